What follows belongs to an exercise in optimizing a design on an open flow for small area, a short achievable clock period and few clock cycles per item; a production flow would make more cautious choices.
RTL that was checked went through simulation tests only; none was proved equivalent to the original.
Order is by start time. A run may have started before the one above it ended, and the first run may already hold edits.
Not every run is shown, and edits may drop behaviour that the tests do not exercise.
No functional check of the RTL was part of run 2.

[run.sh]
#!/bin/bash
# synth_recipe.tcl (not shown) runs the flow's synth.tcl, then flattens the netlist and writes it again
# the make line also repeats each setting of config.mk as NAME=value (left out here)
make -C /OpenROAD-flow-scripts/flow DESIGN_CONFIG=/design/flow/config.mk WORK_HOME=/design/flow/orfs CLKGATE_MAP_FILE= SYNTH_SCRIPT=/design/flow/synth_recipe.tcl finish
[config.mk]
export PLATFORM = sky130hd
export DESIGN_NAME = pxr_ctx_coder
export DESIGN_NICKNAME = pxr_ctx_coder
export VERILOG_FILES = /design/flow/design.v
export SDC_FILE = /design/flow/constraint.sdc
export NUM_CORES = 4
export LEC_CHECK = 0
export CAP_MARGIN = 20
export CORE_MARGIN = 2
export CORE_UTILIZATION = 40
export SLEW_MARGIN = 20
[constraint.sdc]
create_clock -name core_clock -period 60.0 [get_ports {clk}]
set_input_delay 12.0000 -clock core_clock [delete_from_list [all_inputs] [get_ports {clk}]]
set_output_delay 12.0000 -clock core_clock [all_outputs]
set_load 0.01 [all_outputs]
[design.v]
module pxr_ctx_coder (
    input  wire        clk,
    input  wire        rst,
    input  wire        in_valid,
    output wire        in_ready,
    input  wire        in_init,
    input  wire        in_intr,
    input  wire [15:0] in_x,
    input  wire [15:0] in_a,
    input  wire [15:0] in_b,
    input  wire [15:0] in_c,
    input  wire [15:0] in_d,
    input  wire [3:0]  cfg_delta,
    input  wire [4:0]  cfg_bits,
    input  wire [15:0] cfg_t1,
    input  wire [15:0] cfg_t2,
    input  wire [15:0] cfg_t3,
    output reg         out_valid,
    input  wire        out_ready,
    output reg  [5:0]  out_len,
    output reg  [31:0] out_code,
    output reg  [15:0] out_rec
);
    localparam NCTX = 66;
    reg [3:0]  r_delta;
    reg [15:0] r_maxv;
    reg [16:0] r_range;
    reg [4:0]  r_qbits;
    reg [15:0] r_t1, r_t2, r_t3;
    reg [21:0] ctx_a [0:NCTX-1];
    reg [6:0]  ctx_n [0:NCTX-1];
    wire accept = in_valid && in_ready;
    assign in_ready = !out_valid || out_ready;
    wire [16:0] i_maxv  = (17'd1 << cfg_bits) - 17'd1;
    wire [5:0]  i_step  = {1'b0, cfg_delta, 1'b1};
    wire [16:0] i_range = (i_maxv + {12'd0, cfg_delta, 1'b0}) / {11'd0, i_step} + 17'd1;
    reg  [4:0]  i_qbits;
    integer j;
    always @* begin
        i_qbits = 5'd0;
        for (j = 0; j < 17; j = j + 1)
            if ((18'd1 << j) < {1'b0, i_range})
                i_qbits = j[4:0] + 5'd1;
    end
    wire [16:0] i_a0_raw = (i_range + 17'd32) >> 6;
    wire [21:0] i_a0 = (i_a0_raw < 17'd2) ? 22'd2 : {5'd0, i_a0_raw};
    wire [15:0] ab_max = (in_a > in_b) ? in_a : in_b;
    wire [15:0] ab_min = (in_a > in_b) ? in_b : in_a;
    reg  [15:0] pred_reg;
    always @* begin
        if (in_c >= ab_max)
            pred_reg = ab_min;
        else if (in_c <= ab_min)
            pred_reg = ab_max;
        else
            pred_reg = in_a + in_b - in_c;
    end
    wire [15:0] g1 = (in_d > in_b) ? in_d - in_b : in_b - in_d;
    wire [15:0] g2 = (in_b > in_c) ? in_b - in_c : in_c - in_b;
    wire [15:0] g3 = (in_c > in_a) ? in_c - in_a : in_a - in_c;
    wire [1:0] qz1 = (g1 < r_t1) ? 2'd0 : (g1 < r_t2) ? 2'd1 : (g1 < r_t3) ? 2'd2 : 2'd3;
    wire [1:0] qz2 = (g2 < r_t1) ? 2'd0 : (g2 < r_t2) ? 2'd1 : (g2 < r_t3) ? 2'd2 : 2'd3;
    wire [1:0] qz3 = (g3 < r_t1) ? 2'd0 : (g3 < r_t2) ? 2'd1 : (g3 < r_t3) ? 2'd2 : 2'd3;
    wire [15:0] g_ab = (in_a > in_b) ? in_a - in_b : in_b - in_a;
    wire        intr_a = (g_ab <= {12'd0, r_delta});
    wire [15:0] pred = in_intr ? (intr_a ? in_a : in_b) : pred_reg;
    wire [6:0]  ctx  = in_intr ? (intr_a ? 7'd64 : 7'd65) : {1'b0, qz1, qz2, qz3};
    wire [5:0]         step = {1'b0, r_delta, 1'b1};
    wire signed [17:0] err  = $signed({2'b00, in_x}) - $signed({2'b00, pred});
    wire               err_pos = (err > 0);
    wire [17:0]        num  = err_pos ? (err + {14'd0, r_delta}) : ({14'd0, r_delta} - err);
    wire [17:0]        qmag = num / {12'd0, step};
    wire signed [18:0] qs   = err_pos ? $signed({1'b0, qmag}) : -$signed({1'b0, qmag});
    wire signed [24:0] recv = $signed({9'd0, pred}) + qs * $signed({1'b0, step});
    wire [15:0]        rec  = (recv < 0) ? 16'd0 :
                              (recv > $signed({9'd0, r_maxv})) ? r_maxv : recv[15:0];
    reg signed [19:0] qr;
    always @* begin
        qr = {qs[18], qs};
        if (qr < 0)
            qr = qr + $signed({3'd0, r_range});
        if (qr >= $signed({3'd0, (r_range + 17'd1) >> 1}))
            qr = qr - $signed({3'd0, r_range});
    end
    wire [19:0] qr_abs = (qr < 0) ? -qr : qr;
    wire [19:0] mval   = (qr < 0) ? (-(qr <<< 1) - 20'sd1) : (qr <<< 1);
    wire [21:0] cur_a = ctx_a[ctx];
    wire [6:0]  cur_n = ctx_n[ctx];
    reg  [4:0]  k;
    integer i;
    always @* begin
        k = r_qbits;
        for (i = 16; i >= 0; i = i - 1)
            if (i <= r_qbits && ({16'd0, cur_n} << i) >= {1'b0, cur_a})
                k = i[4:0];
    end
    wire [4:0]  umax = 5'd31 - r_qbits;
    wire [19:0] mhi  = mval >> k;
    reg  [5:0]  code_len;
    reg  [31:0] code_bits;
    always @* begin
        if (mhi < {15'd0, umax}) begin
            code_len  = mhi[5:0] + 6'd1 + {1'b0, k};
            code_bits = (32'd1 << k) | ({12'd0, mval} & ((32'd1 << k) - 32'd1));
        end else begin
            code_len  = 6'd32;
            code_bits = (32'd1 << r_qbits) | {12'd0, mval - 20'd1};
        end
    end
    wire [21:0] a_sum = cur_a + {2'd0, qr_abs};
    wire [21:0] a_new = (cur_n == 7'd64) ? (a_sum >> 1) : a_sum;
    wire [6:0]  n_new = ((cur_n == 7'd64) ? 7'd32 : cur_n) + 7'd1;
    integer c;
    always @(posedge clk) begin
        if (accept && in_init) begin
            r_delta <= cfg_delta;
            r_maxv  <= i_maxv[15:0];
            r_range <= i_range;
            r_qbits <= i_qbits;
            r_t1    <= cfg_t1;
            r_t2    <= cfg_t2;
            r_t3    <= cfg_t3;
            for (c = 0; c < NCTX; c = c + 1) begin
                ctx_a[c] <= i_a0;
                ctx_n[c] <= 7'd1;
            end
        end else if (accept) begin
            ctx_a[ctx] <= a_new;
            ctx_n[ctx] <= n_new;
        end
    end
    always @(posedge clk) begin
        if (rst) begin
            out_valid <= 1'b0;
        end else if (accept && !in_init) begin
            out_valid <= 1'b1;
            out_len   <= code_len;
            out_code  <= code_bits;
            out_rec   <= rec;
        end else if (out_ready) begin
            out_valid <= 1'b0;
        end
    end
endmodule
==> impl_results.md, run 1 <==
* Final Setup Violations at 0
* Crit path max fanout at 24
* Critical path class: in -> reg
* Post-route clock period utilization at between 90% and 100%
* CTS buffer count at between 200 and 250
* Final Hold Viols at 0
* Distinct cell type count of the synthesized netlist at around 140
* GRT overflow at 0
* Vias in the first global route at ~98000
* Clock Tree Root: clkbuf_16
* Full die area at approximately 330000 sq um
* Placed cell areas at between 100000 and 150000 sq um
* Startpoint types: input port
* Worst rel slew slack at roughly 18%
* Drt drc at 0
* Largest net degree at the start of global routing at ~110
* Post-synth top area share at 47.2%
* Clk_skew at ~0.15 ns
* Gr usage total at between 20% and 30%
* Internal reg-to-reg setup slack at 13.86 ns
* Detailed placement HPWL at between 200000 and 300000 microns
* CP dominant cell by count: a21oi_2
* DRT antenna net count at 0
* Mapped Cells at approximately 12000
* Per-cell routed wire length at about 25 microns
* Clock-pin slew on the worst setup and hold paths at approximately 0.060 ns
* Layout area overhead at 15.5%
* Most common cell after layout, fill and taps aside: edfxtp_1
* Setup tns final at 0 ns
* Hold depth at 2
* NumNets Final at ~14000
* Minimum clock period at 57.96 ns
* Yosys warning count at 1
* Post-synthesis sequential area ratio at ~47%
* Hold Crit Start: r_maxv[15]
* # rows at 210
* Hold-fix buffers, CTS at 0
* Asr flop ratio synth at 0%
* Gpl congestion at around 0.95
* Final wirelength at around 440000 microns
* DRT iter0 DRCs at 10800
* Mean Syn Cell Area at between 10 and 15 sq um
* Share of cells above drive strength 1 at approximately 16%
* Hold Slack at just over 0.6 ns
* Crit path arrival time at about 60 ns
* Global-route wire length before repair at approximately 650000 microns
* Slew @ Worst Pin at 1.22 ns
* Dpl cells at approximately 17000
* HP Class: reg -> reg
* Vias per cell at between 5 and 6
* First-pass iteration count of the detailed router at 6
* DIE WIDTH at 577 microns
* Worst-Skew Late Latency at ~0.98 ns
* Post-Syn Area at approximately 130000 sq um
* Yosys reg bits at 2067
* Maxcap violations at 0
* Max incr delay on CP at between 0.5 and 0.6 ns
* H-tree Lvls at 4
* Core Box Area at 327000 sq um
* CP startpoint: in_a[0]
* Post-synth EDFFs at a little over 2000
* Post-route design area at 152000 sq um
* Synth Flop Type: edfxtp_1
* Required time of the critical path at between 60 and 70 ns
* Final cell count without fillers at ~17000
* Most frequent cells in the layout: edfxtp_1, nor2_1, nand2_1, a21oi_1, buf_4
* FF-to-FF Start: r_delta[1]
* Clk sinks at roughly 2100
* CTS tree: built
* Initial antenna violation count at 8
* Slowest CP cell: or4b_4
* Die Y at between 500 and 600 microns
* Fin. max-slew vios at 0
* Via Count at between 100k and 150k
* Critical path endpoint category: register
* Ports at ~200
* Dominant cell type by area after synthesis: edfxtp_1
* Max frequency at roughly 0.017 GHz
* Status: timing/DRC/antenna clean
* Max Root-Sink Buffers at 4
* Cells on worst reg2reg path at about 250
* PortBufs at a little under 200
* Starting Density at 40.1%
* Ranking of synthesized cells by area: edfxtp_1, mux4_2, ha_1
synthesized netlist by cell type (41+ instances only):
library cell / count
or2_2: 41
o211ai_1: 92
a21oi_1: 996
ha_1: 744
inv_1: 462
nor2b_1: 132
nor3_1: 126
mux4_2: 466
and2_1: 159
clkbuf_1: 662
a31oi_1: 100
a21o_1: 190
and3_1: 57
mux2i_1: 156
nor2_1: 2071
nand4_1: 61
o21bai_1: 61
mux2_2: 50
xor2_1: 131
o21a_1: 138
fa_1: 102
edfxtp_1: 2066
a211oi_1: 121
buf_1: 166
nand2_1: 1248
nand3_1: 174
xnor2_1: 301
nand2b_1: 116
o21ai_0: 563
o31ai_1: 46
a311oi_1: 44
cell families after synthesis:
| group | share of synthesized area (%) |
|---|---|
| xor+xnor | 2.96 |
| simple gates | 14.6 |
| buf+inv | 3.95 |
| flops | 47.3 |
| mux | 9.67 |
| compound gates | 12.9 |
| fa+ha+maj | 8.67 |
| other cells | 0.00286 |
repair_timing:
action,in CTS,in global routing
gates resized for setup,0,238
setup endpoints to repair,0,1510
hold endpoints to repair,0,0
setup buffers,0,90
critical path, delay by kind of cell:
kind	cells	cell delay, ns
xor gates and xnor gates	8	1.19
adders and majority gates	26	7.22
AOI/OAI and AO/OA	102	17.16
muxes	10	2.76
buffers and inverters	19	2.47
and+or+nand+nor	96	15.69
area by class of cell:
| class | instances | area, sq um |
|---|---|---|
| inverters | 469 | 1770 |
| repair buffers | 1012 | 8690 |
| fillers | 30000 | 175000 |
| well taps | 4346 | 5440 |
| flip-flops and latches | 2067 | 62100 |
| clock buffers | 268 | 5830 |
| clock inverters | 132 | 1410 |
| diodes | 2 | 5.00 |
| multi-input cells | 9080 | 66600 |
through the flow:
stage / setup WS [ns] / util [%]
2_1_floorplan: -0.421 / -
3_3_place_gp: 0.0687 / 43.6
3_5_place_dp: -0.453 / 43.6
4_1_cts: 0.225 / 45.8
5_1_grt: -0.539 / 46.4
6_report: 2.04 / 46.4
final timing paths:
kind / to
setup / recovery: ctx_a[17][20]
hold / removal: out_rec[15]
setup reg to reg: ctx_a[17][20]
hold reg to reg: out_rec[15]
flip-flops by register name, indices dropped and copies added, names as in the netlist:
name,flops
ctx_n,466
out_rec,16
r_delta,4
r_maxv,16
out_len,6
r_qbits,5
r_t1,16
r_t3,16
out_valid,1
r_t2,16
ctx_a,1456
r_range,17
out_code,32
metal layers:
metal | global-route usage (%) | vias up | share of wire (%)
li1 | - | 46100 | -
met5 | 0 | - | 0.0030
met2 | 42.6 | 4458 | 47
met3 | 4.10 | 799 | 8.4
met1 | 33.7 | 49600 | 40
met4 | 10.4 | 2 | 4.5
Testbench counts, summed over its fixed seeds: cycles 63,340, items 63,308.
Power of run 1 is not shown: default switching activity piles up to over one toggle a cycle in this logic, so the estimate is an artifact.
==> run 2, diff against run 1 <==
==> design.v (replaced) <==
module pxr_ctx_coder (
    input  wire        clk,
    input  wire        rst,
    input  wire        in_valid,
    output wire        in_ready,
    input  wire        in_init,
    input  wire        in_intr,
    input  wire [15:0] in_x,
    input  wire [15:0] in_a,
    input  wire [15:0] in_b,
    input  wire [15:0] in_c,
    input  wire [15:0] in_d,
    input  wire [3:0]  cfg_delta,
    input  wire [4:0]  cfg_bits,
    input  wire [15:0] cfg_t1,
    input  wire [15:0] cfg_t2,
    input  wire [15:0] cfg_t3,
    output reg         out_valid,
    input  wire        out_ready,
    output reg  [5:0]  out_len,
    output reg  [31:0] out_code,
    output reg  [15:0] out_rec
);
    localparam NCTX = 66;
    localparam AW   = 21;           
    localparam R1   = 3;            
    localparam R2   = 7;            
    reg        rdy;                 
    reg        sv;                  
    reg        ipend;               
    wire       adv = !sv;
    assign in_ready = rdy;
    wire       accept = in_valid && rdy;
    reg [3:0]  p_delta;             
    reg [4:0]  p_bits;
    reg [3:0]  r_delta;
    reg [4:0]  r_bits;
    reg [16:0] r_range;
    reg [4:0]  r_qbits;
    reg [15:0] r_t1, r_t2, r_t3;
    wire [15:0] r_maxv = ~(16'hffff << r_bits);
    wire [4:0]  s_div  = {r_delta, 1'b1};
    reg [AW-1:0] ctx_a [0:NCTX-1];
    reg [5:0]    ctx_n [0:NCTX-1];    
    function [20:0] div_rows;           
        input [4:0]  r_in;
        input [15:0] w_in;
        input [4:0]  s;
        input integer hi;
        input integer lo;
        integer p;
        reg [5:0]  t;
        reg [6:0]  d;
        reg [4:0]  r;
        reg [15:0] w;
        begin
            r = r_in;
            w = w_in;
            for (p = 15; p >= 0; p = p - 1) begin
                if (p <= hi && p >= lo) begin
                    t = {r, w[p]};
                    d = {1'b0, t} - {2'b00, s};
                    if (!d[6]) begin
                        r    = d[4:0];
                        w[p] = 1'b1;
                    end else begin
                        r    = t[4:0];
                        w[p] = 1'b0;
                    end
                end
            end
            div_rows = {r, w};
        end
    endfunction
    function [15:0] mag;
        input [16:0] v;
        begin
            mag = v[16] ? (~v[15:0] + 16'd1) : v[15:0];
        end
    endfunction
    function [1:0] qz;
        input [15:0] g;
        input [15:0] t1, t2, t3;
        begin
            qz = (g < t1) ? 2'd0 : (g < t2) ? 2'd1 : (g < t3) ? 2'd2 : 2'd3;
        end
    endfunction
    reg        v0, t0, i0;
    reg [15:0] x0, a0, b0, c0, d0;
    wire [16:0] dab = {1'b0, a0} - {1'b0, b0};
    wire [16:0] dcb = {1'b0, c0} - {1'b0, b0};
    wire [16:0] dca = {1'b0, c0} - {1'b0, a0};
    wire [16:0] ddb = {1'b0, d0} - {1'b0, b0};
    wire        ab_gt = !dab[16] && (dab[15:0] != 16'd0);
    wire        c_max = !dca[16] && !dcb[16];                           
    wire        c_min = (dca[16] || dca[15:0] == 16'd0) &&
                        (dcb[16] || dcb[15:0] == 16'd0);                
    wire [15:0] p_abc = a0 + b0 - c0;
    wire [15:0] pred_reg = c_max ? (ab_gt ? b0 : a0) :
                           c_min ? (ab_gt ? a0 : b0) : p_abc;
    wire [15:0] g_ab   = mag(dab);
    wire        intr_a = (g_ab[15:4] == 12'd0) && (g_ab[3:0] <= r_delta);
    wire [15:0] pred   = i0 ? (intr_a ? a0 : b0) : pred_reg;
    wire [6:0]  ctx_l1 = i0 ? (intr_a ? 7'd64 : 7'd65) :
                         {1'b0, qz(mag(ddb), r_t1, r_t2, r_t3),
                                qz(mag(dcb), r_t1, r_t2, r_t3),
                                qz(mag(dca), r_t1, r_t2, r_t3)};
    wire [16:0] x_pd  = {1'b0, x0} + {13'd0, r_delta};
    wire [16:0] x_md  = {1'b0, x0} - {13'd0, r_delta};      
    wire        e_pos = x0 > pred;
    wire [16:0] num_p = x_pd - {1'b0, pred};                  
    wire [16:0] num_n = {1'b0, pred} - x_md;                  
    wire [16:0] num_t = {1'b0, r_maxv} + {12'd0, r_delta, 1'b0};
    wire [16:0] num   = t0 ? num_t : e_pos ? num_p : num_n;
    wire [20:0] dv1 = div_rows({4'd0, num[16]}, num[15:0], s_div, 15, 16 - R1);
    reg        v1, t1, pos1;
    reg [6:0]  ctx1;
    reg [15:0] x1;
    reg [4:0]  r1;
    reg [15:0] w1;
    wire [20:0] dv2 = div_rows(r1, w1, s_div, 15 - R1, 16 - R1 - R2);
    reg        v2, t2, pos2;
    reg [6:0]  ctx2;
    reg [15:0] x2;
    reg [4:0]  r2;
    reg [15:0] w2;
    wire [20:0] dv3 = div_rows(r2, w2, s_div, 15 - R1 - R2, 0);
    reg        v3, t3, pos3;
    reg [6:0]  ctx3;
    reg [15:0] x3;
    reg [4:0]  r3;                      
    reg [15:0] q3;                      
    wire [15:0] hm   = r_range[16:1];                    
    wire        wrap = (q3 > hm) || (q3 == hm && pos3 && !r_range[0]);
    wire [16:0] rmq  = r_range - {1'b0, q3};
    wire [15:0] aq   = wrap ? rmq[15:0] : q3;            
    wire        neg  = (q3 != 16'd0) && (pos3 ? wrap : !wrap);
    wire signed [5:0]  dr   = $signed({2'b00, r_delta}) - $signed({1'b0, r3});
    wire signed [17:0] recv = pos3 ? $signed({2'b00, x3}) + dr : $signed({2'b00, x3}) - dr;
    wire [15:0]        rec  = recv[17] ? 16'd0 :
                              (recv[16:0] > {1'b0, r_maxv}) ? r_maxv : recv[15:0];
    wire [AW-1:0] cur_a  = ctx_a[ctx3];
    wire [5:0]    cur_n6 = ctx_n[ctx3];
    wire [6:0]    cur_n  = {cur_n6 == 6'd0, cur_n6};
    wire [AW-1:0] bm1 = cur_a - {{(AW-1){1'b0}}, 1'b1};
    reg  [4:0]    m_len;
    reg  [2:0]    n_len;
    integer i;
    always @* begin
        m_len = 5'd0;
        for (i = 0; i < AW; i = i + 1)
            if (bm1[i]) m_len = i[4:0] + 5'd1;
        n_len = 3'd0;
        for (i = 0; i < 7; i = i + 1)
            if (cur_n[i]) n_len = i[2:0] + 3'd1;
    end
    wire signed [5:0] kd = $signed({1'b0, m_len}) - $signed({3'b000, n_len});
    wire [AW-1:0] bsh    = bm1 >> kd[4:0];
    wire          kstep  = !(bsh[6:0] < cur_n);
    wire [5:0]    k0     = (cur_a == {AW{1'b0}} || kd[5]) ? 6'd0 : {1'b0, kd[4:0]} + {5'd0, kstep};
    wire [4:0]    k      = (k0 > {1'b0, r_qbits}) ? r_qbits : k0[4:0];
    wire [AW:0]   a_sum = {1'b0, cur_a} + {{(AW-15){1'b0}}, aq};
    wire          n64   = (cur_n6 == 6'd0);
    wire [AW-1:0] a_upd = n64 ? a_sum[AW:1] : a_sum[AW-1:0];
    wire [5:0]    n_upd = n64 ? 6'd33 : cur_n6 + 6'd1;
    reg  [4:0]  tq_bits;
    always @* begin
        tq_bits = 5'd0;
        for (i = 0; i < 16; i = i + 1)
            if (q3[i]) tq_bits = i[4:0] + 5'd1;
    end
    wire [10:0]   ta_raw = ({1'b0, q3} + 17'd33) >> 6;
    wire [AW-1:0] ta0    = (ta_raw < 11'd2) ? 2 : ta_raw;
    wire [AW-1:0] wr_a  = t3 ? ta0 : a_upd;
    wire [5:0]    wr_n  = t3 ? 6'd1 : n_upd;
    reg        v4, neg4;
    reg [4:0]  k4;
    reg [15:0] aq4;
    reg [15:0] rec4;
    reg        s_neg;
    reg [4:0]  s_k;
    reg [15:0] s_aq;
    reg [15:0] s_rec;
    wire        f_neg = sv ? s_neg : neg4;
    wire [4:0]  f_k   = sv ? s_k   : k4;
    wire [15:0] f_aq  = sv ? s_aq  : aq4;
    wire [15:0] f_rec = sv ? s_rec : rec4;
    wire [15:0] f_aqm1 = f_aq - 16'd1;
    wire [16:0] mval   = f_neg ? {f_aqm1, 1'b1} : {f_aq, 1'b0};    
    wire [16:0] mval1  = {f_aqm1, !f_neg};                          
    wire [4:0]  umax   = 5'd31 - r_qbits;
    wire [16:0] mhi    = mval >> f_k;
    reg  [5:0]  code_len;
    reg  [31:0] code_bits;
    always @* begin
        if (mhi < {12'd0, umax}) begin
            code_len  = mhi[5:0] + 6'd1 + {1'b0, f_k};
            code_bits = (32'd1 << f_k) | ({15'd0, mval} & ((32'd1 << f_k) - 32'd1));
        end else begin
            code_len  = 6'd32;
            code_bits = (32'd1 << r_qbits) | {15'd0, mval1};
        end
    end
    wire arrive   = adv && v4;                  
    wire out_free = !out_valid || out_ready;
    wire drained  = !v0 && !v1 && !v2 && !v3 && !v4 && !sv;
    wire inject   = ipend && drained;
    wire sv_next  = sv ? !out_free : (arrive && !out_free);
    wire ip_next  = (accept && in_init) || (ipend && !inject);
    always @(posedge clk) begin
        if (rst) begin
            rdy       <= 1'b0;
            sv        <= 1'b0;
            ipend     <= 1'b0;
            out_valid <= 1'b0;
            v0 <= 1'b0; t0 <= 1'b0;
            v1 <= 1'b0; t1 <= 1'b0;
            v2 <= 1'b0; t2 <= 1'b0;
            v3 <= 1'b0; t3 <= 1'b0;
            v4 <= 1'b0;
        end else begin
            rdy   <= !sv_next && !ip_next;
            sv    <= sv_next;
            ipend <= ip_next;
            if (out_free)
                out_valid <= sv || arrive;
            if (adv) begin
                v0 <= accept && !in_init;
                t0 <= inject;
                v1 <= v0; t1 <= t0;
                v2 <= v1; t2 <= t1;
                v3 <= v2; t3 <= t2;
                v4 <= v3;
            end
        end
    end
    always @(posedge clk) begin
        if (accept && in_init) begin
            r_t1    <= cfg_t1;
            r_t2    <= cfg_t2;
            r_t3    <= cfg_t3;
            p_delta <= cfg_delta;
            p_bits  <= cfg_bits;
        end
        if (inject) begin
            r_delta <= p_delta;
            r_bits  <= p_bits;
        end
        if (adv && t3) begin
            r_range <= {1'b0, q3} + 17'd1;
            r_qbits <= tq_bits;
        end
    end
    always @(posedge clk) begin
        if (adv) begin
            i0 <= in_intr;
            x0 <= in_x; a0 <= in_a; b0 <= in_b; c0 <= in_c; d0 <= in_d;
            pos1 <= e_pos; ctx1 <= ctx_l1; x1 <= x0;
            r1 <= dv1[20:16]; w1 <= dv1[15:0];
            pos2 <= pos1; ctx2 <= ctx1; x2 <= x1;
            r2 <= dv2[20:16]; w2 <= dv2[15:0];
            pos3 <= pos2; ctx3 <= ctx2; x3 <= x2;
            r3 <= dv3[20:16]; q3 <= dv3[15:0];
            neg4 <= neg; k4 <= k; aq4 <= aq; rec4 <= rec;
        end
        if (arrive && (sv || !out_free)) begin
            s_neg <= neg4; s_k <= k4; s_aq <= aq4; s_rec <= rec4;
        end
        if (out_free && (sv || arrive)) begin
            out_len  <= code_len;
            out_code <= code_bits;
            out_rec  <= f_rec;
        end
    end
    wire ctx_we = adv && (t3 || v3);
    integer c;
    always @(posedge clk) begin
        for (c = 0; c < NCTX; c = c + 1)
            if (ctx_we && (t3 || ctx3 == c)) begin
                ctx_a[c] <= wr_a;
                ctx_n[c] <= wr_n;
            end
    end
endmodule
--- a/config.mk
+++ b/config.mk
@@ -7,5 +7,6 @@
 export LEC_CHECK = 0
+export ABC_AREA = 1
 export CAP_MARGIN = 20
 export CORE_MARGIN = 2
-export CORE_UTILIZATION = 40
+export CORE_UTILIZATION = 55
 export SLEW_MARGIN = 20
==> run 2 against run 1 <==
Compared with the run above:
- sequential share of layout area is 14 points higher
- first-iteration DRC count is 12% higher
- hold slack worse by 0.22 ns
- die area is 41% lower
- synthesized cell count is 20% lower
- via count is 21% lower
==> impl_results.md, run 2 <==
* Number of flip-flops in the largest register at 1386
* Via Count at about 80000
* NumNets Final at around 11000
* Synth Flop Type: edfxtp_1
* Startpoint types: register
* Post-synth top area share at between 60% and 70%
* PortBufs at 198
* GRT overflow at 0
* Fin. max-slew vios at 0
* Setup tns final at 0 ns
* Top cell family by delay on the critical path: buffers and inverters
* DRT antenna net count at 0
* Global-route wire length before repair at around 540000 microns
* Gpl congestion at a little under 1
* Post-synth EDFFs at 2216
* DRT iter0 DRCs at 12000
* Final Setup Violations at 0
* Critical path class: reg -> out
* Status: timing/DRC/antenna clean
* Vias per cell at ~6
* Post-Syn Area at around 110000 sq um
* Required time of the critical path at between 40 and 50 ns
* CTS buffer count at between 200 and 250
* Post-synthesis sequential area ratio at 62.5%
* DIE WIDTH at 445 microns
* Max incr delay on CP at between 0.5 and 0.6 ns
* H-tree Lvls at 4
* Post-route clock period utilization at 23.0%
* Vias in the first global route at ~74000
* Distinct cell type count of the synthesized netlist at 76
* Worst path cell trace: clkdlybuf4s50_1
* Asr flop ratio synth at 0%
* Initial antenna violation count at 17
* CTS tree: built
* Final cell count without fillers at between 10000 and 15000
* Yosys reg bits at around 2200
* Largest Register: ctx_a
* Dominant cell type by area after synthesis: edfxtp_1
* Clock-pin slew on the worst setup and hold paths at about 0.07 ns
* Ports at 199
* Most frequent cells in the layout: nand2_1, edfxtp_1, nor2_1, inv_1, ha_1
* Resize count post-CTS at 0
* Synth top cells by count: nand2_1, edfxtp_1, nor2_1
* Die Y at between 400 and 500 microns
* Worst-Skew Late Latency at around 0.95 ns
* # rows at roughly 160
* Largest net degree at the start of global routing at 85
* Share of cells above drive strength 1 at under 10%
* Max frequency at 0.0726 GHz
* Slowest CP cell: clkdlybuf4s50_1
* Clk sinks at approximately 2200
* Dpl cells at approximately 13000
* Full die area at between 150000 and 200000 sq um
* Per-cell routed wire length at slightly below 30 microns
* HP Class: reg -> reg
* Final Core Density at 62.7%
* Yosys warning count at 3
* Ranking of synthesized cells by area: edfxtp_1, nand2_1, ha_1
* Final Hold Viols at 0
* Gr usage total at between 30% and 40%
* Detailed placement HPWL at approximately 250000 microns
* Maxcap violations at 0
* Mean Syn Cell Area at ~11 sq um
* Max Root-Sink Buffers at 3
* RSZ-0062 raised after global routing: false
* Most common cell after layout, fill and taps aside: nand2_1
* Clock Tree Root: clkbuf_16
* Mapped Cells at between 10000 and 15000
* Layout area overhead at 12.9%
* Slew @ Worst Pin at about 1.2 ns
* First-pass iteration count of the detailed router at 9
* Critical path endpoint category: output port
* Crit path max fanout at 3
* Minimum clock period at between 10 and 15 ns
* Count leader, synth: nand2_1
* Clk_skew at 0.123 ns
* Worst rel slew slack at between 20% and 30%
* Starting Density at 55.5%
* Hold-fix buffers, CTS at 0
* Largest registers: ctx_a (1386), ctx_n (396), out_code (32)
* Postcts setup bufs at 0
* Final wirelength at a little under 400000 microns
* Drt drc at 0
* Crit path arrival time at 1.78 ns
* Worst path bufs/invs at 1
* Core Box Area at between 150000 and 200000 sq um
[run 2: changes by cell type after synthesis, moves of 219 or more]
cell	change
a21oi_1	-580
clkbuf_1	-558
ha_1	-273
inv_1	+237
mux4_2	-466
nand2_1	+1856
nand3_1	+219
nor2_1	-1218
xnor2_1	-226
[run 2: area by class of cell]
type / instances / area, sq um
inverter: 734 / 2770
antenna: 7 / 17.5
fill: 15400 / 72000
clock buffer: 266 / 5670
sequential: 2229 / 66800
clock inverter: 131 / 1230
timing repair buffer: 434 / 3770
multi-input combinational: 6767 / 37400
tap: 2526 / 3160
[run 2: metrics by stage]
| step | instance area, sq um | hold WS [ns] | worst slack, ns |
|---|---|---|---|
| 2_1_floorplan | 107000 | 0.400 | 45.05 |
| 3_3_place_gp | 114000 | 0.401 | 45.89 |
| 3_5_place_dp | 114000 | 0.405 | 45.89 |
| 4_1_cts | 121000 | 0.403 | 46.16 |
| 5_1_grt | 121000 | 0.411 | 45.74 |
| 6_report | 121000 | 0.398 | 46.22 |
[run 2: path summary, 6_finish.rpt]
| path | start | cells past startpoint | to | slack, ns |
|---|---|---|---|---|
| setup / recovery | rdy | 1 | in_ready | 46.22 |
| hold / removal | ctx2[6] | 0 | ctx3[6] | 0.40 |
| setup reg to reg | a0[0] | 68 | r1[0] | 47.12 |
| hold reg to reg | ctx2[6] | 0 | ctx3[6] | 0.40 |
[run 2: routing by layer]
layer	GRT usage (%)	up-vias	part of all wire, %
met5	0	-	0.032
met4	16.7	12	5.2
met3	13.4	1090	15
met2	56.6	5252	42
met1	52.4	38600	37
li1	-	35400	-
[run 2: cell families after synthesis]
logic type / after synthesis / share of synthesized area, %
AOI/OAI and AO/OA: 1215 / 6.84
xor gates and xnor gates: 259 / 2.12
adders and majority gates: 527 / 6.56
buffers and inverters: 1011 / 3.76
DFF: 2229 / 62.5
muxes: 6 / 0.0573
other: 1 / 0.00351
and+or+nand+nor: 4759 / 18.2
Power of run 2 is not shown: the default activity estimate is doubtful for this run.
==> run 3, diff against run 2 <==
--- a/design.v
+++ b/design.v
@@ -25,3 +25,3 @@
     localparam AW   = 21;           
-    localparam R1   = 3;            
+    localparam R1   = 2;            
     localparam R2   = 7;            
@@ -80,2 +80,23 @@
     endfunction
+    function [1:0] cmp_node;
+        input [1:0] hi, lo;
+        begin
+            cmp_node = {hi[1] | (~hi[0] & lo[1]), hi[0] | (~hi[1] & lo[0])};
+        end
+    endfunction
+    function [1:0] cmp16;
+        input [15:0] a, b;
+        reg [1:0] l0 [0:15];
+        reg [1:0] l1 [0:7];
+        reg [1:0] l2 [0:3];
+        reg [1:0] l3 [0:1];
+        integer j;
+        begin
+            for (j = 0; j < 16; j = j + 1) l0[j] = {~a[j] & b[j], a[j] & ~b[j]};
+            for (j = 0; j < 8; j = j + 1)  l1[j] = cmp_node(l0[2*j+1], l0[2*j]);
+            for (j = 0; j < 4; j = j + 1)  l2[j] = cmp_node(l1[2*j+1], l1[2*j]);
+            for (j = 0; j < 2; j = j + 1)  l3[j] = cmp_node(l2[2*j+1], l2[2*j]);
+            cmp16 = cmp_node(l3[1], l3[0]);
+        end
+    endfunction
     function [1:0] qz;
@@ -84,3 +105,4 @@
         begin
-            qz = (g < t1) ? 2'd0 : (g < t2) ? 2'd1 : (g < t3) ? 2'd2 : 2'd3;
+            qz = cmp16(g, t1) >= 2'd2 ? 2'd0 : cmp16(g, t2) >= 2'd2 ? 2'd1 :
+                 cmp16(g, t3) >= 2'd2 ? 2'd2 : 2'd3;
         end
@@ -109,3 +131,4 @@
     wire [16:0] x_md  = {1'b0, x0} - {13'd0, r_delta};      
-    wire        e_pos = x0 > pred;
+    wire [1:0]  xp_cmp = cmp16(x0, pred);
+    wire        e_pos = xp_cmp[0];                       
     wire [16:0] num_p = x_pd - {1'b0, pred};                  
@@ -133,3 +156,4 @@
     wire [15:0] hm   = r_range[16:1];                    
-    wire        wrap = (q3 > hm) || (q3 == hm && pos3 && !r_range[0]);
+    wire [1:0]  qh   = cmp16(q3, hm);
+    wire        wrap = qh[0] || (qh == 2'b00 && pos3 && !r_range[0]);
     wire [16:0] rmq  = r_range - {1'b0, q3};
@@ -140,3 +164,3 @@
     wire [15:0]        rec  = recv[17] ? 16'd0 :
-                              (recv[16:0] > {1'b0, r_maxv}) ? r_maxv : recv[15:0];
+                              (recv[16] || cmp16(recv[15:0], r_maxv) == 2'b01) ? r_maxv : recv[15:0];
     wire [AW-1:0] cur_a  = ctx_a[ctx3];
==> run 3 against run 2 <==
Compared with the run above:
- synthesized area decreased by 0.84%
- first-iteration DRC count decreased by 4.3%
- non-clock buffer count decreased by 13
- critical path depth unchanged
- count of clock-buffer cells in the layout increased by 5
- synthesized cell count decreased by 3.0%
- worst setup slack improved by 0.0043 ns
- routed wire length decreased by 0.66%
- critical endpoint unchanged
- largest cell class unchanged
==> impl_results.md, run 3 <==
* Post-synthesis sequential area ratio at between 60% and 70%
* Final cell count without fillers at between 10000 and 15000
* Crit path arrival time at 1.77 ns
* FF-to-FF Start: ctx3[1]
* Via Count at about 80000
* Post-route clock period utilization at approximately 23%
* Worst rel slew slack at 16.8%
* Drt drc at 0
* Post-synth EDFFs at around 2200
* Final Hold Viols at 0
* PortBufs at about 200
* Starting Density at between 50% and 60%
* Asr flop ratio synth at 0%
* Gpl congestion at between 1 and 1.5
* Vias in the first global route at 74300
* Gr usage total at 38.7%
* Ports at between 150 and 200
* Clk_skew at ~0.13 ns
* # rows at about 160
* Slowest CP cell: clkdlybuf4s50_1
* Hold Crit Start: w2[7]
* Required time of the critical path at about 48 ns
* DIE WIDTH at roughly 440 microns
* Initial antenna violation count at 17
* Dpl cells at 12400
* Clock Tree Root: clkbuf_16
* Mean Syn Cell Area at ~11 sq um
* CTS buffer count at 219
* DRT antenna net count at 0
* Minimum clock period at between 10 and 15 ns
* Layout area overhead at 13.3%
* HP Class: reg -> reg
* Placed cell areas at around 110000 sq um
* Post-route design area at roughly 120000 sq um
* Top cell family by delay on the critical path: buffers and inverters
* Hold-fix buffers, CTS at 0
* Fin. max-slew vios at 0
* Worst path bufs/invs at 1
* GRT overflow at 0
* Mapped Cells at between 9000 and 10000
* RSZ-0062 raised after global routing: false
* R2r endpoint: k4[0]
* Maxcap violations at 0
* Number of flip-flops in the largest register at 1386
* Count leader, synth: edfxtp_1
* Clock-pin slew on the worst setup and hold paths at approximately 0.06 ns
* Largest registers: ctx_a (1386), ctx_n (396), out_code (32)
* Internal reg-to-reg setup slack at 48.10 ns
* Final Setup Violations at 0
* Startpoint types: register
* Resize count post-CTS at 0
* Max Root-Sink Buffers at 3
* Per-cell routed wire length at roughly 30 microns
* Core Box Area at 192000 sq um
* NumNets Final at about 11000
* Slew @ Worst Pin at about 1.2 ns
* Cells on worst reg2reg path at 54
* Yosys warning count at 51
* Ranking of synthesized cells by area: edfxtp_1, nand2_1, inv_1
* WHS Endpoint: q3[7]
* Synth Flop Type: edfxtp_1
* Global-route wire length before repair at approximately 540000 microns
* Dominant cell type by area after synthesis: edfxtp_1
* Full die area at around 200000 sq um
* Critical path endpoint category: output port
* Post-synth top area share at 62.8%
* Die Y at between 400 and 500 microns
* First-pass iteration count of the detailed router at 8
* Most common cell after layout, fill and taps aside: edfxtp_1
* Postcts setup bufs at 0
* Most frequent cells in the layout: edfxtp_1, nand2_1, inv_1, nor2_1, o21ai_0
* Post-Syn Area at 106000 sq um
* Vias per cell at about 6.3
* Synth top cells by count: edfxtp_1, nand2_1, inv_1
* Largest net degree at the start of global routing at 106
* CTS tree: built
* Detailed placement HPWL at 253000 microns
* Fill count at about 15000
* Max incr delay on CP at 0.56 ns
* Share of cells above drive strength 1 at under 10%
* Largest Register: ctx_a
* Yosys reg bits at roughly 2200
* Crit path max fanout at 3
* DRT iter0 DRCs at roughly 12000
* Hold depth at 0
* Status: timing/DRC/antenna clean
* Distinct cell type count of the synthesized netlist at 69
* Setup tns final at 0 ns
* H-tree Lvls at 4
* Max frequency at 0.0726 GHz
* Clk sinks at between 2000 and 2500
* Critical path class: reg -> out
* Final wirelength at 385000 microns
* Worst-Skew Late Latency at about 0.93 ns
* Worst path cell trace: clkdlybuf4s50_1
* Final Core Density at approximately 63%
run 3: cell types whose count changed after synthesis, sizes merged, moves of 89 or more:
cell | before | now
a22o | 74 | 247
nand2 | 3133 | 2103
inv | 722 | 1185
nor4 | 12 | 102
ha | 471 | 300
buf | 173 | 84
run 3: metal layers:
layer | routed length (microns) | up-vias | GRT usage, %
li1 | - | 35000 | -
met1 | 145000 | 38900 | 52.0
met2 | 166000 | 5360 | 57.1
met3 | 56000 | 1036 | 14.0
met4 | 17900 | 18 | 15.4
met5 | 413 | - | 0.366
run 3: worst max-delay path by stage:
stage                         start   endpoint  slack (ns)  depth (start not counted)
final                           rdy   in_ready       46.23                          1
after global routing            rdy   in_ready       46.17                          1
after CTS                       rdy   in_ready       46.16                          1
after detailed placement  out_ready    s_aq[2]       45.89                          4
after global placement    out_ready    s_aq[0]       45.90                          4
after floorplan            in_valid  p_bits[0]       45.05                          2
run 3: kinds of logic after synthesis:
family	count (synthesis)	share of synthesized area [%]
AO/OA/AOI/OAI	1643	9.98
XOR/XNOR	241	2.00
flip-flops	2229	63.0
AND/OR/NAND/NOR	3779	15.0
buffers and inverters	1449	5.24
adder cells (fa/ha/maj)	362	4.71
multiplexers	7	0.0661
other	1	0.00354
run 3: per-stage QoR:
stage	worst slack [ns]	hold WS (ns)
6_report	46.23	0.360
3_5_place_dp	45.89	0.405
3_3_place_gp	45.90	0.400
2_1_floorplan	45.05	0.400
4_1_cts	46.16	0.354
5_1_grt	46.17	0.376
run 3: area by class of cell:
class | count | area [sq um] | share of cell area (%)
diodes | 14 | 35.0 | 0.0292
clock buffers | 271 | 5680 | 4.72
well taps | 2526 | 3160 | 2.63
repair buffers | 421 | 3690 | 3.07
inverters | 1203 | 4530 | 3.77
multi-input cells | 6033 | 34800 | 29.0
clock inverters | 136 | 1400 | 1.17
flip-flops and latches | 2229 | 66800 | 55.6
run 3: worst register-to-register path: cells and delay by family (launching register included):
kind                       cells  cell delay, ns
AOI/OAI and AO/OA             11            1.57
xor gates and xnor gates       2            0.48
adders and majority gates      5            2.03
buffers and inverters          3            1.69
DFF                            1            0.50
and+or+nand+nor               33            5.29
Testbench counts for the RTL of run 3, summed over its fixed seeds: cycles 63,468, items 63,308.
Power of run 3 is left out: the tool's default activity adds up to more than one toggle a clock period on the data nets, which glitch-free logic cannot reach.
==> run 4, diff against run 3 <==
--- a/design.v
+++ b/design.v
@@ -229,3 +229,3 @@
     wire out_free = !out_valid || out_ready;
-    wire drained  = !v0 && !v1 && !v2 && !v3 && !v4 && !sv;
+    wire drained  = !v0 && !v1 && !v2 && !v3 && !sv;
     wire inject   = ipend && drained;
==> flow/run.sh (new file) <==
#!/bin/bash
# The standard layout, with two changes: the combinational logic of the
# standard synthesis is re-mapped by ABC from plain gates (the registers are
# left exactly as the standard synthesis made them), and the ports get plain
# buffers instead of delay cells.
set -euo pipefail
W=$(pwd)
R=$W/orfs/results/$FLOW_PLATFORM/pxr_ctx_coder/base
LIB=$FLOW_HOME/platforms/$FLOW_PLATFORM/lib/sky130_fd_sc_hd__tt_025C_1v80.lib
export BUFFER_PORTS_ARGS="-buffer_cell sky130_fd_sc_hd__buf_2"

bash standard.sh synth > synth.log 2>&1

python3 flow/libmodels.py "$LIB" models.v > libmodels.log 2>&1
cp "$R/1_2_yosys.v" std_1_2_yosys.v
sed "s#@LIB@#$LIB#g; s#@TOP@#$FLOW_TOP#g; s#@OUT@#$R/1_2_yosys.v#g" flow/resynth.ys > resynth.ys
YOSYS=$(command -v yosys || echo "$FLOW_HOME/../tools/install/yosys/bin/yosys")
"$YOSYS" -q -l resynth.log resynth.ys > /dev/null 2>&1
rm -f "$R/1_synth.odb" "$R/1_synth.sdc"

bash standard.sh finish > layout.log 2>&1
==> flow/abc.script (new file) <==
strash
dch
map -a
topo
stime -c
buffer -c
upsize -c
dnsize -c
==> flow/libmodels.py (new file) <==
# Verilog models of the library's cells for the re-mapping step: combinational
# cells as logic, sequential cells as blackboxes (so registers stay as they are).
import re, sys
lib = open(sys.argv[1]).read()
out = open(sys.argv[2], 'w')

def conv(f):
    f = f.strip().strip('"').replace('!', '~')
    f = re.sub(r'(?<=[\w\)])\s+(?=[\w\(~])', '&', f)   # implicit AND
    return f.replace('*', '&').replace('+', '|')

for c in re.split(r'\n\s*cell\s*\(\s*"?', lib)[1:]:
    name = c.split('"')[0].split(')')[0].strip()
    if not name.startswith('sky130_fd_sc_hd__'):
        continue
    pinfo, seen = [], set()
    for m in re.finditer(r'\n\s*pin\s*\(\s*"?(\w+)"?\s*\)\s*\{', c):
        pn = m.group(1)
        rest = c[m.end():]
        nxt = re.search(r'\n\s*pin\s*\(', rest)
        seg = rest[:nxt.start()] if nxt else rest
        d = re.search(r'direction\s*:\s*"?(\w+)"?', seg)
        fn = re.search(r'\n\s*function\s*:\s*"([^"]*)"', seg)
        if pn in seen:
            continue
        seen.add(pn)
        pinfo.append((pn, d.group(1) if d else 'input', fn.group(1) if fn else None))
    ins = [p for p, d, f in pinfo if d == 'input']
    outs = [(p, f) for p, d, f in pinfo if d == 'output']
    if not outs:
        continue
    bb = bool(re.search(r'\n\s*(ff|latch|statetable)\s*\(', c)) or any(f is None for _, f in outs)
    out.write("\n" + ("(* blackbox *)\n" if bb else "") +
              f"module {name}({', '.join(ins + [p for p, _ in outs])});\n")
    for p in ins:
        out.write(f"  input {p};\n")
    for p, f in outs:
        out.write(f"  output {p};\n")
        if not bb:
            out.write(f"  assign {p} = {conv(f)};\n")
    out.write("endmodule\n")
==> flow/resynth.ys (new file) <==
# Re-map the combinational logic of the standard synthesis netlist; the
# registers (blackbox cells here) keep their instances, names and cell types.
read_verilog models.v
read_verilog std_1_2_yosys.v
hierarchy -top @TOP@
flatten
opt -purge
techmap
opt -fast -purge
abc -script flow/abc.script -liberty @LIB@ -dont_use sky130_fd_sc_hd__probe_p_8 -dont_use sky130_fd_sc_hd__probec_p_8 -dont_use sky130_fd_sc_hd__lpflow_bleeder_1 -dont_use sky130_fd_sc_hd__lpflow_clkbufkapwr_1 -dont_use sky130_fd_sc_hd__lpflow_clkbufkapwr_16 -dont_use sky130_fd_sc_hd__lpflow_clkbufkapwr_2 -dont_use sky130_fd_sc_hd__lpflow_clkbufkapwr_4 -dont_use sky130_fd_sc_hd__lpflow_clkbufkapwr_8 -dont_use sky130_fd_sc_hd__lpflow_clkinvkapwr_1 -dont_use sky130_fd_sc_hd__lpflow_clkinvkapwr_16 -dont_use sky130_fd_sc_hd__lpflow_clkinvkapwr_2 -dont_use sky130_fd_sc_hd__lpflow_clkinvkapwr_4 -dont_use sky130_fd_sc_hd__lpflow_clkinvkapwr_8 -dont_use sky130_fd_sc_hd__lpflow_decapkapwr_12 -dont_use sky130_fd_sc_hd__lpflow_decapkapwr_3 -dont_use sky130_fd_sc_hd__lpflow_decapkapwr_4 -dont_use sky130_fd_sc_hd__lpflow_decapkapwr_6 -dont_use sky130_fd_sc_hd__lpflow_decapkapwr_8 -dont_use sky130_fd_sc_hd__lpflow_inputiso0n_1 -dont_use sky130_fd_sc_hd__lpflow_inputiso0p_1 -dont_use sky130_fd_sc_hd__lpflow_inputiso1n_1 -dont_use sky130_fd_sc_hd__lpflow_inputiso1p_1 -dont_use sky130_fd_sc_hd__lpflow_inputisolatch_1 -dont_use sky130_fd_sc_hd__lpflow_isobufsrc_1 -dont_use sky130_fd_sc_hd__lpflow_isobufsrc_16 -dont_use sky130_fd_sc_hd__lpflow_isobufsrc_2 -dont_use sky130_fd_sc_hd__lpflow_isobufsrc_4 -dont_use sky130_fd_sc_hd__lpflow_isobufsrc_8 -dont_use sky130_fd_sc_hd__lpflow_isobufsrckapwr_16 -dont_use sky130_fd_sc_hd__lpflow_lsbuf_lh_hl_isowell_tap_1 -dont_use sky130_fd_sc_hd__lpflow_lsbuf_lh_hl_isowell_tap_2 -dont_use sky130_fd_sc_hd__lpflow_lsbuf_lh_hl_isowell_tap_4 -dont_use sky130_fd_sc_hd__lpflow_lsbuf_lh_isowell_4 -dont_use sky130_fd_sc_hd__lpflow_lsbuf_lh_isowell_tap_1 -dont_use sky130_fd_sc_hd__lpflow_lsbuf_lh_isowell_tap_2 -dont_use sky130_fd_sc_hd__lpflow_lsbuf_lh_isowell_tap_4 -dont_use sky130_fd_sc_hd__fill_1 -dont_use sky130_fd_sc_hd__fill_2 -dont_use sky130_fd_sc_hd__fill_4 -dont_use sky130_fd_sc_hd__fill_8  -D 9500
opt_clean -purge
hilomap -singleton -hicell sky130_fd_sc_hd__conb_1 HI -locell sky130_fd_sc_hd__conb_1 LO
opt_clean -purge
insbuf -buf sky130_fd_sc_hd__buf_4 A X
rename -hide w:*.*
opt_clean -purge
tee -o resynth_stat.txt stat -liberty @LIB@
write_verilog -noattr -nohex -nodec @OUT@
==> standard.sh (new file) <==
#!/bin/bash
# synth_recipe.tcl (not shown) runs the flow's synth.tcl, then flattens the netlist and writes it again
# the make line also repeats each setting of config.mk as NAME=value (left out here)
make -C /OpenROAD-flow-scripts/flow DESIGN_CONFIG=/design/flow/config.mk WORK_HOME=/design/flow/orfs CLKGATE_MAP_FILE= SYNTH_SCRIPT=/design/flow/synth_recipe.tcl "${@:-finish}"
--- a/config.mk
+++ b/config.mk
@@ -11,2 +11,4 @@
 export CORE_UTILIZATION = 55
+export CTS_CLUSTER_DIAMETER = 80
+export CTS_CLUSTER_SIZE = 24
 export SLEW_MARGIN = 20
removed: run.sh
==> run 4 against run 3 <==
Compared with the run above:
- non-clock buffer count unchanged
- cell area fell by 9.4%
- critical endpoint is now out_rec[6]
- synthesized area fell by 6.3%
- routed wire length fell by 10%
- via count fell by 12%
- sequential share of layout area up 5.8 points
- first-iteration DRC count shrank 6.6%
- still clean
==> impl_results.md, run 4 <==
* Per-cell routed wire length at 32.0 microns
* Yosys warning count at between 50 and 60
* Clk_skew at 0.0633 ns
* # rows at about 160
* Postcts setup bufs at 0
* CTS buffer count at between 100 and 150
* Startpoint types: register
* Clk sinks at about 2200
* Largest net degree at the start of global routing at 89
* R2r endpoint: k4[3]
* Full die area at 184000 sq um
* Resize count post-CTS at 0
* Slowest CP cell: edfxtp_1
* Most common cell after layout, fill and taps aside: edfxtp_1
* Number of flip-flops in the largest register at 1386
* Detailed placement HPWL at 217000 microns
* Starting Density at 55.5%
* Worst-Skew Late Latency at roughly 0.84 ns
* Hold-fix buffers, CTS at 0
* Area of the multi-input gates at 29500 sq um
* CTS tree: built
* Setup tns final at 0 ns
* Largest Register: ctx_a
* Mean Syn Cell Area at approximately 12 sq um
* Register area at 66800 sq um
* CP startpoint: out_rec[6]
* Final Hold Viols at 0
* Status: timing/DRC/antenna clean
* Largest registers: ctx_a (1386), ctx_n (396), out_code (32)
* Worst path cell trace: buf_2
* Clock Tree Root: clkbuf_16
* Worst rel slew slack at between 15 and 20%
* Slew @ Worst Pin at between 1 and 1.5 ns
* Vias per cell at about 6.6
* Cells on worst reg2reg path at 67
* Fill count at about 14000
* Initial antenna violation count at 12
* Top cell family by delay on the critical path: flip-flops
* PortBufs at between 150 and 200
* Global-route wire length before repair at between 400000 and 500000 microns
* Vias in the first global route at roughly 65000
* Levels on crit path at 1
* Critical path class: reg -> out
* Ports at 199
* FF-to-FF Start: ctx3[0]
* Worst setup endpoint: out_rec[6]
* Required time of the critical path at between 40 and 50 ns
* NumNets Final at 8544
* GRT overflow at 0
* Drt drc at 0
* Clock-pin slew on the worst setup and hold paths at approximately 0.090 ns
* Internal reg-to-reg setup slack at ~48 ns
* Max incr delay on CP at 0.38 ns
* Core Box Area at between 150000 and 200000 sq um
* Max Root-Sink Buffers at 3
* DRT antenna net count at 0
* Crit path max fanout at 1
* Minimum clock period at about 13 ns
* Layout area overhead at 9.58%
* First-pass iteration count of the detailed router at 8
* Via Count at 70900
* Max frequency at 0.0750 GHz
* Critical path endpoint category: output port
* Share of cells above drive strength 1 at between 10 and 15%
* RSZ-0062 raised after global routing: false
* Fin. max-slew vios at 0
* DIE WIDTH at roughly 430 microns
* Post-Syn Area at about 99000 sq um
* Gpl congestion at between 0.9 and 1
* H-tree Lvls at 3
* Final wirelength at between 300000 and 400000 microns
* Final Setup Violations at 0
* Worst path bufs/invs at 1
* HP Class: reg -> reg
* Crit path arrival time at 1.33 ns
* Gr usage total at between 30% and 40%
* Most frequent cells in the layout: edfxtp_1, nor2_1, nand2_1, inv_1, a22oi_1
* Post-route clock period utilization at around 22%
* Die Y at between 400 and 500 microns
* DRT iter0 DRCs at approximately 11000
* Mapped Cells at 8091
* Maxcap violations at 0
-- run 4: stage by stage --
stage,setup WS (ns),utilization (%),cells,cell area [sq um],hold WS (ns)
final,46.67,60.8,10800,109000,0.407
after global routing,46.59,60.8,10800,109000,0.426
after CTS,46.59,60.8,10800,109000,0.408
after detailed placement,46.19,58.7,10600,105000,0.405
after global placement,46.20,58.7,10600,105000,0.402
after floorplan,45.21,-,8092,99300,0.400
-- run 4: worst min path at each step --
stage,startpoint,end,slack [ns],cells after the start
global route,x2[12],x3[12],0.43,0
global placement,x1[0],x2[0],0.40,0
finish,w2[7],q3[7],0.41,0
floorplan,ctx1[0],ctx2[0],0.40,0
detailed placement,ctx1[1],ctx2[1],0.40,0
CTS,w2[7],q3[7],0.41,0
-- run 4: routing by layer --
metal | routed length (microns) | track usage, % | vias to the layer above | part of all wire [%]
met4 | 15100 | 13.0 | 4 | 4.4
met5 | 25 | 0 | - | 0.0072
li1 | - | - | 30500 | -
met2 | 152000 | 55.7 | 4503 | 44
met1 | 133000 | 52.3 | 35200 | 38
met3 | 45800 | 9.40 | 782 | 13
-- run 4: cell type report --
type	instances	area share [%]
Clock inverter	45	0.615
Antenna cell	6	0.0138
Tap cell	2355	2.71
Clock buffer	132	2.74
Inverter	812	2.98
Sequential cell	2229	61.4
Timing Repair Buffer	421	2.47
Multi-Input combinational cell	4822	27.1
Testbench counts for the RTL of run 4, summed over its fixed seeds: cycles 63,452, items 63,308.
Power of run 4 is not shown: the default activity estimate is doubtful for this run.
==> run 5, diff against run 4 <==
--- a/design.v
+++ b/design.v
@@ -24,3 +24,3 @@
     localparam NCTX = 66;
-    localparam AW   = 21;           
+    localparam AW   = 22;           
     localparam R1   = 2;            
@@ -158,5 +158,8 @@
     wire        wrap = qh[0] || (qh == 2'b00 && pos3 && !r_range[0]);
-    wire [16:0] rmq  = r_range - {1'b0, q3};
-    wire [15:0] aq   = wrap ? rmq[15:0] : q3;            
-    wire        neg  = (q3 != 16'd0) && (pos3 ? wrap : !wrap);
+    wire [17:0] rmq  = {1'b0, r_range} - {2'b00, q3};     
+    wire [17:0] qmr  = {2'b00, q3} - {1'b0, r_range};     
+    wire        q_gt = rmq[17];                           
+    wire        q_lt = qmr[17];                           
+    wire [15:0] aq   = !wrap ? q3 : q_gt ? qmr[15:0] : rmq[15:0];    
+    wire        neg  = wrap ? (pos3 ? q_lt : q_gt) : (!pos3 && q3 != 16'd0);
     wire signed [5:0]  dr   = $signed({2'b00, r_delta}) - $signed({1'b0, r3});
==> run 5 against run 4 <==
Compared with the run above:
- still clean
- sequential share of layout area increased by 0.72 points
- synthesized cell count grew 4.0%
- clock skew up 0.020 ns
- cell count grew 3.4%
- critical path depth unchanged
- first-iteration DRC count increased by 24%
- global-route usage grew 3.7 points
- routed wire length grew 11%
- utilization is 0.17 points lower
- register-to-register slack lost 0.15 ns
- fmax fell by 0.28%
- non-clock buffer count increased by 23
- critical path type unchanged
- largest cell class unchanged
==> impl_results.md, run 5 <==
* Starting Density at between 50 and 60%
* Maxcap violations at 0
* Resize count post-CTS at 0
* # rows at ~160
* Hold-fix buffers, CTS at 0
* Most common cell after layout, fill and taps aside: edfxtp_1
* Max frequency at ~0.075 GHz
* Initial antenna violation count at 27
* Met2 GRT Util at 58.4%
* HP Class: reg -> reg
* Area of the multi-input gates at 29300 sq um
* Global-route wire length before repair at approximately 520000 microns
* DRT iter0 DRCs at between 10000 and 15000
* Vias per cell at approximately 6.7
* NumNets Final at ~8900
* Startpoint types: register
* Worst path bufs/invs at 1
* Largest Register: ctx_a
* Levels on crit path at 1
* Critical path endpoint category: output port
* Post-route clock period utilization at approximately 22%
* Die Y at approximately 430 microns
* Minimum clock period at between 10 and 15 ns
* Gpl congestion at approximately 0.96
* GR Util met1 at between 50% and 60%
* Hold depth at 0
* Clk_skew at roughly 0.083 ns
* Postcts setup bufs at 0
* Met3 Resource Use GR at between 10 and 15%
* Hold Slack at 0.404 ns
* Top cell family by delay on the critical path: flip-flops
* PortBufs at roughly 200
* Final Hold Viols at 0
* Register area at 68800 sq um
* Share of cells above drive strength 1 at 12.0%
* First-pass iteration count of the detailed router at 8
* Layout area overhead at 9.82%
* Required time of the critical path at 48.00 ns
* DIE WIDTH at 432 microns
* Number of flip-flops in the largest register at between 1000 and 1500
* Most frequent cells in the layout: edfxtp_1, nor2_1, nand2_1, inv_1, a22oi_1
* Largest registers: ctx_a (1452), ctx_n (396), out_code (32)
* Yosys warning count at approximately 50
* Fin. max-slew vios at 0
* CTS tree: built
* Gr usage total at between 40% and 50%
* H-tree Lvls at 3
* CTS buffer count at 115
* DRT antenna net count at 0
* Clock Tree Root: clkbuf_16
* Worst path cell trace: buf_2
* Core Box Area at between 150000 and 200000 sq um
* Crit path arrival time at 1.37 ns
* GRT overflow at 0
* Final wirelength at just under 400000 microns
* Slowest CP cell: edfxtp_1
* Critical path class: reg -> out
* Mapped Cells at around 8400
* Crit path max fanout at 1
* Internal reg-to-reg setup slack at between 40 and 50 ns
* Max incr delay on CP at 0.39 ns
* Mean Syn Cell Area at about 12 sq um
* Full die area at 187000 sq um
* Fill count at between 10000 and 15000
* Max Root-Sink Buffers at 3
* Final Setup Violations at 0
* GR peak layer: met2
* Post-Syn Area at roughly 100000 sq um
* Slew @ Worst Pin at approximately 1.3 ns
* Clock-pin slew on the worst setup and hold paths at around 0.10 ns
* Ports at 199
* Setup tns final at 0 ns
* Via Count at 75400
* Status: timing/DRC/antenna clean
* Per-cell routed wire length at 34.5 microns
* Worst-Skew Late Latency at between 0.8 and 0.9 ns
* Detailed placement HPWL at around 240000 microns
* Largest net degree at the start of global routing at 165
* Drt drc at 0
* Clk sinks at roughly 2300
* Vias in the first global route at about 68000
* Worst rel slew slack at between 10% and 20%
* Cells on worst reg2reg path at 60
* RSZ-0062 raised after global routing: false
==> run 5: cell count changes in the layout (fill, tap and decap cells not counted), sizes merged, moves of 30 or more <==
cell	before	now
a221oi	78	139
a22oi	644	553
inv	804	834
edfxtp	2216	2282
a22o	36	105
nor2	1134	1227
nand2	951	1052
a21oi	304	367
a32o	65	6
==> run 5: routing by layer <==
metal | vias to the layer above | routed length (microns)
met5 | - | 84
met4 | 12 | 21500
met1 | 36800 | 140000
li1 | 31400 | -
met2 | 6022 | 162000
met3 | 1185 | 62100
==> run 5: worst paths after layout <==
check,start,to
min reg2reg,x1[10],x2[10]
max,out_rec[8],out_rec[8]
max reg2reg,ctx3[5],k4[0]
min,x1[10],x2[10]
==> run 5: final cells by class <==
cell class                 count  share of cell area, %
clock buffer                 134                   2.68
clock inverter                35                  0.444
inverter                     840                   2.91
timing repair buffer         444                   2.64
multi-input combinational   5028                   26.5
tap                         2385                   2.69
sequential                  2295                   62.1
antenna                       29                 0.0655
==> run 5: per-stage QoR <==
stage	util, %	cell area [sq um]	setup WS (ns)	std cells
after floorplan	-	101000	45.21	8418
after global placement	58.6	107000	46.12	11000
after detailed placement	58.7	107000	46.42	11000
after CTS	60.6	111000	46.58	11200
after global routing	60.6	111000	46.58	11200
final	60.6	111000	46.63	11200
Testbench counts for the RTL of run 5, summed over its fixed seeds: cycles 63,452, items 63,308.
Power of run 5 is not shown: the default activity estimate is doubtful for this run.
==> run 6, diff against run 5 <==
--- a/design.v
+++ b/design.v
@@ -171,19 +171,11 @@
     wire [6:0]    cur_n  = {cur_n6 == 6'd0, cur_n6};
-    wire [AW-1:0] bm1 = cur_a - {{(AW-1){1'b0}}, 1'b1};
-    reg  [4:0]    m_len;
-    reg  [2:0]    n_len;
+    reg  [4:0]    kt;
     integer i;
     always @* begin
-        m_len = 5'd0;
-        for (i = 0; i < AW; i = i + 1)
-            if (bm1[i]) m_len = i[4:0] + 5'd1;
-        n_len = 3'd0;
-        for (i = 0; i < 7; i = i + 1)
-            if (cur_n[i]) n_len = i[2:0] + 3'd1;
+        kt = 5'd0;
+        for (i = 0; i < 17; i = i + 1)
+            if (({{(AW-6){1'b0}}, cur_n} << i) < {1'b0, cur_a})
+                kt = i[4:0] + 5'd1;
     end
-    wire signed [5:0] kd = $signed({1'b0, m_len}) - $signed({3'b000, n_len});
-    wire [AW-1:0] bsh    = bm1 >> kd[4:0];
-    wire          kstep  = !(bsh[6:0] < cur_n);
-    wire [5:0]    k0     = (cur_a == {AW{1'b0}} || kd[5]) ? 6'd0 : {1'b0, kd[4:0]} + {5'd0, kstep};
-    wire [4:0]    k      = (k0 > {1'b0, r_qbits}) ? r_qbits : k0[4:0];
+    wire [4:0]    k      = (kt > r_qbits) ? r_qbits : kt;
     wire [AW:0]   a_sum = {1'b0, cur_a} + {{(AW-15){1'b0}}, aq};
==> flow/abc.script (replaced) <==
&get -n
&st
&dch
&nf
&put
buffer -c
topo
stime -c
upsize -c
dnsize -c
--- a/config.mk
+++ b/config.mk
@@ -10,3 +10,3 @@
 export CORE_MARGIN = 2
-export CORE_UTILIZATION = 55
+export CORE_UTILIZATION = 62
 export CTS_CLUSTER_DIAMETER = 80
==> run 6 against run 5 <==
Compared with the run above:
- still clean
- clock skew increased by 0.0021 ns
- highest routed layer unchanged
- fmax is 0.12% higher
- synthesized cell count is 14% lower
- critical path type unchanged
- cell count fell by 13%
- hold slack better by 0.014 ns
- critical path depth is the same
- count of clock-buffer cells in the layout is 5 lower
==> impl_results.md, run 6 <==
* NumNets Final at about 7600
* Max Root-Sink Buffers at 3
* DRT antenna net count at 0
* Final wirelength at about 340000 microns
* Final Setup Violations at 0
* Most common cell after layout, fill and taps aside: edfxtp_1
* Largest Register: ctx_a
* Layout area overhead at 9.95%
* Max incr delay on CP at 0.38 ns
* Initial antenna violation count at 21
* Clk_skew at approximately 0.086 ns
* Critical path class: reg -> out
* GRT overflow at 0
* Per-cell routed wire length at approximately 35 microns
* Largest registers: ctx_a (1452), ctx_n (396), out_code (32)
* Crit path arrival time at ~1.4 ns
* Post-Syn Area at 100000 sq um
* Vias in the first global route at approximately 65000
* Max frequency at 0.0749 GHz
* Slowest CP cell: dfxtp_1
* Post-route design area at 110000 sq um
* First-pass iteration count of the detailed router at 10
* Worst path cell trace: buf_2
* Share of cells above drive strength 1 at about an eighth
* Yosys warning count at 51
* CTS buffer count at 115
* Clk sinks at roughly 2300
* Top cell family by delay on the critical path: flip-flops
* Core Box Area at ~160000 sq um
* HP Class: reg -> reg
* H-tree Lvls at 3
* Final worst setup slack at approximately 47 ns
* Vias per cell at 7.33
* Required time of the critical path at about 48 ns
* Detailed placement HPWL at between 200000 and 250000 microns
* Most frequent cells in the layout: edfxtp_1, nand2_1, nor2_1, a222oi_1, a22oi_1
* Slew @ Worst Pin at about 1.3 ns
* Final Hold Viols at 0
* Resize count post-CTS at 0
* PortBufs at about 200
* Hold-fix buffers, CTS at 0
* Postcts setup bufs at 0
* # rows at about 150
* Largest net degree at the start of global routing at between 100 and 150
* Worst path bufs/invs at 1
* Clock Tree Root: clkbuf_16
* Full die area at about 170000 sq um
* Crit path max fanout at 3
* Hold Slack at about 0.42 ns
* Critical path endpoint category: output port
* Starting Density at 62.5%
* Maxcap violations at 0
* Minimum clock period at between 10 and 15 ns
* Startpoint types: register
* Clock-pin slew on the worst setup and hold paths at roughly 0.090 ns
* Placed cell areas at ~110000 sq um
* Fin. max-slew vios at 0
* CTS tree: built
* Worst-Skew Late Latency at 0.86 ns
* Worst rel slew slack at 12.8%
* Mean Syn Cell Area at approximately 14 sq um
* Global-route wire length before repair at 475000 microns
* Via Count at just over 70000
* Gr usage total at between 40% and 50%
* Mapped Cells at just over 7000
* Number of flip-flops in the largest register at between 1000 and 1500
* Setup tns final at 0 ns
* Setup WS pre-CTS at approximately 46 ns
* DIE WIDTH at just over 400 microns
* Gpl congestion at between 0.9 and 1
* Status: timing/DRC/antenna clean
* Ports at between 150 and 200
* RSZ-0062 raised after global routing: false
* Drt drc at 0
* Die Y at between 400 and 500 microns
* Post-route clock period utilization at 22.3%
* DRT iter0 DRCs at about 14000
## run 6: worst paths after layout
path	from	to	slack, ns	depth (start not counted)
setup / recovery	rdy	in_ready	46.65	1
hold / removal	ctx2[6]	ctx3[6]	0.42	0
setup reg to reg	ctx3[4]	ctx_a[44][20]	49.75	25
hold reg to reg	ctx2[6]	ctx3[6]	0.42	0
## run 6: through the flow
stage               std cells  utilization, %
floorplan                7224               -
CTS                      9691            68.6
detailed placement       9534            66.5
finish                   9705            68.7
global route             9694            68.7
global placement         9527            66.4
## run 6: final cells by class
class                           count  area, sq um
Inverter                          102          395
Clock inverter                     28          472
Timing Repair Buffer              479         3160
Fill cell                       11200        50200
Antenna cell                       11         27.5
Clock buffer                      129         2960
Sequential cell                  2295        68800
Multi-Input combinational cell   4501        31800
Tap cell                         2160         2700
## run 6: metal layers
layer  routed length, microns  GRT usage, %  vias to the layer above  share of wire, %
li1                         -             -                    29500                 -
met1                   120000          55.4                    34600                35
met4                    20200          18.6                       24               5.9
met5                      183        0.0297                        -             0.053
met2                   145000          59.0                     5902                42
met3                    58300          16.2                     1155                17
Testbench counts for the RTL of run 6, summed over its fixed seeds: cycles 63,452, items 63,308.
Power of run 6 is not shown: the default activity estimate is doubtful for this run.
==> run 7, diff against run 6 <==
==> flow/abc.script (replaced) <==
&get -n
&st
&dch -f
&nf -R 1000
&put
buffer -c
topo
stime -c
upsize -c
dnsize -c
--- a/config.mk
+++ b/config.mk
@@ -10,3 +10,3 @@
 export CORE_MARGIN = 2
-export CORE_UTILIZATION = 62
+export CORE_UTILIZATION = 55
 export CTS_CLUSTER_DIAMETER = 80
==> run 7 against run 6 <==
Compared with the run above:
- still clean on timing, DRC and antenna
- synthesized area shrank 1.5%
- cell count is 1.7% higher
- utilization shrank 7.8 points
- clock skew shrank 0.010 ns
- count of clock-buffer cells in the layout is 8 lower
- largest cell class unchanged
==> impl_results.md, run 7 <==
* FF-to-FF Start: b0[0]
* Starting Density at 55.4%
* Worst path bufs/invs at 1
* Die Y at around 430 microns
* Final worst setup slack at roughly 47 ns
* CTS tree: built
* Max Root-Sink Buffers at 3
* Per-cell routed wire length at 35.3 microns
* CTS buffer count at between 100 and 150
* GRT overflow at 0
* Largest net degree at the start of global routing at 95
* Setup tns final at 0 ns
* Slew @ Worst Pin at around 1.3 ns
* Detailed placement HPWL at 214000 microns
* Max incr delay on CP at 0.39 ns
* DIE WIDTH at between 400 and 500 microns
* H-tree Lvls at 3
* Clock-pin slew on the worst setup and hold paths at about 0.09 ns
* # rows at about 160
* Hold-fix buffers, CTS at 0
* Yosys warning count at 51
* Final Core Density at about three fifths
* Minimum clock period at 13.37 ns
* Status: timing/DRC/antenna clean
* Worst path cell trace: buf_2
* Hold Crit Start: p_bits[4]
* Initial antenna violation count at 21
* Mapped Cells at roughly 7200
* Number of flip-flops in the largest register at 1452
* NumNets Final at between 7000 and 8000
* PortBufs at approximately 200
* Largest registers: ctx_a (1452), ctx_n (396), out_code (32)
* DRT iter0 DRCs at about 12000
* Vias in the first global route at roughly 64000
* Gpl congestion at between 0.9 and 1
* Resize count post-CTS at 0
* HP Class: reg -> reg
* Crit path max fanout at 1
* Via Count at ~69000
* Startpoint types: register
* Maxcap violations at 0
* Global-route wire length before repair at roughly 480000 microns
* Slowest CP cell: edfxtp_1
* RSZ-0062 raised after global routing: false
* Ports at about 200
* Layout area overhead at 10.1%
* Required time of the critical path at ~48 ns
* First-pass iteration count of the detailed router at 9
* Final Setup Violations at 0
* Clk sinks at ~2300
* Worst-Skew Late Latency at 0.86 ns
* CP startpoint: out_rec[14]
* Critical path class: reg -> out
* Clk_skew at around 0.075 ns
* Largest Register: ctx_a
* Final Hold Viols at 0
* Full die area at around 180000 sq um
* Drt drc at 0
* Post-route clock period utilization at approximately 22%
* Final wirelength at about 350000 microns
* Vias per cell at roughly 7
* Worst rel slew slack at under 10%
* Clock Tree Root: clkbuf_16
* Crit path arrival time at between 1 and 1.5 ns
* Mean Syn Cell Area at between 10 and 15 sq um
* Max frequency at roughly 0.075 GHz
* Post-route design area at around 110000 sq um
* Placed cell areas at about 110000 sq um
* Post-Syn Area at between 90000 and 100000 sq um
* Share of cells above drive strength 1 at about an eighth
* Most common cell after layout, fill and taps aside: edfxtp_1
* Most frequent cells in the layout: edfxtp_1, nand2_1, nor2_1, a222oi_1, xnor2_1
* Postcts setup bufs at 0
* Fin. max-slew vios at 0
* Gr usage total at ~37%
* DRT antenna net count at 0
* Core Box Area at between 150000 and 200000 sq um
* Top cell family by delay on the critical path: flip-flops
* Critical path endpoint category: output port
* Setup WS pre-CTS at around 46 ns
run 7: final cells by class:
| cell class | count | area, sq um |
|---|---|---|
| inverters | 145 | 568 |
| diodes | 22 | 55.1 |
| well taps | 2355 | 2950 |
| multi-input cells | 4428 | 29800 |
| clock buffers | 121 | 2940 |
| repair buffers | 464 | 3020 |
| clock inverters | 43 | 633 |
| flip-flops and latches | 2295 | 68800 |
| fillers | 13600 | 69700 |
run 7: stage by stage:
stage | cells | hold WS [ns]
after CTS | 9850 | 0.412
after global routing | 9852 | 0.418
after detailed placement | 9686 | 0.405
after global placement | 9683 | 0.402
final | 9873 | 0.406
after floorplan | 7191 | 0.400
run 7: path summary, 6_finish.rpt:
check / slack, ns / cells past startpoint / end
setup / recovery: 46.63 / 1 / out_rec[14]
hold / removal: 0.41 / 0 / r_bits[4]
setup reg to reg: 48.55 / 49 / r1[0]
hold reg to reg: 0.41 / 0 / r_bits[4]
run 7: metal layers:
metal	GRT usage [%]	share of wire, %	vias up
li1	-	-	28900
met1	51.2	37	34200
met2	54.8	43	4917
met3	13.6	15	900
met4	14.9	5.1	14
met5	0	0.026	-
Power of run 7 is not shown: the default activity estimate is doubtful for this run.
==> run 8, diff against run 7 <==
==> flow/abc.script (replaced) <==
strash
&get -n
&fraig -x
&put
scorr
dc2
dretime
strash
&get -n
&dch -f
&nf -R 1000
&put
buffer -c
topo
stime -c
upsize -c
dnsize -c
==> run 8 against run 7 <==
Compared with the run above:
- highest routed layer unchanged
- synthesized area shrank 1.3%
- routed wire length grew 6.8%
- critical path type unchanged
- sequential share of layout area grew 0.41 points
- cell area shrank 0.65%
==> impl_results.md, run 8 <==
* Minimum clock period at roughly 13 ns
* Cells on worst reg2reg path at 37
* Gpl congestion at slightly above 0.9
* Hold depth at 0
* Crit path max fanout at 3
* Worst rel slew slack at 16.4%
* Clock-pin slew on the worst setup and hold paths at around 0.090 ns
* First-pass iteration count of the detailed router at 13
* WHS Endpoint: x2[7]
* PortBufs at 198
* DRT antenna net count at 0
* Vias in the first global route at 62500
* Max Root-Sink Buffers at 3
* DIE WIDTH at approximately 430 microns
* Drt drc at 0
* Global-route wire length before repair at 503000 microns
* Post-Syn Area at 97500 sq um
* Die Y at ~430 microns
* Core Box Area at about 180000 sq um
* Largest registers: ctx_a (1452), ctx_n (396), out_code (32)
* Most common cell after layout, fill and taps aside: edfxtp_1
* Starting Density at a little under three fifths
* Worst path bufs/invs at 1
* Postcts setup bufs at 0
* FF-to-FF Start: ctx3[4]
* Internal reg-to-reg setup slack at between 40 and 50 ns
* Clk_skew at slightly below 0.09 ns
* Critical path class: reg -> out
* Gr usage total at between 40% and 50%
* HP Class: reg -> reg
* Ports at approximately 200
* Critical path endpoint category: output port
* Largest net degree at the start of global routing at 184
* R2r endpoint: ctx_a[28][20]
* Most frequent cells in the layout: edfxtp_1, nand2_1, nor2_1, a222oi_1, xnor2_1
* CTS buffer count at about 120
* RSZ-0062 raised after global routing: false
* Per-cell routed wire length at between 30 and 40 microns
* Post-route clock period utilization at between 20% and 30%
* Number of flip-flops in the largest register at 1452
* Final Hold Viols at 0
* CP startpoint: rdy
* CTS tree: built
* Hold Crit Start: x1[7]
* Resize count post-CTS at 0
* Max incr delay on CP at roughly 0.38 ns
* NumNets Final at between 7000 and 8000
* Startpoint types: register
* Slew @ Worst Pin at between 1 and 1.5 ns
* Fin. max-slew vios at 0
* H-tree Lvls at 3
* Detailed placement HPWL at about 230000 microns
* Worst-Skew Late Latency at roughly 0.84 ns
* Maxcap violations at 0
* Largest Register: ctx_a
* Required time of the critical path at 48.00 ns
* Clk sinks at ~2300
* DRT iter0 DRCs at 14700
* GRT overflow at 0
* Max frequency at roughly 0.075 GHz
* Clock Tree Root: clkbuf_16
* Share of cells above drive strength 1 at 13.4%
* Final Setup Violations at 0
* Mapped Cells at around 7000
* Worst path cell trace: buf_2
* Levels on crit path at 1
* Top cell family by delay on the critical path: flip-flops
* Via Count at between 60000 and 70000
* Initial antenna violation count at 18
* Setup tns final at 0 ns
* # rows at ~150
* Full die area at between 150000 and 200000 sq um
* Hold-fix buffers, CTS at 0
* Mean Syn Cell Area at approximately 14 sq um
* Yosys warning count at 51
* Layout area overhead at 10.7%
* Final wirelength at 373000 microns
* Vias per cell at 7.31
* Crit path arrival time at 1.34 ns
* Slowest CP cell: dfxtp_1
* Status: timing/DRC/antenna clean
-- run 8: final cells by class --
type,instances,area [sq um]
Clock buffer,126,2940
Timing Repair Buffer,519,3450
Clock inverter,35,440
Fill cell,13400,68100
Antenna cell,10,25.0
Tap cell,2340,2930
Inverter,132,513
Sequential cell,2295,68800
Multi-Input combinational cell,4111,28900
-- run 8: metrics by stage --
stage	utilization, %	cell area [sq um]	setup WS [ns]	hold WS (ns)	std cells
after floorplan	-	97500	44.48	0.400	6846
after global placement	59.3	105000	46.60	0.401	9393
after detailed placement	59.4	105000	46.57	0.405	9396
after CTS	61.3	108000	46.61	0.407	9557
after global routing	61.3	108000	46.60	0.415	9558
final	61.3	108000	46.66	0.405	9568
-- run 8: how the worst max path moves through the flow --
stage | to | slack [ns]
after floorplan | s_aq[0] | 44.48
after global placement | s_aq[11] | 46.60
after detailed placement | out_code[12] | 46.57
after CTS | out_rec[7] | 46.61
after global routing | in_ready | 46.60
final | in_ready | 46.66
-- run 8: metal layers --
layer	track usage, %	routed length [microns]	share of wire, %
met2	57.2	155000	42
met1	57.4	134000	36
met5	0.106	20	0.0054
met4	16.0	19300	5.2
met3	14.4	64300	17
Power of run 8 is not shown: the default activity estimate is doubtful for this run.
==> run 9, diff against run 8 <==
--- a/config.mk
+++ b/config.mk
@@ -11,4 +11,4 @@
 export CORE_UTILIZATION = 55
-export CTS_CLUSTER_DIAMETER = 80
-export CTS_CLUSTER_SIZE = 24
+export CTS_CLUSTER_DIAMETER = 90
+export CTS_CLUSTER_SIZE = 28
 export SLEW_MARGIN = 20
==> run 9 against run 8 <==
Compared with the run above:
- still clean
- cell area fell by 0.32%
- routed wire length fell by 0.17%
- global-route usage barely moved
- die area did not move
- utilization fell by 0.20 points
- count of clock-buffer cells in the layout fell by 17
==> impl_results.md, run 9 <==
* Setup tns final at 0 ns
* Post-route clock period utilization at approximately 22%
* Max incr delay on CP at 0.39 ns
* Clock-pin slew on the worst setup and hold paths at approximately 0.10 ns
* Worst rel slew slack at 14.4%
* Minimum clock period at approximately 13 ns
* R2r endpoint: ctx_a[30][20]
* Largest net degree at the start of global routing at roughly 180
* Fin. max-slew vios at 0
* Post-Syn Area at between 90000 and 100000 sq um
* Crit path arrival time at 1.34 ns
* Startpoint types: register
* Critical path class: reg -> out
* Ports at a little under 200
* WHS Endpoint: x2[10]
* Clock Tree Root: clkbuf_16
* Cells on worst reg2reg path at 37
* Required time of the critical path at about 48 ns
* Share of cells above drive strength 1 at 13.2%
* Resize count post-CTS at 0
* Die Y at 425 microns
* Post-route design area at about 110000 sq um
* Clk_skew at approximately 0.059 ns
* Postcts setup bufs at 0
* FF-to-FF Start: ctx3[4]
* Slowest CP cell: edfxtp_1
* Internal reg-to-reg setup slack at roughly 48 ns
* Final Hold Viols at 0
* Vias per cell at 7.31
* Final wirelength at 372000 microns
* Hold-fix buffers, CTS at 0
* Detailed placement HPWL at between 200000 and 250000 microns
* Core Box Area at around 180000 sq um
* Initial antenna violation count at 20
* Per-cell routed wire length at approximately 39 microns
* PortBufs at slightly below 200
* Max Root-Sink Buffers at 3
* Drt drc at 0
* Hold depth at 0
* Clk sinks at roughly 2300
* CTS tree: built
* Final Setup Violations at 0
* Worst path bufs/invs at 1
* GRT overflow at 0
* Worst-Skew Late Latency at roughly 0.84 ns
* First-pass iteration count of the detailed router at 10
* Fill count at 13400
* # rows at 154
* HP Class: reg -> reg
* Status: timing/DRC/antenna clean
* Max frequency at approximately 0.075 GHz
* DRT antenna net count at 0
* H-tree Lvls at 3
* Via Count at 69800
* Gr usage total at between 40% and 50%
* Critical path endpoint category: output port
* Placed cell areas at around 100000 sq um
* Maxcap violations at 0
* Slew @ Worst Pin at 1.25 ns
* Hold Slack at 0.402 ns
* Crit path max fanout at 1
* CTS buffer count at 99
* Yosys warning count at 51
* Mapped Cells at 6845
* Starting Density at approximately 55%
* Most frequent cells in the layout: edfxtp_1, nand2_1, nor2_1, a222oi_1, xnor2_1
* NumNets Final at 7301
* Largest Register: ctx_a
* RSZ-0062 raised after global routing: false
* Full die area at 181000 sq um
* Global-route wire length before repair at about 500000 microns
* DIE WIDTH at approximately 430 microns
* Worst path cell trace: buf_2
* Top cell family by delay on the critical path: flip-flops
* Vias in the first global route at ~62000
* Mean Syn Cell Area at 14.2 sq um
* DRT iter0 DRCs at between 10000 and 15000
* Layout area overhead at 10.4%
* Number of flip-flops in the largest register at 1452
* Most common cell after layout, fill and taps aside: edfxtp_1
* Hold Crit Start: x1[10]
* Gpl congestion at 0.919
* Largest registers: ctx_a (1452), ctx_n (396), out_code (32)
[run 9: worst max path at each step]
| stage | start | end | cells past startpoint |
|---|---|---|---|
| final | out_rec[8] | out_rec[8] | 1 |
| after global routing | out_code[23] | out_code[23] | 1 |
| after CTS | out_code[23] | out_code[23] | 1 |
| after detailed placement | out_ready | out_code[12] | 4 |
| after global placement | out_ready | s_aq[11] | 4 |
| after floorplan | out_ready | s_aq[0] | 2 |
[run 9: routing by layer]
| layer | GRT usage [%] | up-vias | routed length, microns |
|---|---|---|---|
| met5 | 0.238 | - | 105 |
| met4 | 14.9 | 8 | 18700 |
| met3 | 14.0 | 1067 | 64000 |
| met2 | 57.7 | 6101 | 155000 |
| met1 | 57.5 | 34700 | 134000 |
| li1 | - | 28000 | - |
[run 9: cell type report]
type,instances,area [sq um],share of cell area (%)
timing repair buffer,519,3450,3.20
sequential,2295,68800,63.9
inverter,132,513,0.476
tap,2340,2930,2.72
clock buffer,109,2540,2.36
multi-input combinational,4111,28900,26.9
clock inverter,29,482,0.447
antenna,17,42.5,0.0395
[run 9: stage by stage]
step / cells / util [%] / setup WS [ns]
floorplan: 6846 / - / 44.48
global placement: 9393 / 59.3 / 46.60
detailed placement: 9396 / 59.4 / 46.57
CTS: 9534 / 61.1 / 46.62
global route: 9535 / 61.1 / 46.59
finish: 9552 / 61.1 / 46.66
Power of run 9 is not shown: the default activity estimate is doubtful for this run.
==> run 10, diff against run 9 <==
--- a/flow/abc.script
+++ b/flow/abc.script
@@ -12,3 +12,2 @@
 &put
-buffer -c
 topo
==> run 10 against run 9 <==
Compared with the run above:
- still clean
- fmax down 0.16%
- routed wire length up 0.11%
- sequential cell count unchanged
- clock skew up 0.022 ns
- worst setup slack worse by 0.022 ns
- cell area up 0.15%
- sequential share of layout area down 0.096 points
- critical endpoint is now out_rec[6]
==> impl_results.md, run 10 <==
* Status: timing/DRC/antenna clean
* Largest registers: ctx_a (1452), ctx_n (396), out_code (32)
* Number of flip-flops in the largest register at approximately 1500
* Crit path max fanout at 1
* NumNets Final at 7303
* Die Y at roughly 420 microns
* Global-route wire length before repair at about 500000 microns
* Crit path arrival time at 1.37 ns
* Met2 wire length at 156000 microns
* Ports at 199
* Vias per cell at approximately 7.3
* Mean Syn Cell Area at roughly 15 sq um
* Most frequent cells in the layout: edfxtp_1, nand2_1, nor2_1, a222oi_1, xnor2_1
* Clk_skew at 0.0813 ns
* Layout area overhead at 11.7%
* Internal reg-to-reg setup slack at around 49 ns
* Hold-fix buffers, CTS at 0
* WL met3 at ~63000 microns
* Gr usage total at between 40% and 50%
* Hold Crit Start: w1[6]
* Largest Register: ctx_a
* Share of cells above drive strength 1 at 12.8%
* Minimum clock period at about 13 ns
* Startpoint types: register
* Worst-Skew Late Latency at about 0.86 ns
* HP Class: reg -> reg
* Full die area at approximately 180000 sq um
* DRT antenna net count at 0
* Most common cell after layout, fill and taps aside: edfxtp_1
* Vias in the first global route at ~63000
* First-pass iteration count of the detailed router at 10
* Post-route clock period utilization at approximately 22%
* R2r endpoint: r3[1]
* DRT iter0 DRCs at 14200
* H-tree Lvls at 3
* Maxcap violations at 0
* Fill count at approximately 13000
* Clk sinks at 2295
* GRT overflow at 0
* PortBufs at slightly below 200
* Gpl congestion at about 0.95
* Required time of the critical path at between 40 and 50 ns
* Worst rel slew slack at 15.9%
* Critical path class: reg -> out
* Final wirelength at 372000 microns
* Largest net degree at the start of global routing at roughly 110
* Critical path endpoint category: output port
* Starting Density at between 50% and 60%
* Top routing layer in use: met5
* # rows at 153
* DIE WIDTH at between 400 and 500 microns
* CTS buffer count at slightly above 100
* Cells on worst reg2reg path at 48
* Resize count post-CTS at 0
* Detailed placement HPWL at 231000 microns
* Setup tns final at 0 ns
* Max Root-Sink Buffers at 3
* Worst path bufs/invs at 1
* CP startpoint: out_rec[6]
* WHS Endpoint: w2[6]
* RSZ-0062 raised after global routing: false
* Mapped Cells at roughly 6500
* Core Box Area at about 170000 sq um
* Yosys warning count at about 50
* Hold depth at 0
* Final Setup Violations at 0
* Slew @ Worst Pin at roughly 1.3 ns
* Clock-pin slew on the worst setup and hold paths at 0.10 ns
* Fin. max-slew vios at 0
* Per-cell routed wire length at ~40 microns
* Drt drc at 0
* Post-Syn Area at just under 100000 sq um
* M1 wire length at between 100000 and 150000 microns
* FF-to-FF Start: r_delta[3]
* Top cell family by delay on the critical path: flip-flops
* Max incr delay on CP at about 0.39 ns
* Max frequency at ~0.075 GHz
* Initial antenna violation count at 19
* Final Hold Viols at 0
* Clock Tree Root: clkbuf_16
* Slowest CP cell: edfxtp_1
* Via Count at 70000
* CTS tree: built
* Postcts setup bufs at 0
* Worst path cell trace: buf_2
==> run 10: how the worst max path moves through the flow <==
stage	endpoint	slack, ns	cells past startpoint
after floorplan	s_aq[0]	44.48	2
after global placement	s_aq[13]	45.72	4
after detailed placement	s_aq[13]	46.05	4
after CTS	out_rec[8]	46.58	1
after global routing	out_rec[8]	46.59	1
final	out_rec[6]	46.63	1
==> run 10: per-layer routing <==
layer  track usage, %  vias to the layer above
met1             57.0                    34700
met2             58.4                     6152
met4             17.3                       12
met3             14.0                     1111
met5                0                        -
li1                 -                    28000
==> run 10: layout make-up <==
class	instances	area [sq um]	share of cell area (%)
clock inverter	31	495	0.459
sequential	2295	68800	63.8
multi-input combinational	4111	29000	26.9
antenna	19	47.5	0.0441
tap	2325	2910	2.70
clock buffer	111	2610	2.42
timing repair buffer	519	3430	3.18
inverter	132	542	0.502
==> run 10: stage by stage <==
step	utilization [%]	setup slack (ns)	cells	cell area (sq um)	hold slack, ns
floorplan	-	44.48	6538	96500	0.400
global placement	60.1	45.72	9378	105000	0.401
detailed placement	60.1	46.05	9381	105000	0.405
CTS	61.9	46.58	9523	108000	0.392
global route	61.9	46.59	9527	108000	0.416
finish	62.0	46.63	9543	108000	0.403
Power of run 10 is not shown: the default activity estimate is doubtful for this run.

==> static timing again, ports no longer ideal <==
The results above use ideal ports. As a check the final layouts listed here were re-extracted and re-timed, cells and wires unchanged. Step 1, drivers: a clkbuf_16 drives clk and a buf_2 each remaining input, both assumed. Step 2 also shifts input and output timing later by t, the mid clock arrival at the registers, as if the neighbouring blocks saw the same clock. a / b / c = ideal / step 1 / step 2; a / b = the first two.
run	t (ns)	slack for setup (ns)	hold slack, ns	worst setup path at the end	clock arrival spread, ns
run 1	1.002	2.037 / 2.113 / 1.111	0.617 / 0.617 / 0.617	input to register	0.151 / 0.152
run 2	0.984	46.222 / 46.130 / 46.135	0.398 / 0.398 / 0.398	input to register	0.122 / 0.122
run 3	0.957	46.226 / 46.135 / 46.170	0.360 / 0.360 / 0.360	input to register	0.134 / 0.135
run 4	0.901	46.668 / 46.578 / 46.426	0.407 / 0.407 / 0.407	input to register	0.063 / 0.063
run 5	0.917	46.630 / 46.534 / 46.399	0.404 / 0.404 / 0.404	input to register	0.083 / 0.083
run 6	0.904	46.647 / 46.558 / 46.407	0.418 / 0.418 / 0.418	input to register	0.091 / 0.091
run 7	0.903	46.627 / 46.549 / 46.126	0.406 / 0.406 / 0.406	input to register	0.077 / 0.077
run 8	0.891	46.664 / 46.571 / 46.523	0.405 / 0.405 / 0.405	input to register	0.091 / 0.091
run 9	0.901	46.656 / 46.568 / 46.558	0.402 / 0.402 / 0.402	input to register	0.059 / 0.059
run 10	0.909	46.634 / 46.542 / 46.065	0.403 / 0.403 / 0.403	input to register	0.081 / 0.081
After both steps setup and hold are still met in every run listed. For run 1, which loses most, drivers alone change the setup slack by +0.076 ns; drivers and shift together by -0.926 ns.
